This design comes from an exercise in tuning for small area on the open sky130 flow, not from production work. At most, simulation tests tie the RTL to the original design; equivalence was not proved. The runs stand in the order in which they began. Some may have run side by side, so a run need not build on the results above it, and the first need not be the original design. Some runs may be left out. An edit can pass the tests and still lose a function that they never use. Function not checked in runs 2 to 5: the RTL went through the layout flow alone. Power figures rest on the tool's default switching activity, not on a simulated workload.

## flow/config.mk

```make
export PLATFORM = sky130hd
export DESIGN_NAME = sdf_decim
export DESIGN_NICKNAME = sdf_decim
export VERILOG_FILES = /design/flow/design.v
export SDC_FILE = /design/flow/constraint.sdc
export NUM_CORES = 4
export LEC_CHECK = 0
export CAP_MARGIN = 20
export CORE_MARGIN = 2
export CORE_UTILIZATION = 40
export SLEW_MARGIN = 20
```

## flow/constraint.sdc

```tcl
create_clock -name core_clock -period 12.5 [get_ports {clk}]
set_input_delay 2.5000 -clock core_clock [delete_from_list [all_inputs] [get_ports {clk}]]
set_output_delay 2.5000 -clock core_clock [all_outputs]
set_load 0.01 [all_outputs]
```

## flow/design.v

```verilog
module sdf_add #(
    parameter W = 10
) (
    input  wire [W-1:0] a,
    input  wire [W-1:0] b,
    input  wire         ci,
    output wire [W-1:0] s,
    output wire         co
);
    wire [W:0] c;
    assign c[0] = ci;
    genvar i;
    generate
        for (i = 0; i < W; i = i + 1) begin : g_bit
            assign s[i]   = a[i] ^ b[i] ^ c[i];
            assign c[i+1] = (a[i] & b[i]) | (c[i] & (a[i] ^ b[i]));
        end
    endgenerate
    assign co = c[W];
endmodule
module sdf_chan (
    input  wire        clk,
    input  wire [1:0]  psi,
    input  wire        v,        
    input  wire        x,        
    input  wire        z,        
    input  wire        inst_f,   
    input  wire        inst_b,
    input  wire        inst_q,
    input  wire        first_f,  
    input  wire        first_b,
    input  wire        first_q,
    output wire [39:0] y_q,
    output wire [23:0] y_b,
    output wire [14:0] y_f
);
    localparam [39:0] IQ2 = 40'h01_068b_8680;
    localparam [39:0] IQ3 = 40'he0_9475_c000;
    localparam [39:0] IQ4 = 40'h9e_80e0_0000;
    localparam [39:0] IQ5 = 40'h01_0000_0000;
    localparam [23:0] IB2 = 24'hfb_2708;
    localparam [23:0] IB3 = 24'h47_b200;
    localparam [23:0] IB4 = 24'h43_0000;
    localparam [15:0] IF2 = 16'h09b0;
    localparam [15:0] IF3 = 16'h4200;
    wire d0 = (psi == 2'd0);
    reg [39:0] g1, g2, g3, g4, lq, dq2, dq3, dq4, dq5;
    reg        cg1, cg2, cg3, cg4, clq, cq2, cq3, cq4, cq5;
    wire [9:0] g1h = z ? 10'd0 : g1[9:0];
    wire [9:0] g2h = z ? 10'd0 : g2[9:0];
    wire [9:0] g3h = z ? 10'd0 : g3[9:0];
    wire [9:0] g4h = z ? 10'd0 : g4[9:0];
    wire [9:0] lqh = (z | first_q) ? 10'd0 : lq[9:0];
    wire [9:0] iq2 = IQ2 >> (10 * psi);
    wire [9:0] iq3 = IQ3 >> (10 * psi);
    wire [9:0] iq4 = IQ4 >> (10 * psi);
    wire [9:0] iq5 = IQ5 >> (10 * psi);
    wire [9:0] dq2h = z ? iq2 : dq2[9:0];
    wire [9:0] dq3h = z ? iq3 : dq3[9:0];
    wire [9:0] dq4h = z ? iq4 : dq4[9:0];
    wire [9:0] dq5h = z ? iq5 : dq5[9:0];
    wire [9:0] s1, s2, s3, s4, sl, c2, c3, c4, yq;
    wire       o1, o2, o3, o4, ol, p2, p3, p4, p5;
    sdf_add #(10) a_g1 (.a(g1h), .b(10'd0), .ci(d0 ? (v & x) : cg1), .s(s1), .co(o1));
    sdf_add #(10) a_g2 (.a(g2h), .b(v ? s1 : 10'd0), .ci(d0 ? 1'b0 : cg2), .s(s2), .co(o2));
    sdf_add #(10) a_g3 (.a(g3h), .b(v ? s2 : 10'd0), .ci(d0 ? 1'b0 : cg3), .s(s3), .co(o3));
    sdf_add #(10) a_g4 (.a(g4h), .b(v ? s3 : 10'd0), .ci(d0 ? 1'b0 : cg4), .s(s4), .co(o4));
    sdf_add #(10) a_lq (.a(lqh), .b(v ? s4 : 10'd0), .ci(d0 ? 1'b0 : clq), .s(sl), .co(ol));
    sdf_add #(10) a_q2 (.a(sl), .b(~dq2h), .ci(d0 ? 1'b1 : cq2), .s(c2), .co(p2));
    sdf_add #(10) a_q3 (.a(c2), .b(~dq3h), .ci(d0 ? 1'b1 : cq3), .s(c3), .co(p3));
    sdf_add #(10) a_q4 (.a(c3), .b(~dq4h), .ci(d0 ? 1'b1 : cq4), .s(c4), .co(p4));
    sdf_add #(10) a_q5 (.a(c4), .b(~dq5h), .ci(d0 ? 1'b1 : cq5), .s(yq), .co(p5));
    always @(posedge clk) begin
        cg1 <= o1; cg2 <= o2; cg3 <= o3; cg4 <= o4; clq <= ol;
        cq2 <= p2; cq3 <= p3; cq4 <= p4; cq5 <= p5;
        g1  <= {s1, g1[39:10]};
        g2  <= {s2, g2[39:10]};
        g3  <= {s3, g3[39:10]};
        g4  <= {s4, g4[39:10]};
        lq  <= {inst_q ? yq : sl, lq[39:10]};
        dq2 <= {inst_q ? sl : dq2h, dq2[39:10]};
        dq3 <= {inst_q ? c2 : dq3h, dq3[39:10]};
        dq4 <= {inst_q ? c3 : dq4h, dq4[39:10]};
        dq5 <= {inst_q ? c4 : dq5h, dq5[39:10]};
    end
    assign y_q = lq;
    wire        act_b = psi[1];
    wire        b_d0  = (psi == 2'd2);
    reg  [23:0] lb, db2, db3, db4;
    reg         clb, cb2, cb3, cb4;
    wire [11:0] op_b  = (act_b & v) ? (psi[0] ? g3[33:22] : g3[31:20]) : 12'd0;
    wire [11:0] lbh   = (act_b & (z | first_b)) ? 12'd0 : lb[11:0];
    wire [11:0] ib2   = psi[0] ? IB2[23:12] : IB2[11:0];
    wire [11:0] ib3   = psi[0] ? IB3[23:12] : IB3[11:0];
    wire [11:0] ib4   = psi[0] ? IB4[23:12] : IB4[11:0];
    wire [11:0] db2h  = (act_b & z) ? ib2 : db2[11:0];
    wire [11:0] db3h  = (act_b & z) ? ib3 : db3[11:0];
    wire [11:0] db4h  = (act_b & z) ? ib4 : db4[11:0];
    wire [11:0] sb, b2, b3, yb;
    wire        ob, r2, r3, r4;
    wire        wb = act_b & inst_b;
    sdf_add #(12) a_lb (.a(lbh), .b(op_b), .ci(psi == 2'd3 ? clb : 1'b0), .s(sb), .co(ob));
    sdf_add #(12) a_b2 (.a(sb), .b(~db2h), .ci(b_d0 ? 1'b1 : cb2), .s(b2), .co(r2));
    sdf_add #(12) a_b3 (.a(b2), .b(~db3h), .ci(b_d0 ? 1'b1 : cb3), .s(b3), .co(r3));
    sdf_add #(12) a_b4 (.a(b3), .b(~db4h), .ci(b_d0 ? 1'b1 : cb4), .s(yb), .co(r4));
    always @(posedge clk) begin
        clb <= ob; cb2 <= r2; cb3 <= r3; cb4 <= r4;
        lb  <= {wb ? yb : sb,   lb[23:12]};
        db2 <= {wb ? sb : db2h, db2[23:12]};
        db3 <= {wb ? b2 : db3h, db3[23:12]};
        db4 <= {wb ? b3 : db4h, db4[23:12]};
    end
    assign y_b = lb;
    wire        act_f = (psi == 2'd1) | (psi == 2'd2);
    wire        f_d0  = (psi == 2'd1);
    reg  [15:0] lf, df2, df3;
    reg         clf, cf2, cf3;
    wire [7:0]  op_f  = (act_f & v) ? (f_d0 ? g2[37:30] : g2[35:28]) : 8'd0;
    wire [7:0]  lfh   = (act_f & (z | first_f)) ? 8'd0 : lf[7:0];
    wire [7:0]  if2   = f_d0 ? IF2[7:0] : IF2[15:8];
    wire [7:0]  if3   = f_d0 ? IF3[7:0] : IF3[15:8];
    wire [7:0]  df2h  = (act_f & z) ? if2 : df2[7:0];
    wire [7:0]  df3h  = (act_f & z) ? if3 : df3[7:0];
    wire [7:0]  sf, f2, yf;
    wire        of, q2, q3;
    wire        wf = act_f & inst_f;
    sdf_add #(8) a_lf (.a(lfh), .b(op_f), .ci(psi == 2'd2 ? clf : 1'b0), .s(sf), .co(of));
    sdf_add #(8) a_f2 (.a(sf), .b(~df2h), .ci(f_d0 ? 1'b1 : cf2), .s(f2), .co(q2));
    sdf_add #(8) a_f3 (.a(f2), .b(~df3h), .ci(f_d0 ? 1'b1 : cf3), .s(yf), .co(q3));
    always @(posedge clk) begin
        clf <= of; cf2 <= q2; cf3 <= q3;
        lf  <= {wf ? yf : sf,   lf[15:8]};
        df2 <= {wf ? sf : df2h, df2[15:8]};
        df3 <= {wf ? f2 : df3h, df3[15:8]};
    end
    assign y_f = {lf[6:0], lf[15:8]};
endmodule
module sdf_decim (
    input  wire        clk,
    input  wire        rst,          
    input  wire        en,           
    input  wire        sd_stb,       
    input  wire [2:0]  sd_bit,       
    input  wire        commit,       
    input  wire [5:0]  cfg_preset,   
    output reg         o_valid,
    output reg  [1:0]  o_chan,
    output reg  [31:0] o_word,
    output reg         o_sat
);
    wire clr = rst | ~en;
    wire stb = en & sd_stb;
    reg  [7:0] phase;
    wire [7:0] phase_next = phase + 8'd1;
    wire inst32  = (phase_next[4:0] == 5'd0);
    wire inst64  = (phase_next[5:0] == 6'd0);
    wire inst256 = (phase_next == 8'd0);
    always @(posedge clk) begin
        if (clr)
            phase <= 8'd0;
        else if (stb)
            phase <= phase_next;
    end
    wire [2:0] emit;
    wire [5:0] eff;
    genvar n;
    generate
        for (n = 0; n < 3; n = n + 1) begin : g_pre
            reg  [1:0] cur;
            reg  [1:0] pend;
            reg        pend_v;
            wire cur_inst  = (cur == 2'd1) ? inst64 :
                             (cur == 2'd2) ? inst256 : inst32;
            wire boundary  = stb & pend_v & cur_inst;
            wire [1:0] e   = boundary ? pend : cur;
            wire eff_inst  = (e == 2'd1) ? inst64 :
                             (e == 2'd2) ? inst256 : inst32;
            assign emit[n] = eff_inst & (e != 2'd3);
            assign eff[2*n+1:2*n] = e;
            always @(posedge clk) begin
                if (rst) begin
                    cur    <= 2'd0;
                    pend   <= 2'd0;
                    pend_v <= 1'b0;
                end else begin
                    if (boundary)
                        cur <= pend;
                    if (commit) begin
                        pend   <= cfg_preset[2*n+1:2*n];
                        pend_v <= 1'b1;
                    end else if (boundary) begin
                        pend_v <= 1'b0;
                    end
                end
            end
        end
    endgenerate
    reg [1:0] phi;
    always @(posedge clk) begin
        if (rst)
            phi <= 2'd0;
        else
            phi <= phi + 2'd1;
    end
    reg       p_v;
    reg [2:0] p_x;
    reg [2:0] p_inst;     
    reg [2:0] p_first;    
    reg [2:0] p_emit;
    reg [5:0] p_sel;
    always @(posedge clk) begin
        if (clr) begin
            p_v <= 1'b0;
        end else if (stb) begin
            p_v     <= 1'b1;
            p_x     <= sd_bit;
            p_inst  <= {inst256, inst64, inst32};
            p_first <= {phase_next == 8'd1, phase_next[5:0] == 6'd1,
                        phase_next[4:0] == 5'd1};
            p_emit  <= emit;
            p_sel   <= eff;
        end else if (phi == 2'd3) begin
            p_v <= 1'b0;
        end
    end
    reg zf;
    always @(posedge clk) begin
        if (clr)
            zf <= 1'b1;
        else if (phi == 2'd3)
            zf <= 1'b0;
    end
    reg       a0_v, a0_z;
    reg [2:0] a0_x, a0_inst, a0_first, a0_emit;
    reg [5:0] a0_sel;
    reg       a1_v, a1_z;
    reg [2:1] a1_x, a1_emit;
    reg [2:0] a1_inst, a1_first;
    reg [5:2] a1_sel;
    reg       a2_v, a2_z, a2_x, a2_emit;
    reg [2:0] a2_inst, a2_first;
    reg [1:0] a2_sel;
    always @(posedge clk) begin
        if (phi == 2'd3) begin
            a0_v     <= p_v & ~clr;
            a0_z     <= zf | clr;
            a0_x     <= p_x;
            a0_inst  <= p_v ? p_inst  : 3'd0;
            a0_first <= p_v ? p_first : 3'd0;
            a0_emit  <= p_v ? p_emit  : 3'd0;
            a0_sel   <= p_sel;
        end
        if (phi == 2'd0) begin
            a1_v     <= a0_v & ~clr;
            a1_z     <= a0_z;
            a1_x     <= a0_x[2:1];
            a1_inst  <= a0_inst;
            a1_first <= a0_first;
            a1_emit  <= a0_emit[2:1];
            a1_sel   <= a0_sel[5:2];
        end
        if (phi == 2'd1) begin
            a2_v     <= a1_v & ~clr;
            a2_z     <= a1_z;
            a2_x     <= a1_x[2];
            a2_inst  <= a1_inst;
            a2_first <= a1_first;
            a2_emit  <= a1_emit[2];
            a2_sel   <= a1_sel[5:4];
        end
    end
    wire [39:0] yq0, yq1, yq2;
    wire [23:0] yb0, yb1, yb2;
    wire [14:0] yf0, yf1, yf2;
    sdf_chan u_ch0 (
        .clk(clk), .psi(phi), .v(a0_v), .x(a0_x[0]), .z(a0_z),
        .inst_f(a0_inst[0]), .inst_b(a0_inst[1]), .inst_q(a0_inst[2]),
        .first_f(a0_first[0]), .first_b(a0_first[1]), .first_q(a0_first[2]),
        .y_q(yq0), .y_b(yb0), .y_f(yf0)
    );
    sdf_chan u_ch1 (
        .clk(clk), .psi(phi - 2'd1), .v(a1_v), .x(a1_x[1]), .z(a1_z),
        .inst_f(a1_inst[0]), .inst_b(a1_inst[1]), .inst_q(a1_inst[2]),
        .first_f(a1_first[0]), .first_b(a1_first[1]), .first_q(a1_first[2]),
        .y_q(yq1), .y_b(yb1), .y_f(yf1)
    );
    sdf_chan u_ch2 (
        .clk(clk), .psi(phi - 2'd2), .v(a2_v), .x(a2_x), .z(a2_z),
        .inst_f(a2_inst[0]), .inst_b(a2_inst[1]), .inst_q(a2_inst[2]),
        .first_f(a2_first[0]), .first_b(a2_first[1]), .first_q(a2_first[2]),
        .y_q(yq2), .y_b(yb2), .y_f(yf2)
    );
    reg [2:0] r_rdy, r_bit;
    reg [5:0] r_sel;
    always @(posedge clk) begin
        if (clr) begin
            r_rdy <= 3'd0;
        end else begin
            if (phi == 2'd3) begin
                r_rdy[0]   <= a0_v & a0_emit[0];
                r_bit[0]   <= a0_x[0];
                r_sel[1:0] <= a0_sel[1:0];
            end
            if (phi == 2'd0) begin
                r_rdy[1]   <= a1_v & a1_emit[1];
                r_bit[1]   <= a1_x[1];
                r_sel[3:2] <= a1_sel[3:2];
            end
            if (phi == 2'd1) begin
                r_rdy[2]   <= a2_v & a2_emit;
                r_bit[2]   <= a2_x;
                r_sel[5:4] <= a2_sel;
            end
        end
    end
    reg  [39:0] yq_c;
    reg  [23:0] yb_c;
    reg  [14:0] yf_c;
    reg  [1:0]  sel_c;
    reg         rdy_c, bit_c;
    always @(*) begin
        case (phi)
            2'd0: begin yq_c = yq0; yb_c = yb0; yf_c = yf0;
                        sel_c = r_sel[1:0]; rdy_c = r_rdy[0]; bit_c = r_bit[0]; end
            2'd1: begin yq_c = yq1; yb_c = yb1; yf_c = yf1;
                        sel_c = r_sel[3:2]; rdy_c = r_rdy[1]; bit_c = r_bit[1]; end
            default: begin yq_c = yq2; yb_c = yb2; yf_c = yf2;
                        sel_c = r_sel[5:4]; rdy_c = r_rdy[2] & ~phi[0]; bit_c = r_bit[2]; end
        endcase
    end
    reg [39:0] t;
    always @(*) begin
        case (sel_c)
            2'd1:    t = {yb_c, 16'd0};
            2'd2:    t = yq_c;
            default: t = {yf_c, 25'd0};
        endcase
    end
    wire [31:0] fl = {~t[39], t[38:8]};
    wire        up = t[7] & ((|t[6:0]) | fl[0]);
    wire [31:0] rw;
    wire        rco;
    sdf_add #(32) a_rnd (.a(fl), .b(32'd0), .ci(up), .s(rw), .co(rco));
    wire        full = (t == 40'd0) & bit_c;
    wire        ovf  = up & (fl == 32'h7FFF_FFFF);
    wire        sat  = full | ovf;
    always @(posedge clk) begin
        if (clr)
            o_valid <= 1'b0;
        else
            o_valid <= rdy_c;
        o_chan <= phi;
        o_word <= sat ? 32'h7FFF_FFFF : rw;
        o_sat  <= sat;
    end
endmodule
```

## flow/run.sh

```bash
#!/bin/bash
# synth_recipe.tcl (not shown) runs the flow's synth.tcl, then flattens the netlist and writes it again
# the make line also repeats each setting of config.mk as NAME=value (left out here)
make -C /OpenROAD-flow-scripts/flow DESIGN_CONFIG=/design/flow/config.mk WORK_HOME=/design/flow/orfs CLKGATE_MAP_FILE= SYNTH_SCRIPT=/design/flow/synth_recipe.tcl finish
```

==> metrics.md, run 1 <==
| Metric | Value |
|---|---|
| Worst slack at placement | `1.60 ns` |
| Synthesis-stage register bit count | `1701` |
| PostCTS Resize Cnt | `0` |
| # port buffers | `49` |
| Crit path launch type | `register` |
| # Post-CTS Setup Buffers | `0` |
| H-Tree Depth | `4` |
| Post-Syn Area | `58400 sq um` |
| Die area | `149000 sq um` |
| Worst slew pin tran | `1.05 ns` |
| Most used DFF post-synth | `dfxtp_1` |
| Global route overflow | `0` |
| Mapped Cells | `4793` |
| HP Class | `reg -> reg` |
| RR Startpoint | `phi[1]` |
| Hold Startpoint | `u_ch2.g1[16]` |
| Die W | `386 um` |
| Setup TNS | `0 ns` |
| Most frequent cells in the layout | `1625 x dfxtp_1, 456 x fa_1, 443 x nand2_1, 424 x inv_1, 231 x nor2_1` |
| Total design power | `0.0188 W` |
| Crit. End Element | `register` |
| Final HPWL DP | `95.0 mm` |
| Gpl congestion | `0.951` |
| Post-route ant nets | `0` |
| CTS tree | `done` |
| Final Cycle Share | `86.6%` |
| Syn Area/Cell | `12.2 sq um` |
| Max incr delay on CP | `0.59 ns` |
| Slew HR | `29.3%` |
| Worst Skew | `0.0340 ns` |
| DR iter-0 viols | `2314` |
| Top cell type's share of synthesized area | `55.7%` |
| Largest net degree at the start of global routing | `82` |
| CP Launch Point | `phi[1]` |
| Share of flip-flops with an asynchronous set or reset | `0%` |
| Post-layout min period | `10.83 ns` |
| Leakage | `28.2 nW` |
| Vias in the first global route | `33600` |
| Clk sink count | `1701` |
| Max Clock Freq | `92.3 MHz` |
| Synth warnings | `2` |
| Clock latency (worst-skew pair) | `0.80 ns` |
| Clock tree buffer depth | `3` |
| Count of cell types in the netlist | `58` |
| Post-synth top area cell | `dfxtp_1` |
| Most used cell, CP | `fa_1` |
| WL/cell | `19.0 um` |
| DRC | `0` |
| VDD IR max | `0.161 mV` |
| Post-synthesis sequential area ratio | `59.6%` |
| Cts bufs inserted | `172` |
| Setup violators final | `0` |
| First-pass GRT wire length | `202 mm` |
| Layout Nets | `5394` |
| Total number of vias | `32500` |
| Die extent in y | `386 um` |
| EDFF count, synth | `75` |
| Initial antenna violation count | `9` |
| Crit path required time | `13.14 ns` |
| GR Util All Layers | `18.0%` |
| Num rows | `140` |
| Total of max-cap violations | `0` |
| Clk pin slew, worst setup/hold paths | `0.06 ns` |
| Via/cell ratio | `4.70` |
| Cell Pwr Density | `280 nW/um^2` |
| Commonest non-fill, non-tap cell in the layout | `dfxtp_1` |
| CP Max Fanout | `11` |
| Final Hold Viols | `0` |
| Largest cells by area after synthesis | `dfxtp_1 56%, fa_1 16%, edfxtp_1 3.9%` |
| Worst path bufs/invs | `7` |
| CP top delay family | `adder cells` |
| Final WS setup | `1.67 ns` |
| Root buf cell | `clkbuf_16` |
| Layout cell share with drive strength beyond 1 | `9.68%` |
| WS Path Type | `reg -> reg` |
| Post-CTS Hold Fix Bufs | `0` |
| Starting Density | `40.2%` |
| Total wire length | `131 mm` |
| RSZ-0062 raised after global routing | `false` |
| Syn_nets | `5333` |
| Area Growth Syn to Fin | `14.6%` |
| Slowest cell on crit path | `fa_1` |
| Ant diodes | `0` |
| IO Count | `50` |
| Status | `no timing/DRC/antenna violations` |
| Worst path arrival time | `11.47 ns` |
| Slew Limit Fails | `0` |
| Core Area | `145000 sq um` |
| First-pass DRT Iterations | `5` |
-- final timing paths --
path / depth (start not counted) / to / slack (ns)
worst min-delay path: 0 / u_ch2.g1[6] / 0.30
worst max register to register: 33 / u_ch1.lq[39] / 1.67
worst max-delay path: 33 / u_ch1.lq[39] / 1.67
worst min register to register: 0 / u_ch2.g1[6] / 0.30
-- cell usage after synthesis, types with 8 or more instances --
library cell and number:
fa_1 456, buf_6 8, nand3_1 41, edfxtp_1 75
inv_1 424, o22ai_1 13, a22o_1 64, nand2_1 443
nand4_1 10, a21o_1 45, dfxtp_1 1626, mux2_2 79
clkbuf_1 159, and2_1 102, ha_1 70, nor2_1 233
buf_2 21, buf_1 25, o21ai_0 194, or2_2 21
a211oi_1 8, a22oi_1 19, and3_1 10, nand3b_2 28
nor3_1 22, a221oi_1 14, a21oi_1 211, mux2i_1 94
a21boi_0 13, nor3b_1 17, nand2b_1 58, nor4_1 8
nor2b_1 118, a32oi_1 15
-- where the power goes --
part / total [W] / internal, W / switching [W]
Clock: 0.00535 / 0.00318 / 0.00217
Combinational: 0.00596 / 0.00252 / 0.00344
Sequential: 0.00746 / 0.00689 / 0.000574
Total: 0.0188 / 0.0126 / 0.00619
-- kinds of logic (layout without fill, tap and decap cells) --
kind of cell	count (synthesis)	in the layout	share of synthesized area (%)
DFF	1701	1701	59.6
and+or+nand+nor	1122	1122	9.30
buffers and inverters	639	847	4.26
AOI/OAI and AO/OA	624	624	6.51
adders and majority gates	526	526	17.1
muxes	173	173	3.13
xor gates and xnor gates	8	8	0.120
-- through the flow --
stage	instance area [sq um]	util, %	std cells	hold slack (ns)
2_1_floorplan	58400	-	4793	0.310
3_3_place_gp	60900	41.9	6597	0.310
3_5_place_dp	60900	41.9	6597	0.312
4_1_cts	66900	46.0	6918	0.306
5_1_grt	66900	46.0	6918	0.306
6_report	66900	46.0	6918	0.304
-- final cells by class --
cell class | instances | area (sq um)
inverters | 425 | 1600
flip-flops and latches | 1701 | 34800
fillers | 13100 | 78500
clock inverters | 81 | 1140
multi-input cells | 2453 | 21200
well taps | 1917 | 2400
clock buffers | 240 | 4920
repair buffers | 101 | 881
-- metal layers --
metal,vias to the layer above,global-route usage (%),part of all wire (%)
met5,-,0,0.0099
met4,2,6.00,2.9
met3,214,3.71,6.0
met2,811,27.9,45
met1,16000,25.0,46
li1,15500,-,-
==> run 2: changes to the inputs <==
--- a/flow/design.v
+++ b/flow/design.v
@@ -204,21 +204,16 @@
     end
     reg       p_v;
     reg [2:0] p_x;
-    reg [2:0] p_inst;     
-    reg [2:0] p_first;    
-    reg [2:0] p_emit;
-    reg [5:0] p_sel;
+    reg [5:0] p_w;
     always @(posedge clk) begin
         if (clr) begin
             p_v <= 1'b0;
         end else if (stb) begin
-            p_v     <= 1'b1;
-            p_x     <= sd_bit;
-            p_inst  <= {inst256, inst64, inst32};
-            p_first <= {phase_next == 8'd1, phase_next[5:0] == 6'd1,
-                        phase_next[4:0] == 5'd1};
-            p_emit  <= emit;
-            p_sel   <= eff;
+            p_v <= 1'b1;
+            p_x <= sd_bit;
+            p_w <= {emit[2] ? eff[5:4] + 2'd1 : 2'd0,
+                    emit[1] ? eff[3:2] + 2'd1 : 2'd0,
+                    emit[0] ? eff[1:0] + 2'd1 : 2'd0};
         end else if (phi == 2'd3) begin
             p_v <= 1'b0;
         end
@@ -230,109 +225,95 @@
         else if (phi == 2'd3)
             zf <= 1'b0;
     end
-    reg       a0_v, a0_z;
-    reg [2:0] a0_x, a0_inst, a0_first, a0_emit;
-    reg [5:0] a0_sel;
-    reg       a1_v, a1_z;
-    reg [2:1] a1_x, a1_emit;
-    reg [2:0] a1_inst, a1_first;
-    reg [5:2] a1_sel;
-    reg       a2_v, a2_z, a2_x, a2_emit;
-    reg [2:0] a2_inst, a2_first;
-    reg [1:0] a2_sel;
+    reg       a_v, a_z;
+    reg [2:0] a_x;
+    reg [5:0] a_w;
+    reg [2:0] a_inst, a_first;
+    reg       b_v, b_z;
+    reg [2:0] b_inst, b_first;
     always @(posedge clk) begin
         if (phi == 2'd3) begin
-            a0_v     <= p_v & ~clr;
-            a0_z     <= zf | clr;
-            a0_x     <= p_x;
-            a0_inst  <= p_v ? p_inst  : 3'd0;
-            a0_first <= p_v ? p_first : 3'd0;
-            a0_emit  <= p_v ? p_emit  : 3'd0;
-            a0_sel   <= p_sel;
-        end
-        if (phi == 2'd0) begin
-            a1_v     <= a0_v & ~clr;
-            a1_z     <= a0_z;
-            a1_x     <= a0_x[2:1];
-            a1_inst  <= a0_inst;
-            a1_first <= a0_first;
-            a1_emit  <= a0_emit[2:1];
-            a1_sel   <= a0_sel[5:2];
-        end
-        if (phi == 2'd1) begin
-            a2_v     <= a1_v & ~clr;
-            a2_z     <= a1_z;
-            a2_x     <= a1_x[2];
-            a2_inst  <= a1_inst;
-            a2_first <= a1_first;
-            a2_emit  <= a1_emit[2];
-            a2_sel   <= a1_sel[5:4];
+            a_v     <= p_v & ~clr;
+            a_z     <= zf | clr;
+            a_x     <= p_x;
+            a_w     <= p_w;
+            a_inst  <= p_v ? {phase == 8'd0, phase[5:0] == 6'd0,
+                              phase[4:0] == 5'd0} : 3'd0;
+            a_first <= p_v ? {phase == 8'd1, phase[5:0] == 6'd1,
+                              phase[4:0] == 5'd1} : 3'd0;
+            b_v     <= a_v & ~clr;
+            b_z     <= a_z;
+            b_inst  <= a_inst;
+            b_first <= a_first;
+        end else if (clr) begin
+            a_v <= 1'b0;
+            b_v <= 1'b0;
         end
     end
+    wire       c1_old = (phi == 2'd0);
+    wire       c2_old = ~phi[1];
+    wire       v1 = c1_old ? b_v : a_v;
+    wire       z1 = c1_old ? b_z : a_z;
+    wire [2:0] i1 = c1_old ? b_inst : a_inst;
+    wire [2:0] f1 = c1_old ? b_first : a_first;
+    wire       v2 = c2_old ? b_v : a_v;
+    wire       z2 = c2_old ? b_z : a_z;
+    wire [2:0] i2 = c2_old ? b_inst : a_inst;
+    wire [2:0] f2 = c2_old ? b_first : a_first;
     wire [39:0] yq0, yq1, yq2;
     wire [23:0] yb0, yb1, yb2;
     wire [14:0] yf0, yf1, yf2;
     sdf_chan u_ch0 (
-        .clk(clk), .psi(phi), .v(a0_v), .x(a0_x[0]), .z(a0_z),
-        .inst_f(a0_inst[0]), .inst_b(a0_inst[1]), .inst_q(a0_inst[2]),
-        .first_f(a0_first[0]), .first_b(a0_first[1]), .first_q(a0_first[2]),
+        .clk(clk), .psi(phi), .v(a_v), .x(a_x[0]), .z(a_z),
+        .inst_f(a_inst[0]), .inst_b(a_inst[1]), .inst_q(a_inst[2]),
+        .first_f(a_first[0]), .first_b(a_first[1]), .first_q(a_first[2]),
         .y_q(yq0), .y_b(yb0), .y_f(yf0)
     );
     sdf_chan u_ch1 (
-        .clk(clk), .psi(phi - 2'd1), .v(a1_v), .x(a1_x[1]), .z(a1_z),
-        .inst_f(a1_inst[0]), .inst_b(a1_inst[1]), .inst_q(a1_inst[2]),
-        .first_f(a1_first[0]), .first_b(a1_first[1]), .first_q(a1_first[2]),
+        .clk(clk), .psi(phi - 2'd1), .v(v1), .x(a_x[1]), .z(z1),
+        .inst_f(i1[0]), .inst_b(i1[1]), .inst_q(i1[2]),
+        .first_f(f1[0]), .first_b(f1[1]), .first_q(f1[2]),
         .y_q(yq1), .y_b(yb1), .y_f(yf1)
     );
     sdf_chan u_ch2 (
-        .clk(clk), .psi(phi - 2'd2), .v(a2_v), .x(a2_x), .z(a2_z),
-        .inst_f(a2_inst[0]), .inst_b(a2_inst[1]), .inst_q(a2_inst[2]),
-        .first_f(a2_first[0]), .first_b(a2_first[1]), .first_q(a2_first[2]),
+        .clk(clk), .psi(phi - 2'd2), .v(v2), .x(a_x[2]), .z(z2),
+        .inst_f(i2[0]), .inst_b(i2[1]), .inst_q(i2[2]),
+        .first_f(f2[0]), .first_b(f2[1]), .first_q(f2[2]),
         .y_q(yq2), .y_b(yb2), .y_f(yf2)
     );
-    reg [2:0] r_rdy, r_bit;
-    reg [5:0] r_sel;
+    reg [5:0] r_w;
+    reg [2:0] r_bit;
     always @(posedge clk) begin
         if (clr) begin
-            r_rdy <= 3'd0;
-        end else begin
-            if (phi == 2'd3) begin
-                r_rdy[0]   <= a0_v & a0_emit[0];
-                r_bit[0]   <= a0_x[0];
-                r_sel[1:0] <= a0_sel[1:0];
-            end
-            if (phi == 2'd0) begin
-                r_rdy[1]   <= a1_v & a1_emit[1];
-                r_bit[1]   <= a1_x[1];
-                r_sel[3:2] <= a1_sel[3:2];
-            end
-            if (phi == 2'd1) begin
-                r_rdy[2]   <= a2_v & a2_emit;
-                r_bit[2]   <= a2_x;
-                r_sel[5:4] <= a2_sel;
-            end
+            r_w <= 6'd0;
+        end else if (phi == 2'd3) begin
+            r_w   <= a_v ? a_w : 6'd0;
+            r_bit <= a_x;
         end
     end
     reg  [39:0] yq_c;
     reg  [23:0] yb_c;
     reg  [14:0] yf_c;
-    reg  [1:0]  sel_c;
-    reg         rdy_c, bit_c;
+    reg  [1:0]  w_c;
+    reg         bit_c;
     always @(*) begin
         case (phi)
             2'd0: begin yq_c = yq0; yb_c = yb0; yf_c = yf0;
-                        sel_c = r_sel[1:0]; rdy_c = r_rdy[0]; bit_c = r_bit[0]; end
+                        w_c = r_w[1:0]; bit_c = r_bit[0]; end
             2'd1: begin yq_c = yq1; yb_c = yb1; yf_c = yf1;
-                        sel_c = r_sel[3:2]; rdy_c = r_rdy[1]; bit_c = r_bit[1]; end
+                        w_c = r_w[3:2]; bit_c = r_bit[1]; end
+            2'd2: begin yq_c = yq2; yb_c = yb2; yf_c = yf2;
+                        w_c = r_w[5:4]; bit_c = r_bit[2]; end
             default: begin yq_c = yq2; yb_c = yb2; yf_c = yf2;
-                        sel_c = r_sel[5:4]; rdy_c = r_rdy[2] & ~phi[0]; bit_c = r_bit[2]; end
+                        w_c = 2'd0; bit_c = r_bit[2]; end
         endcase
     end
+    wire rdy_c = (w_c != 2'd0);
     reg [39:0] t;
     always @(*) begin
-        case (sel_c)
-            2'd1:    t = {yb_c, 16'd0};
-            2'd2:    t = yq_c;
+        case (w_c)
+            2'd2:    t = {yb_c, 16'd0};
+            2'd3:    t = yq_c;
             default: t = {yf_c, 25'd0};
         endcase
     end
--- a/flow/config.mk
+++ b/flow/config.mk
@@ -8,4 +8,5 @@
 export CAP_MARGIN = 20
 export CORE_MARGIN = 2
 export CORE_UTILIZATION = 40
+export CTS_BUF_LIST = sky130_fd_sc_hd__clkbuf_4
 export SLEW_MARGIN = 20
==> run 2 against run 1 <==
Clock power decreased by about 20%. First-iteration DRC count shrank 13%. Highest routed layer is now met4. Area after synthesis fell by 2.4%. Die area shrank 2.3%. Register-to-register slack got worse by 0.35 ns. Via count up 4.6%. Worst hold slack worse by 0.038 ns. Largest cell class unchanged. Still clean on timing, DRC and antenna. Largest power group unchanged. Critical endpoint is now u_ch2.lq[39].
==> metrics.md, run 2 <==
| Metric | Value |
|---|---|
| H-Tree Depth | `5` |
| Core Area | `142000 sq um` |
| Root buf cell | `clkbuf_4` |
| GR Util All Layers | `18.6%` |
| Global route overflow | `0` |
| Mapped Cells | `4797` |
| Vias in the first global route | `35300` |
| Top cell type's share of synthesized area | `57.2%` |
| Die area | `146000 sq um` |
| Switching Fraction | `35.1%` |
| Largest cells by area after synthesis | `dfxtp_1 57%, fa_1 16%, nand2_1 3.7%` |
| Slew Limit Fails | `0` |
| WS Path Type | `reg -> reg` |
| # Post-CTS Setup Buffers | `0` |
| Total wire length | `134 mm` |
| DRC | `0` |
| Setup violators final | `0` |
| Largest family of logic cells by synthesized area | `adder cells` |
| Clk sink count | `1666` |
| Layout Nets | `5642` |
| Gpl congestion | `0.889` |
| Sequential Power Share | `40.7%` |
| Clock latency (worst-skew pair) | `1.28 ns` |
| CTS tree | `done` |
| Cts bufs inserted | `411` |
| PostCTS Resize Cnt | `0` |
| Synth warnings | `2` |
| Leakage | `27.8 nW` |
| RR Startpoint | `phi[1]` |
| Clock tree buffer depth | `4` |
| P_sw | `0.00638 W` |
| Most frequent cells in the layout | `1628 x dfxtp_1, 587 x clkbuf_4, 556 x nand2_1, 456 x fa_1, 381 x inv_1` |
| Post-route ant nets | `0` |
| DR iter-0 viols | `2011` |
| Syn Area/Cell | `11.9 sq um` |
| CP Launch Point | `phi[1]` |
| Synth top cells by count | `1629 x dfxtp_1, 557 x nand2_1, 456 x fa_1` |
| EDFF count, synth | `37` |
| VDD IR max | `0.217 mV` |
| Max incr delay on CP | `0.56 ns` |
| Die extent in y | `382 um` |
| Cell Pwr Density | `281 nW/um^2` |
| WL/cell | `18.5 um` |
| Post-layout min period | `11.18 ns` |
| Hold Startpoint | `u_ch1.g4[34]` |
| Post-synth top area cell | `dfxtp_1` |
| CP Max Fanout | `27` |
| First-pass DRT Iterations | `5` |
| XOR/XNOR Fraction of Synth Area | `0.123%` |
| Starting Density | `40.3%` |
| RSZ-0062 raised after global routing | `false` |
| Clk pin slew, worst setup/hold paths | `0.07 ns` |
| Worst Skew | `0.0893 ns` |
| Setup TNS | `0 ns` |
| Post-Syn Area | `57100 sq um` |
| Mux cell area share after synthesis | `2.25%` |
| Layout cell share with drive strength beyond 1 | `14.3%` |
| Most used cell, CP | `fa_1` |
| Largest net degree at the start of global routing | `121` |
| P_int | `0.0118 W` |
| Crit path required time | `13.62 ns` |
| Slowest cell on crit path | `fa_1` |
| Share of flip-flops with an asynchronous set or reset | `0%` |
| Fill cells | `13200` |
| Post-CTS Hold Fix Bufs | `0` |
| Total of max-cap violations | `0` |
| Adder-Cell Fraction of Synth Area | `17.7%` |
| Multi-input gate area | `21100 sq um` |
| Compound-Gate Fraction of Synth Area | `7.35%` |
| Num rows | `138` |
| Logic pwr share | `35.8%` |
| Most used DFF post-synth | `dfxtp_1` |
| # port buffers | `49` |
| IO Count | `50` |
| Syn_nets | `5345` |
| Synthesis-stage register bit count | `1666` |
| Area Growth Syn to Fin | `13.0%` |
| Final Hold Viols | `0` |
| Die W | `382 um` |
| Final HPWL DP | `95.7 mm` |
| Reg-to-reg slack, setup | `1.32 ns` |
| Max Clock Freq | `89.4 MHz` |
| HP Class | `reg -> reg` |
| Crit path launch type | `register` |
| Simple-gate portion of the synthesized area | `9.43%` |
| Worst slack at placement | `1.33 ns` |
| Clock power share | `23.6%` |
| Via/cell ratio | `4.68` |
| Crit. End Element | `register` |
| Count of cell types in the netlist | `56` |
| Status | `no timing/DRC/antenna violations` |
| Commonest non-fill, non-tap cell in the layout | `dfxtp_1` |
| Worst slew pin tran | `1.12 ns` |
| FF+latch area | `33700 sq um` |
| Final WS setup | `1.32 ns` |
| Post-synthesis sequential area ratio | `59.1%` |
| Total number of vias | `34000` |
| Worst path arrival time | `12.30 ns` |
| Most numerous cell in the Yosys netlist | `dfxtp_1` |
| First-pass GRT wire length | `206 mm` |
| Slew HR | `25.4%` |
| Initial antenna violation count | `13` |
| Final Cycle Share | `89.5%` |
## run 2: routing by layer
metal | track usage [%] | routed length, um
met1 | 25.9 | 62300
met2 | 28.1 | 59200
met3 | 4.25 | 8520
met4 | 7.77 | 4170
met5 | 0 | 0
## run 2: worst paths after layout
path | to | cells past startpoint
worst max register to register | u_ch2.lq[39] | 31
worst max-delay path | u_ch2.lq[39] | 31
worst min register to register | u_ch1.g4[24] | 0
worst min-delay path | u_ch1.g4[24] | 0
## run 2: kinds of logic after synthesis
logic type | after synthesis
AO/OA/AOI/OAI | 669
flip-flops | 1666
adder cells (fa/ha/maj) | 534
XOR/XNOR | 8
multiplexers | 121
buffers and inverters | 603
AND/OR/NAND/NOR | 1196
## run 2: power by group through the flow
stage               logic (W)  clock network, W  registers, W
detailed placement    0.00652                 0       0.00748
CTS                   0.00660           0.00440       0.00738
finish                0.00649           0.00427       0.00738
global route          0.00742           0.00470       0.00749
global placement      0.00646                 0       0.00743
floorplan             0.00447                 0       0.00722
## run 2: critical path: cells and delay by family (launching register included)
family / cells / cell delay, ns
buffers and inverters: 3 / 0.81
adder cells (fa/ha/maj): 18 / 8.37
flip-flops: 1 / 0.33
AND/OR/NAND/NOR: 8 / 1.34
AO/OA/AOI/OAI: 2 / 0.19
## run 2: final cells by class
| cell class | count | area share [%] |
|---|---|---|
| flip-flops and latches | 1666 | 52.3 |
| inverters | 383 | 2.23 |
| repair buffers | 104 | 1.42 |
| well taps | 1890 | 3.67 |
| multi-input cells | 2528 | 32.8 |
| clock inverters | 103 | 0.784 |
| clock buffers | 587 | 6.83 |
| diodes | 8 | 0.0310 |
## run 2: through the flow
stage | power (W) | hold WS, ns | cells | utilization, % | area (sq um)
global placement | 0.0139 | 0.310 | 6571 | 42.1 | 59600
CTS | 0.0184 | 0.270 | 7261 | 45.5 | 64500
global route | 0.0196 | 0.264 | 7267 | 45.6 | 64500
finish | 0.0181 | 0.265 | 7269 | 45.6 | 64500
floorplan | 0.0117 | 0.310 | 4797 | - | 57100
detailed placement | 0.0140 | 0.312 | 6571 | 42.1 | 59600
==> run 3: changes to the inputs <==
--- a/flow/config.mk
+++ b/flow/config.mk
@@ -7,6 +7,6 @@
 export LEC_CHECK = 0
 export CAP_MARGIN = 20
 export CORE_MARGIN = 2
-export CORE_UTILIZATION = 40
+export CORE_UTILIZATION = 65
 export CTS_BUF_LIST = sky130_fd_sc_hd__clkbuf_4
 export SLEW_MARGIN = 20
==> run 3 against run 2 <==
Still clean on timing, DRC and antenna. Global-route usage increased by 10 points. Clock power about the same. Final cell count down 10%. Wire length shrank 4.8%. Design area decreased by 1.4%. Fmax up 0.92%. First-iteration DRC count up 18%.
==> metrics.md, run 3 <==
| Metric | Value |
|---|---|
| RSZ-0062 raised after global routing | `false` |
| CP Max Fanout | `23` |
| Multi-input gate area | `21100 sq um` |
| Core Area | `86900 sq um` |
| Leakage | `27.8 nW` |
| Crit path launch type | `register` |
| IO Count | `50` |
| Utilization after layout | `73.2%` |
| Top cell type's share of synthesized area | `57.2%` |
| DRC | `0` |
| Setup TNS | `0 ns` |
| Share of flip-flops with an asynchronous set or reset | `0%` |
| Final Cycle Share | `88.7%` |
| First-pass GRT wire length | `197 mm` |
| Clk sink count | `1666` |
| Largest cells by area after synthesis | `dfxtp_1 57%, fa_1 16%, nand2_1 3.7%` |
| Final HPWL DP | `91.2 mm` |
| Most used cell, CP | `fa_1` |
| First-pass DRT Iterations | `5` |
| Via/cell ratio | `5.16` |
| Initial antenna violation count | `7` |
| Cts bufs inserted | `406` |
| Syn_nets | `5345` |
| Area Growth Syn to Fin | `11.4%` |
| Cell Pwr Density | `287 nW/um^2` |
| Synthesis-stage register bit count | `1666` |
| Status | `no timing/DRC/antenna violations` |
| Total wire length | `128 mm` |
| EDFF count, synth | `37` |
| Post-Syn Area | `57100 sq um` |
| Slew Limit Fails | `0` |
| GR Util All Layers | `29.1%` |
| Post-layout min period | `11.08 ns` |
| Clock tree buffer depth | `4` |
| Most numerous cell in the Yosys netlist | `dfxtp_1` |
| H-Tree Depth | `5` |
| WS Path Type | `reg -> reg` |
| Global route overflow | `0` |
| Clk pin slew, worst setup/hold paths | `0.07 ns` |
| Layout Nets | `5636` |
| Mapped Cells | `4797` |
| Most used DFF post-synth | `dfxtp_1` |
| Slowest cell on crit path | `fa_1` |
| FF+latch area | `33700 sq um` |
| VDD IR max | `0.264 mV` |
| DR iter-0 viols | `2381` |
| Die W | `300 um` |
| Post-synthesis sequential area ratio | `59.1%` |
| Post-route ant nets | `0` |
| Die extent in y | `300 um` |
| Gpl congestion | `0.929` |
| Syn Area/Cell | `11.9 sq um` |
| Root buf cell | `clkbuf_4` |
| Final Hold Viols | `0` |
| # port buffers | `49` |
| # Post-CTS Setup Buffers | `0` |
| Worst path arrival time | `12.11 ns` |
| Largest net degree at the start of global routing | `114` |
| Max Clock Freq | `90.2 MHz` |
| Most frequent cells in the layout | `1628 x dfxtp_1, 578 x clkbuf_4, 556 x nand2_1, 456 x fa_1, 381 x inv_1` |
| Synth top cells by count | `1629 x dfxtp_1, 557 x nand2_1, 456 x fa_1` |
| Vias in the first global route | `35000` |
| Crit path required time | `13.53 ns` |
| Total of max-cap violations | `0` |
| Total number of vias | `33700` |
| Total design power | `0.0183 W` |
| Post-synth top area cell | `dfxtp_1` |
| Commonest non-fill, non-tap cell in the layout | `dfxtp_1` |
| Max incr delay on CP | `0.62 ns` |
| Clock latency (worst-skew pair) | `1.24 ns` |
| Worst slew pin tran | `1.00 ns` |
| WL/cell | `19.6 um` |
| PostCTS Resize Cnt | `0` |
| HP Class | `reg -> reg` |
| Synth warnings | `2` |
| Die area | `90200 sq um` |
| Setup violators final | `0` |
| Slew HR | `33.2%` |
| CTS tree | `done` |
| Post-CTS Hold Fix Bufs | `0` |
| Fill cells | `6194` |
| Layout cell share with drive strength beyond 1 | `14.3%` |
| Worst Skew | `0.0900 ns` |
| Num rows | `108` |
| Starting Density | `65.7%` |
| Count of cell types in the netlist | `56` |
| Crit. End Element | `register` |
-- run 3: cell types whose count changed in the layout (fill, tap and decap cells not counted), moves of 2 or more --
cell	delta
diode_2	-2
clkinv_1	-2
clkinvlp_4	+2
clkinv_2	+6
clkbuf_4	-9
-- run 3: metal layers --
layer / GRT usage (%) / routed length [um] / vias up / part of all wire [%]
met5: 0 / 44 / - / 0.034
li1: - / - / 16200 / -
met1: 40.4 / 58000 / 16500 / 45
met2: 44.0 / 57700 / 872 / 45
met4: 14.1 / 5030 / 6 / 3.9
met3: 6.12 / 6840 / 235 / 5.4
-- run 3: final timing paths --
| check | start | to | slack [ns] | cells past startpoint |
|---|---|---|---|---|
| worst max-delay path | phi[1] | u_ch0.lq[39] | 1.42 | 33 |
| worst min-delay path | u_ch1.g4[10] | u_ch1.g4[0] | 0.27 | 0 |
| worst min register to register | u_ch1.g4[10] | u_ch1.g4[0] | 0.27 | 0 |
| worst max register to register | phi[1] | u_ch0.lq[39] | 1.42 | 33 |
-- run 3: where the power goes --
part / total (W) / leakage (nW) / internal, W / switching [W]
Combinational: 0.00660 / 11.0 / 0.00276 / 0.00384
Sequential: 0.00740 / 13.8 / 0.00683 / 0.000578
Clock: 0.00425 / 2.94 / 0.00222 / 0.00203
Total: 0.0183 / 27.8 / 0.0118 / 0.00645
-- run 3: area by class of cell --
type / count / share of cell area (%)
antenna: 6 / 0.0236
clock buffer: 578 / 6.83
clock inverter: 111 / 0.915
inverter: 383 / 2.26
multi-input combinational: 2528 / 33.2
sequential: 1666 / 53.0
tap: 1155 / 2.27
timing repair buffer: 103 / 1.43
-- run 3: logic make-up after synthesis --
group	Yosys count	share of synthesized area (%)
flops	1666	59.1
simple gates	1196	9.43
compound gates	669	7.35
buf+inv	603	4.04
fa+ha+maj	534	17.7
mux	121	2.25
xor+xnor	8	0.123
-- run 3: through the flow --
| step | worst slack [ns] | hold WS [ns] | std cells | instance area, sq um |
|---|---|---|---|---|
| finish | 1.42 | 0.267 | 6530 | 63600 |
| detailed placement | 1.43 | 0.312 | 5835 | 58600 |
| global route | 0.841 | 0.262 | 6529 | 63600 |
| global placement | 1.46 | 0.310 | 5835 | 58600 |
| floorplan | 1.16 | 0.310 | 4797 | 57100 |
| CTS | 1.35 | 0.277 | 6524 | 63600 |
-- run 3: worst max-delay path, delay by kind of cell, from the launching register on --
| kind | cells | cell delay (ns) |
|---|---|---|
| DFF | 1 | 0.32 |
| AOI/OAI and AO/OA | 2 | 0.44 |
| adders and majority gates | 19 | 8.75 |
| buffers and inverters | 7 | 0.91 |
| and+or+nand+nor | 5 | 0.45 |
==> run 4: changes to the inputs <==
--- a/flow/config.mk
+++ b/flow/config.mk
@@ -8,5 +8,7 @@
 export CAP_MARGIN = 20
 export CORE_MARGIN = 2
 export CORE_UTILIZATION = 65
-export CTS_BUF_LIST = sky130_fd_sc_hd__clkbuf_4
+export CTS_BUF_LIST = sky130_fd_sc_hd__clkbuf_8
+export CTS_CLUSTER_DIAMETER = 35
+export CTS_CLUSTER_SIZE = 10
 export SLEW_MARGIN = 20
==> run 4 against run 3 <==
Still clean on timing, DRC and antenna. Critical path depth fell by 2. Wire length fell by 1.1%. Combinational power rose by 0.6%. Sequential share of layout area is 0.74 points higher. Area after synthesis is the same. Synthesized cell count unchanged. Clock-buffer cell count decreased by 337. Sequential cell count is the same. Largest power group unchanged.
==> metrics.md, run 4 <==
| Metric | Value |
|---|---|
| CTS tree | `done` |
| Total number of vias | `32400` |
| Most numerous cell in the Yosys netlist | `dfxtp_1` |
| Clock tree buffer depth | `3` |
| Placed cells | `5835` |
| Slew Limit Fails | `0` |
| Die extent in y | `300 um` |
| Clk sink count | `1666` |
| Die area | `90200 sq um` |
| Clk pin slew, worst setup/hold paths | `0.07 ns` |
| GR Util All Layers | `28.8%` |
| Starting Density | `65.7%` |
| Slowest cell on crit path | `fa_1` |
| Syn Area/Cell | `11.9 sq um` |
| Worst slack at placement | `1.43 ns` |
| VDD IR max | `0.320 mV` |
| Post-DP Area | `58600 sq um` |
| Mapped Cells | `4797` |
| Post-layout min period | `11.05 ns` |
| Final Non-Filler Cells | `6171` |
| Count of cell types in the netlist | `56` |
| Clock latency (worst-skew pair) | `0.89 ns` |
| HP Class | `reg -> reg` |
| Max Clock Freq | `90.5 MHz` |
| Post-synthesis sequential area ratio | `59.1%` |
| Commonest non-fill, non-tap cell in the layout | `dfxtp_1` |
| Initial antenna violation count | `5` |
| Global route overflow | `0` |
| Crit. End Element | `register` |
| Most used cell, CP | `fa_1` |
| Hold path depth | `0` |
| Die W | `300 um` |
| DR iter-0 viols | `2403` |
| Gpl congestion | `0.929` |
| Area Growth Syn to Fin | `9.88%` |
| Post-CTS Hold Fix Bufs | `0` |
| Cell count of the worst reg-to-reg path | `31` |
| Synthesis-stage register bit count | `1666` |
| RSZ-0062 raised after global routing | `false` |
| H-Tree Depth | `4` |
| Share of flip-flops with an asynchronous set or reset | `0%` |
| Syn_nets | `5345` |
| Setup violators final | `0` |
| DRC | `0` |
| Fin area | `62700 sq um` |
| Largest net degree at the start of global routing | `114` |
| # port buffers | `49` |
| Via/cell ratio | `5.25` |
| Vias in the first global route | `33300` |
| Layout Nets | `5445` |
| Cell Pwr Density | `285 nW/um^2` |
| Leakage | `27.0 nW` |
| Top cell type's share of synthesized area | `57.2%` |
| Worst path arrival time | `11.78 ns` |
| Slew HR | `34.4%` |
| Status | `no timing/DRC/antenna violations` |
| Post-synth top area cell | `dfxtp_1` |
| IO Count | `50` |
| Most used DFF post-synth | `dfxtp_1` |
| Final Hold Viols | `0` |
| Most frequent cells in the layout | `1628 x dfxtp_1, 556 x nand2_1, 456 x fa_1, 408 x inv_1, 266 x nor2_1` |
| First-pass GRT wire length | `195 mm` |
| Crit path launch type | `register` |
| Root buf cell | `clkbuf_8` |
| Max incr delay on CP | `0.55 ns` |
| PostCTS Resize Cnt | `0` |
| Final WS setup | `1.45 ns` |
| Worst Skew | `0.0379 ns` |
| # Post-CTS Setup Buffers | `0` |
| Synth warnings | `2` |
| Core Area | `86900 sq um` |
| Final Cycle Share | `88.4%` |
| Total wire length | `126 mm` |
| Total of max-cap violations | `0` |
| Setup TNS | `0 ns` |
| CP Max Fanout | `23` |
| Layout cell share with drive strength beyond 1 | `9.30%` |
| Worst slew pin tran | `0.981 ns` |
| Post-Syn Area | `57100 sq um` |
| Cts bufs inserted | `215` |
| First-pass DRT Iterations | `5` |
| EDFF count, synth | `37` |
| Crit path required time | `13.23 ns` |
| Largest cells by area after synthesis | `dfxtp_1 57%, fa_1 16%, nand2_1 3.7%` |
| Num rows | `108` |
| WS Path Type | `reg -> reg` |
| Post-route ant nets | `0` |
| WL/cell | `20.5 um` |
| Final HPWL DP | `91.2 mm` |
| Synth top cells by count | `1629 x dfxtp_1, 557 x nand2_1, 456 x fa_1` |
-- run 4: critical path: cells and delay by family, from the launching register on --
kind,cells,cell delay (ns)
flip-flops,1,0.32
multiplexers,1,0.39
AO/OA/AOI/OAI,2,0.18
buffers and inverters,3,0.53
adder cells (fa/ha/maj),19,8.80
AND/OR/NAND/NOR,6,0.66
-- run 4: power breakdown --
| group | total, W | internal (W) | switching, W |
|---|---|---|---|
| clock | 0.00385 | 0.00193 | 0.00192 |
| combinational | 0.00664 | 0.00277 | 0.00387 |
| sequential | 0.00740 | 0.00683 | 0.000576 |
| total | 0.0179 | 0.0115 | 0.00637 |
-- run 4: path summary, 6_finish.rpt --
path	start	to	slack, ns
worst max register to register	phi[1]	u_ch1.lq[39]	1.45
worst max-delay path	phi[1]	u_ch1.lq[39]	1.45
worst min-delay path	u_ch2.df2[11]	u_ch2.df2[3]	0.31
worst min register to register	u_ch2.df2[11]	u_ch2.df2[3]	0.31
-- run 4: logic make-up (layout without fill, tap and decap cells) --
logic type      after synthesis  in the layout  share of synthesized area (%)
mux                         121            121                           2.25
fa+ha+maj                   534            534                           17.7
simple gates               1196           1196                           9.43
xor+xnor                      8              8                          0.123
buf+inv                     603            818                           4.04
flops                      1666           1666                           59.1
other cells                   0              4                              0
compound gates              669            669                           7.35
-- run 4: layout make-up --
type                       instances  area [sq um]
antenna                            4          10.0
multi-input combinational       2528         21100
tap                             1155          1450
timing repair buffer             103           908
sequential                      1666         33700
clock inverter                    91           736
clock buffer                     241          3320
fill                            6175         24200
inverter                         383          1440
-- run 4: metal layers --
metal | vias to the layer above | GRT usage [%] | wire length (um)
li1 | 15500 | - | -
met1 | 15900 | 41.4 | 58700
met2 | 786 | 45.0 | 58200
met3 | 186 | 4.68 | 5990
met4 | 2 | 9.51 | 3400
met5 | - | 0 | 16
-- run 4: stage by stage --
step	utilization [%]	total power, W	hold slack, ns
after floorplan	-	0.0117	0.310
after global placement	67.5	0.0139	0.310
after detailed placement	67.5	0.0141	0.312
after CTS	72.1	0.0180	0.300
after global routing	72.2	0.0192	0.306
final	72.2	0.0179	0.305
==> run 5: changes to the inputs <==
==> flow/flow/run.sh (new file) <==
#!/bin/bash
# Standard layout, with clock tree synthesis run without dummy loads and with
# small clock buffers. Each tool's output stays in the orfs/logs tree; make's
# own output goes to make_finish.log.
set -euo pipefail
CTS="-sink_clustering_enable -repair_clock_nets -dont_use_dummy_load -buf_list sky130_fd_sc_hd__clkbuf_4"
bash standard.sh "CTS_ARGS=$CTS" finish > make_finish.log 2>&1
==> flow/standard.sh (new file) <==
#!/bin/bash
# synth_recipe.tcl (not shown) runs the flow's synth.tcl, then flattens the netlist and writes it again
# the make line also repeats each setting of config.mk as NAME=value (left out here)
make -C /OpenROAD-flow-scripts/flow DESIGN_CONFIG=/design/flow/config.mk WORK_HOME=/design/flow/orfs CLKGATE_MAP_FILE= SYNTH_SCRIPT=/design/flow/synth_recipe.tcl "${@:-finish}"
--- a/flow/config.mk
+++ b/flow/config.mk
@@ -8,7 +8,4 @@
 export CAP_MARGIN = 20
 export CORE_MARGIN = 2
 export CORE_UTILIZATION = 65
-export CTS_BUF_LIST = sky130_fd_sc_hd__clkbuf_8
-export CTS_CLUSTER_DIAMETER = 35
-export CTS_CLUSTER_SIZE = 10
 export SLEW_MARGIN = 20
removed: flow/run.sh
==> run 5 against run 4 <==
Critical endpoint is now u_ch0.lq[39]. Largest power group unchanged. Worst hold slack got worse by 0.049 ns. Critical path type unchanged. Global-route usage about the same. Highest routed layer unchanged. Design area decreased by 1.6%. Utilization decreased by 1.1 points. Combinational power decreased by 0.8%. Sequential power about the same.
==> metrics.md, run 5 <==
| Metric | Value |
|---|---|
| Final HPWL DP | `91.2 mm` |
| First-pass DRT Iterations | `8` |
| Slowest cell on crit path | `fa_1` |
| Post-CTS Hold Fix Bufs | `0` |
| WL/cell | `20.2 um` |
| Post-synth top area cell | `dfxtp_1` |
| Final WS setup | `1.42 ns` |
| Final Hold Viols | `0` |
| Syn Area/Cell | `11.9 sq um` |
| Core Area | `86900 sq um` |
| Num rows | `108` |
| Worst Skew | `0.104 ns` |
| Slew HR | `34.6%` |
| First-pass GRT wire length | `195 mm` |
| Most used cell, CP | `fa_1` |
| Mapped Cells | `4797` |
| Status | `no timing/DRC/antenna violations` |
| PostCTS Resize Cnt | `0` |
| Clk sink count | `1666` |
| Cell Pwr Density | `279 nW/um^2` |
| Leakage | `26.7 nW` |
| Worst slew pin tran | `0.979 ns` |
| HP Class | `reg -> reg` |
| RSZ-0062 raised after global routing | `false` |
| EDFF count, synth | `37` |
| Worst path arrival time | `12.09 ns` |
| Layout cell share with drive strength beyond 1 | `11.1%` |
| Initial antenna violation count | `7` |
| Post-layout min period | `11.08 ns` |
| Largest net degree at the start of global routing | `114` |
| Syn_nets | `5345` |
| Setup violators final | `0` |
| Total of max-cap violations | `0` |
| Hold path depth | `0` |
| Crit. End Element | `register` |
| CP Max Fanout | `23` |
| # Post-CTS Setup Buffers | `0` |
| Worst slack at placement | `1.43 ns` |
| Global route overflow | `0` |
| Utilization after layout | `71.0%` |
| Post-synthesis sequential area ratio | `59.1%` |
| DR iter-0 viols | `2321` |
| # port buffers | `49` |
| Clk pin slew, worst setup/hold paths | `0.07 ns` |
| Gpl congestion | `0.929` |
| Most frequent cells in the layout | `1628 x dfxtp_1, 556 x nand2_1, 456 x fa_1, 406 x clkbuf_4, 381 x inv_1` |
| Synth warnings | `2` |
| Crit path required time | `13.51 ns` |
| GR Util All Layers | `28.8%` |
| Total number of vias | `33200` |
| Clock latency (worst-skew pair) | `1.23 ns` |
| Top cell type's share of synthesized area | `57.2%` |
| Final Cycle Share | `88.7%` |
| Area Growth Syn to Fin | `8.13%` |
| Vias in the first global route | `34500` |
| Cts bufs inserted | `406` |
| Clock tree buffer depth | `4` |
| Root buf cell | `clkbuf_4` |
| Die extent in y | `300 um` |
| Most used DFF post-synth | `dfxtp_1` |
| Final Non-Filler Cells | `6249` |
| DRC | `0` |
| Setup TNS | `0 ns` |
| Die area | `90200 sq um` |
| WS Path Type | `reg -> reg` |
| Reg-to-reg slack, setup | `1.42 ns` |
| Max incr delay on CP | `0.61 ns` |
| Most numerous cell in the Yosys netlist | `dfxtp_1` |
| Via/cell ratio | `5.31` |
| Commonest non-fill, non-tap cell in the layout | `dfxtp_1` |
| Slew Limit Fails | `0` |
| Placed cells | `5835` |
| CTS tree | `done` |
| Crit path launch type | `register` |
| Synthesis-stage register bit count | `1666` |
| IO Count | `50` |
| Starting Density | `65.7%` |
| Cell count of the worst reg-to-reg path | `31` |
| VDD IR max | `0.259 mV` |
| Max Clock Freq | `90.2 MHz` |
| Total wire length | `126 mm` |
| H-Tree Depth | `5` |
| Count of cell types in the netlist | `56` |
| Post-Syn Area | `57100 sq um` |
| Synth top cells by count | `1629 x dfxtp_1, 557 x nand2_1, 456 x fa_1` |
| Post-route ant nets | `0` |
| Die W | `300 um` |
| Largest cells by area after synthesis | `dfxtp_1 57%, fa_1 16%, nand2_1 3.7%` |
| Layout Nets | `5636` |
| Share of flip-flops with an asynchronous set or reset | `0%` |
[run 5: cells by family (layout without fill, tap and decap cells)]
logic type / after synthesis / in the layout / synth area share, %
compound gates: 669 / 669 / 7.35
simple gates: 1196 / 1196 / 9.43
xor+xnor: 8 / 8 / 0.123
buf+inv: 603 / 892 / 4.04
flops: 1666 / 1666 / 59.1
other cells: 0 / 8 / 0
mux: 121 / 121 / 2.25
fa+ha+maj: 534 / 534 / 17.7
[run 5: through the flow]
step / cell area [sq um] / power [W] / hold slack [ns]
6_report: 61700 / 0.0172 / 0.257
5_1_grt: 61700 / 0.0186 / 0.254
4_1_cts: 61700 / 0.0174 / 0.247
3_5_place_dp: 58600 / 0.0141 / 0.312
3_3_place_gp: 58600 / 0.0139 / 0.310
2_1_floorplan: 57100 / 0.0117 / 0.310
[run 5: report_power, final]
part	internal, W	switching, W
registers	0.00683	0.000574
logic	0.00275	0.00384
clock network	0.00147	0.00177
[run 5: worst paths after layout]
path,from,to
worst min-delay path,u_ch1.g2[10],u_ch1.g2[0]
worst min register to register,u_ch1.g2[10],u_ch1.g2[0]
worst max-delay path,phi[1],u_ch0.lq[39]
worst max register to register,phi[1],u_ch0.lq[39]
[run 5: layout make-up]
| type | count | area [sq um] |
|---|---|---|
| clock buffer | 406 | 3050 |
| sequential | 1666 | 33700 |
| multi-input combinational | 2528 | 21100 |
| antenna | 8 | 20.0 |
| inverter | 383 | 1440 |
| fill | 6409 | 25200 |
| timing repair buffer | 103 | 908 |
| tap | 1155 | 1450 |
[run 5: per-layer routing]
metal	part of all wire, %	global-route usage, %	up-vias
met4	4.1	13.9	2
met1	46	40.3	16100
met2	45	43.4	904
li1	-	-	15900
met3	5.5	5.95	251
met5	0.013	0	-
[run 5: critical path: cells and delay by family, from the launching register on]
family / cells / cell delay (ns)
compound gates: 2 / 0.42
buf+inv: 5 / 0.65
flops: 1 / 0.32
fa+ha+maj: 19 / 8.74
simple gates: 5 / 0.72
==> run 6: changes to the inputs <==
--- a/flow/design.v
+++ b/flow/design.v
@@ -66,10 +66,10 @@
     sdf_add #(10) a_g3 (.a(g3h), .b(v ? s2 : 10'd0), .ci(d0 ? 1'b0 : cg3), .s(s3), .co(o3));
     sdf_add #(10) a_g4 (.a(g4h), .b(v ? s3 : 10'd0), .ci(d0 ? 1'b0 : cg4), .s(s4), .co(o4));
     sdf_add #(10) a_lq (.a(lqh), .b(v ? s4 : 10'd0), .ci(d0 ? 1'b0 : clq), .s(sl), .co(ol));
-    sdf_add #(10) a_q2 (.a(sl), .b(~dq2h), .ci(d0 ? 1'b1 : cq2), .s(c2), .co(p2));
-    sdf_add #(10) a_q3 (.a(c2), .b(~dq3h), .ci(d0 ? 1'b1 : cq3), .s(c3), .co(p3));
-    sdf_add #(10) a_q4 (.a(c3), .b(~dq4h), .ci(d0 ? 1'b1 : cq4), .s(c4), .co(p4));
-    sdf_add #(10) a_q5 (.a(c4), .b(~dq5h), .ci(d0 ? 1'b1 : cq5), .s(yq), .co(p5));
+    sdf_add #(10) a_q2 (.a(sl), .b(~dq2[9:0]), .ci(d0 ? 1'b1 : cq2), .s(c2), .co(p2));
+    sdf_add #(10) a_q3 (.a(c2), .b(~dq3[9:0]), .ci(d0 ? 1'b1 : cq3), .s(c3), .co(p3));
+    sdf_add #(10) a_q4 (.a(c3), .b(~dq4[9:0]), .ci(d0 ? 1'b1 : cq4), .s(c4), .co(p4));
+    sdf_add #(10) a_q5 (.a(c4), .b(~dq5[9:0]), .ci(d0 ? 1'b1 : cq5), .s(yq), .co(p5));
     always @(posedge clk) begin
         cg1 <= o1; cg2 <= o2; cg3 <= o3; cg4 <= o4; clq <= ol;
         cq2 <= p2; cq3 <= p3; cq4 <= p4; cq5 <= p5;
@@ -100,9 +100,9 @@
     wire        ob, r2, r3, r4;
     wire        wb = act_b & inst_b;
     sdf_add #(12) a_lb (.a(lbh), .b(op_b), .ci(psi == 2'd3 ? clb : 1'b0), .s(sb), .co(ob));
-    sdf_add #(12) a_b2 (.a(sb), .b(~db2h), .ci(b_d0 ? 1'b1 : cb2), .s(b2), .co(r2));
-    sdf_add #(12) a_b3 (.a(b2), .b(~db3h), .ci(b_d0 ? 1'b1 : cb3), .s(b3), .co(r3));
-    sdf_add #(12) a_b4 (.a(b3), .b(~db4h), .ci(b_d0 ? 1'b1 : cb4), .s(yb), .co(r4));
+    sdf_add #(12) a_b2 (.a(sb), .b(~db2[11:0]), .ci(b_d0 ? 1'b1 : cb2), .s(b2), .co(r2));
+    sdf_add #(12) a_b3 (.a(b2), .b(~db3[11:0]), .ci(b_d0 ? 1'b1 : cb3), .s(b3), .co(r3));
+    sdf_add #(12) a_b4 (.a(b3), .b(~db4[11:0]), .ci(b_d0 ? 1'b1 : cb4), .s(yb), .co(r4));
     always @(posedge clk) begin
         clb <= ob; cb2 <= r2; cb3 <= r3; cb4 <= r4;
         lb  <= {wb ? yb : sb,   lb[23:12]};
@@ -125,8 +125,8 @@
     wire        of, q2, q3;
     wire        wf = act_f & inst_f;
     sdf_add #(8) a_lf (.a(lfh), .b(op_f), .ci(psi == 2'd2 ? clf : 1'b0), .s(sf), .co(of));
-    sdf_add #(8) a_f2 (.a(sf), .b(~df2h), .ci(f_d0 ? 1'b1 : cf2), .s(f2), .co(q2));
-    sdf_add #(8) a_f3 (.a(f2), .b(~df3h), .ci(f_d0 ? 1'b1 : cf3), .s(yf), .co(q3));
+    sdf_add #(8) a_f2 (.a(sf), .b(~df2[7:0]), .ci(f_d0 ? 1'b1 : cf2), .s(f2), .co(q2));
+    sdf_add #(8) a_f3 (.a(f2), .b(~df3[7:0]), .ci(f_d0 ? 1'b1 : cf3), .s(yf), .co(q3));
     always @(posedge clk) begin
         clf <= of; cf2 <= q2; cf3 <= q3;
         lf  <= {wf ? yf : sf,   lf[15:8]};
@@ -308,7 +308,6 @@
                         w_c = 2'd0; bit_c = r_bit[2]; end
         endcase
     end
-    wire rdy_c = (w_c != 2'd0);
     reg [39:0] t;
     always @(*) begin
         case (w_c)
@@ -326,12 +325,16 @@
     wire        ovf  = up & (fl == 32'h7FFF_FFFF);
     wire        sat  = full | ovf;
     always @(posedge clk) begin
-        if (clr)
-            o_valid <= 1'b0;
-        else
-            o_valid <= rdy_c;
-        o_chan <= phi;
         o_word <= sat ? 32'h7FFF_FFFF : rw;
         o_sat  <= sat;
     end
+    always @(*) begin
+        o_chan = phi - 2'd1;
+        case (phi)
+            2'd1:    o_valid = (r_w[1:0] != 2'd0);
+            2'd2:    o_valid = (r_w[3:2] != 2'd0);
+            2'd3:    o_valid = (r_w[5:4] != 2'd0);
+            default: o_valid = 1'b0;
+        endcase
+    end
 endmodule
==> flow/run.sh (new file) <==
#!/bin/bash
# synth_recipe.tcl (not shown) runs the flow's synth.tcl, then flattens the netlist and writes it again
# the make line also repeats each setting of config.mk as NAME=value (left out here)
make -C /OpenROAD-flow-scripts/flow DESIGN_CONFIG=/design/flow/config.mk WORK_HOME=/design/flow/orfs CLKGATE_MAP_FILE= SYNTH_SCRIPT=/design/flow/synth_recipe.tcl finish
--- a/flow/config.mk
+++ b/flow/config.mk
@@ -8,4 +8,7 @@
 export CAP_MARGIN = 20
 export CORE_MARGIN = 2
 export CORE_UTILIZATION = 65
+export CTS_BUF_LIST = sky130_fd_sc_hd__clkbuf_8
+export CTS_CLUSTER_DIAMETER = 30
+export CTS_CLUSTER_SIZE = 13
 export SLEW_MARGIN = 20
removed: flow/flow/run.sh
removed: flow/standard.sh
==> run 6 against run 5 <==
Sequential power increased by 0.9%. Sequential cell count decreased by 3. Critical endpoint is now u_ch1.lq[39]. Critical path type unchanged. Highest routed layer is now met4. Power increased by 15%. Sequential share of layout area decreased by 2.0 points. Die area decreased by 1.6%. Clock power increased by 62%. Global-route usage increased by 0.23 points. Design area increased by 3.7%. Combinational power increased by 8.6%. Fmax decreased by 0.22%. Via count decreased by 2.0%.
==> metrics.md, run 6 <==
| Metric | Value |
|---|---|
| Total design power | `0.0199 W` |
| Layout Nets | `5317` |
| Mapped Cells | `4584` |
| Max Clock Freq | `90.0 MHz` |
| Max incr delay on CP | `0.64 ns` |
| HP Class | `reg -> reg` |
| Layout cell share with drive strength beyond 1 | `12.2%` |
| Final Cycle Share | `88.9%` |
| Top cell type's share of synthesized area | `58.0%` |
| Synth top cells by count | `1626 x dfxtp_1, 456 x fa_1, 439 x inv_1` |
| CP Max Fanout | `43` |
| Cts bufs inserted | `279` |
| Die area | `88700 sq um` |
| Most frequent cells in the layout | `1625 x dfxtp_1, 460 x inv_1, 456 x fa_1, 438 x nand2_1, 309 x clkbuf_8` |
| Syn Area/Cell | `12.2 sq um` |
| Share of flip-flops with an asynchronous set or reset | `0%` |
| Fill cells | `5768` |
| Total of max-cap violations | `0` |
| WL/cell | `20.6 um` |
| Setup TNS | `0 ns` |
| Clock latency (worst-skew pair) | `0.95 ns` |
| Num rows | `107` |
| Metal-1 WL | `57.1 mm` |
| Sequential Power Share | `37.6%` |
| Commonest non-fill, non-tap cell in the layout | `dfxtp_1` |
| Slew Limit Fails | `0` |
| PostCTS Resize Cnt | `0` |
| Utilization after layout | `74.9%` |
| Final HPWL DP | `88.6 mm` |
| IO Count | `50` |
| First-pass GRT wire length | `195 mm` |
| Total wire length | `126 mm` |
| Die extent in y | `298 um` |
| Crit. End Element | `register` |
| Placed cells | `5630` |
| Die W | `298 um` |
| DR iter-0 viols | `2226` |
| RSZ-0062 raised after global routing | `false` |
| H-Tree Depth | `5` |
| VDD IR max | `0.260 mV` |
| # Post-CTS Setup Buffers | `0` |
| Final Non-Filler Cells | `6123` |
| Largest net degree at the start of global routing | `78` |
| Most numerous cell in the Yosys netlist | `dfxtp_1` |
| Logic pwr share | `35.9%` |
| Post-DP Area | `57700 sq um` |
| Post-Syn Area | `56100 sq um` |
| Crit path launch type | `register` |
| WL met3 | `6.52 mm` |
| Leakage | `26.6 nW` |
| Largest cells by area after synthesis | `dfxtp_1 58%, fa_1 16%, inv_1 2.9%` |
| Status | `no timing/DRC/antenna violations` |
| P_sw | `0.00718 W` |
| GR Util All Layers | `29.1%` |
| Post-CTS Hold Fix Bufs | `0` |
| Most used DFF post-synth | `dfxtp_1` |
| EDFF count, synth | `37` |
| WS Path Type | `reg -> reg` |
| Worst slew pin tran | `0.938 ns` |
| DRC | `0` |
| Post-layout min period | `11.11 ns` |
| Gpl congestion | `0.925` |
| Switching Fraction | `36.0%` |
| Global route overflow | `0` |
| Post-route ant nets | `0` |
| Clock tree buffer depth | `4` |
| Setup violators final | `0` |
| Met2 WL | `57.6 mm` |
| Clk sink count | `1663` |
| Vias in the first global route | `33800` |
| Syn_nets | `5133` |
| Core Area | `85400 sq um` |
| Final Hold Viols | `0` |
| First-pass DRT Iterations | `6` |
| Fin area | `64000 sq um` |
| CTS tree | `done` |
| Crit path required time | `13.36 ns` |
| # port buffers | `49` |
| Via/cell ratio | `5.31` |
| Area Growth Syn to Fin | `13.9%` |
| Starting Density | `65.7%` |
| Synthesis-stage register bit count | `1663` |
| Worst Skew | `0.0603 ns` |
| Synth warnings | `2` |
| Initial antenna violation count | `3` |
| Total number of vias | `32500` |
| Clock power share | `26.5%` |
| Post-synthesis sequential area ratio | `60.0%` |
| Worst path arrival time | `11.97 ns` |
| Most used cell, CP | `fa_1` |
| Slowest cell on crit path | `ha_1` |
| DR top layer | `met4` |
| Count of cell types in the netlist | `60` |
| Slew HR | `37.1%` |
| P_int | `0.0127 W` |
| Root buf cell | `clkbuf_8` |
| Clk pin slew, worst setup/hold paths | `0.08 ns` |
| Cell Pwr Density | `311 nW/um^2` |
| Post-synth top area cell | `dfxtp_1` |
==> run 6: cell types whose count changed after synthesis, moves of 20 or more <==
cell      change
a211oi_1     +91
a21o_1       -51
and3_1       -25
clkbuf_1     -29
inv_1        +58
mux2i_1      -23
nand2_1     -119
nand3_1      -28
nor2_1       -83
nor2b_1      -27
o21a_1       -24
o21ai_0      +20
o22ai_1      +22
or2_1        +28
==> run 6: final cells by class <==
type	instances	area, sq um	share of cell area, %
Tap cell	1144	1430	2.24
Timing Repair Buffer	101	906	1.42
Inverter	440	1650	2.58
Clock buffer	309	4250	6.65
Antenna cell	4	10.0	0.0156
Sequential cell	1663	33700	52.6
Clock inverter	179	1980	3.09
Multi-Input combinational cell	2283	20100	31.4
==> run 6: layer usage <==
layer / global-route usage (%) / up-vias
met1: 41.1 / 16100
met4: 12.3 / 0
met3: 4.78 / 267
met5: 0 / -
met2: 45.0 / 933
li1: - / 15200
==> run 6: worst paths after layout <==
path	endpoint	cells past startpoint	slack, ns	start
max	u_ch1.lq[39]	30	1.39	phi[0]
min	u_ch2.g2[15]	0	0.30	u_ch2.g2[25]
max reg2reg	u_ch1.lq[39]	30	1.39	phi[0]
min reg2reg	u_ch2.g2[15]	0	0.30	u_ch2.g2[25]
==> run 6: through the flow <==
| stage | worst slack [ns] | hold WS, ns |
|---|---|---|
| floorplan | 0.392 | 0.310 |
| global placement | 1.17 | 0.309 |
| detailed placement | 1.40 | 0.312 |
| CTS | 1.35 | 0.290 |
| global route | 0.876 | 0.303 |
| finish | 1.39 | 0.299 |
==> run 6: power by group through the flow <==
stage	logic (W)	clock network, W	registers (W)
2_1_floorplan	0.00493	0	0.00731
3_3_place_gp	0.00699	0	0.00752
3_5_place_dp	0.00716	0	0.00756
4_1_cts	0.00727	0.00536	0.00747
5_1_grt	0.00825	0.00559	0.00761
6_report	0.00716	0.00527	0.00748
==> run 6: cell families (layout without fill, tap and decap cells) <==
family	count (synthesis)	in the layout	synth area share [%]
compound gates	743	743	8.41
xor+xnor	9	9	0.140
fa+ha+maj	535	535	18.0
buf+inv	638	1029	4.46
flops	1663	1663	60.0
mux	86	86	1.64
other cells	0	4	0
simple gates	910	910	7.37
==> run 6: worst max-delay path, delay by kind of cell (launching register included) <==
family | cells | cell delay (ns)
AOI/OAI and AO/OA | 1 | 0.15
DFF | 1 | 0.32
adders and majority gates | 19 | 9.09
and+or+nand+nor | 6 | 0.72
buffers and inverters | 4 | 0.75
==> run 7: changes to the inputs <==
==> flow/flow/run.sh (new file) <==
#!/bin/bash
# Standard layout, with clock tree synthesis run without dummy loads and with
# small clock buffers. Each tool's output stays in the orfs/logs tree; make's
# own output goes to make_finish.log.
set -euo pipefail
CTS="-sink_clustering_enable -repair_clock_nets -dont_use_dummy_load -buf_list sky130_fd_sc_hd__clkbuf_4 -sink_clustering_size 9 -sink_clustering_max_diameter 40"
bash standard.sh "CTS_ARGS=$CTS" finish > make_finish.log 2>&1
==> flow/standard.sh (new file) <==
#!/bin/bash
# synth_recipe.tcl (not shown) runs the flow's synth.tcl, then flattens the netlist and writes it again
# the make line also repeats each setting of config.mk as NAME=value (left out here)
make -C /OpenROAD-flow-scripts/flow DESIGN_CONFIG=/design/flow/config.mk WORK_HOME=/design/flow/orfs CLKGATE_MAP_FILE= SYNTH_SCRIPT=/design/flow/synth_recipe.tcl "${@:-finish}"
--- a/flow/config.mk
+++ b/flow/config.mk
@@ -8,7 +8,4 @@
 export CAP_MARGIN = 20
 export CORE_MARGIN = 2
 export CORE_UTILIZATION = 65
-export CTS_BUF_LIST = sky130_fd_sc_hd__clkbuf_8
-export CTS_CLUSTER_DIAMETER = 30
-export CTS_CLUSTER_SIZE = 13
 export SLEW_MARGIN = 20
removed: flow/run.sh
==> run 7 against run 6 <==
Final cell count fell by 4.4%. Clock skew rose by 0.031 ns. First-iteration DRC count rose by 5.6%. Worst setup slack improved by 0.0089 ns. Sequential share of layout area rose by 4.1 points. Fmax barely moved. Critical path depth fell by 2. Clock-buffer cell count fell by 95. Largest cell class unchanged. Largest power group unchanged.
==> metrics.md, run 7 <==
| Metric | Value |
|---|---|
| Synth warnings | `2` |
| Clk pin slew, worst setup/hold paths | `0.10 ns` |
| Num rows | `107` |
| Slowest cell on crit path | `nor2b_2` |
| # port buffers | `49` |
| RSZ-0062 raised after global routing | `false` |
| Final WS setup | `1.40 ns` |
| Worst path arrival time | `12.07 ns` |
| Final HPWL DP | `88.6 mm` |
| IO Count | `50` |
| Final Cycle Share | `88.8%` |
| Post-synth top area cell | `dfxtp_1` |
| Setup TNS | `0 ns` |
| Cell count of the worst reg-to-reg path | `28` |
| Syn Area/Cell | `12.2 sq um` |
| Final Hold Viols | `0` |
| Reg-to-reg slack, setup | `1.40 ns` |
| Post-DP Area | `57700 sq um` |
| Die area | `88700 sq um` |
| WS Path Type | `reg -> reg` |
| Grt met1 use | `40.9%` |
| Most frequent cells in the layout | `1625 x dfxtp_1, 456 x fa_1, 439 x inv_1, 438 x nand2_1, 224 x a21oi_1` |
| Via/cell ratio | `5.39` |
| Clock latency (worst-skew pair) | `1.13 ns` |
| Leakage | `24.4 nW` |
| Worst slew pin tran | `0.967 ns` |
| Clock tree buffer depth | `3` |
| Post-layout min period | `11.10 ns` |
| Slew HR | `35.1%` |
| Total design power | `0.0169 W` |
| Clk sink count | `1663` |
| CP Launch Point | `b_z` |
| Gpl congestion | `0.925` |
| DRC | `0` |
| Vias in the first global route | `32300` |
| Total wire length | `122 mm` |
| Cts bufs inserted | `214` |
| # Post-CTS Setup Buffers | `0` |
| Status | `no timing/DRC/antenna violations` |
| CP Capture Point | `u_ch2.lq[39]` |
| Share of flip-flops with an asynchronous set or reset | `0%` |
| Hold Startpoint | `u_ch0.dq2[26]` |
| CP Max Fanout | `6` |
| Crit. End Element | `register` |
| Area Growth Syn to Fin | `5.70%` |
| Met3 usage in global routing | `4.46%` |
| Commonest non-fill, non-tap cell in the layout | `dfxtp_1` |
| Syn_nets | `5133` |
| RR Endpoint | `u_ch2.lq[39]` |
| WL/cell | `20.9 um` |
| EDFF count, synth | `37` |
| Total number of vias | `31500` |
| Layout Nets | `5252` |
| Max incr delay on CP | `0.75 ns` |
| First-pass DRT Iterations | `8` |
| Most numerous cell in the Yosys netlist | `dfxtp_1` |
| Most used cell, CP | `fa_1` |
| Mapped Cells | `4584` |
| Worst slack at placement | `1.40 ns` |
| Fin area | `59300 sq um` |
| HP Class | `reg -> reg` |
| RR Startpoint | `b_z` |
| Layout cell share with drive strength beyond 1 | `7.51%` |
| VDD IR max | `0.239 mV` |
| Post-CTS Hold Fix Bufs | `0` |
| Cell Pwr Density | `285 nW/um^2` |
| Crit path launch type | `register` |
| Fill cells | `6424` |
| Root buf cell | `clkbuf_4` |
| Total of max-cap violations | `0` |
| GR Util All Layers | `28.3%` |
| Worst Skew | `0.0918 ns` |
| Synth top cells by count | `1626 x dfxtp_1, 456 x fa_1, 439 x inv_1` |
| First-pass GRT wire length | `189 mm` |
| PostCTS Resize Cnt | `0` |
| Global route overflow | `0` |
| Post-synthesis sequential area ratio | `60.0%` |
| Count of cell types in the netlist | `60` |
| Setup violators final | `0` |
| Initial antenna violation count | `4` |
| Starting Density | `65.7%` |
| Crit path required time | `13.48 ns` |
| Die extent in y | `298 um` |
| DR iter-0 viols | `2350` |
| Largest net degree at the start of global routing | `78` |
| Post-route ant nets | `0` |
| Top cell type's share of synthesized area | `58.0%` |
| Max Clock Freq | `90.1 MHz` |
| Met2 usage | `43.7%` |
| H-Tree Depth | `4` |
| Most used DFF post-synth | `dfxtp_1` |
| Die W | `298 um` |
| Slew Limit Fails | `0` |
| CTS tree | `done` |
| Core Area | `85400 sq um` |
| Post-Syn Area | `56100 sq um` |
| GR peak layer | `met2` |
| Synthesis-stage register bit count | `1663` |
| Largest cells by area after synthesis | `dfxtp_1 58%, fa_1 16%, inv_1 2.9%` |
==> run 7: cell counts after synthesis <==
Identical to the previous run, type by type.
==> run 7: how the worst min path moves through the flow <==
| stage | endpoint | slack (ns) | cells past startpoint |
|---|---|---|---|
| finish | u_ch0.dq2[16] | 0.25 | 0 |
| global route | u_ch0.dq2[16] | 0.27 | 0 |
| CTS | u_ch0.dq2[16] | 0.26 | 0 |
| detailed placement | u_ch1.g1[23] | 0.31 | 0 |
| global placement | u_ch1.dq5[5] | 0.31 | 0 |
| floorplan | u_ch0.db2[0] | 0.31 | 0 |
==> run 7: metal layers <==
metal | routed length, um | up-vias
li1 | - | 14900
met4 | 4020 | 0
met3 | 6860 | 228
met5 | 0 | -
met1 | 55900 | 15500
met2 | 55400 | 838
==> run 7: power by group <==
| group | internal, W | switching, W |
|---|---|---|
| registers | 0.00680 | 0.000660 |
| logic | 0.00296 | 0.00412 |
| clock network | 0.000782 | 0.00160 |
==> run 7: cell type report <==
| cell class | count | area, sq um | share of cell area, % |
|---|---|---|---|
| tap | 1144 | 1430 | 2.41 |
| inverter | 440 | 1650 | 2.78 |
| multi-input combinational | 2283 | 20100 | 33.8 |
| antenna | 7 | 17.5 | 0.0295 |
| sequential | 1663 | 33700 | 56.7 |
| timing repair buffer | 101 | 906 | 1.53 |
| clock buffer | 214 | 1610 | 2.71 |
==> run 7: cell families after synthesis <==
| kind of cell | after synthesis | synth area share (%) |
|---|---|---|
| and+or+nand+nor | 910 | 7.37 |
| muxes | 86 | 1.64 |
| AOI/OAI and AO/OA | 743 | 8.41 |
| adders and majority gates | 535 | 18.0 |
| buffers and inverters | 638 | 4.46 |
| DFF | 1663 | 60.0 |
| xor gates and xnor gates | 9 | 0.140 |
==> run 7: stage by stage <==
stage               hold slack (ns)  cells  utilization (%)
finish                        0.250   5852             69.5
global route                  0.273   5852             69.5
CTS                           0.258   5844             69.4
detailed placement            0.312   5630             67.6
global placement              0.309   5630             67.5
floorplan                     0.310   4584                -
==> run 7: critical path: cells and delay by family, from the launching register on <==
family | cells | cell delay [ns]
buf+inv | 2 | 0.15
compound gates | 2 | 0.15
fa+ha+maj | 18 | 8.49
simple gates | 6 | 1.55
flops | 1 | 0.64
==> run 8: changes to the inputs <==
==> flow/flow/run.sh (replaced) <==
#!/bin/bash
# The standard layout (standard.sh), with one change: clock tree synthesis
# runs without dummy loads, with clkbuf_4 buffers and sink clusters of at most
# 9 flip-flops within 40 um. Each step's full log stays under orfs/logs; make's
# own output goes to make_finish.log in this folder.
set -euo pipefail
CTS="-sink_clustering_enable -repair_clock_nets -dont_use_dummy_load -buf_list sky130_fd_sc_hd__clkbuf_4 -sink_clustering_size 9 -sink_clustering_max_diameter 40"
bash standard.sh "CTS_ARGS=$CTS" finish > make_finish.log 2>&1
==> run 8 against run 7 <==
Utilization stayed put. Non-clock buffer count stayed put. Sequential share of layout area stayed put. Via count stayed put. Area after synthesis stayed put. Global-route usage stayed put. Clock-buffer cell count stayed put. Critical path depth stayed put. Wire length stayed put. Clock skew stayed put. Fmax stayed put. Register-to-register slack hardly changed. Critical path type unchanged. Largest cell class unchanged.
==> metrics.md, run 8 <==
| Metric | Value |
|---|---|
| GR Util All Layers | `28.3%` |
| Global route overflow | `0` |
| Cts bufs inserted | `214` |
| Most numerous cell in the Yosys netlist | `dfxtp_1` |
| Final HPWL DP | `88.6 mm` |
| Final Hold Viols | `0` |
| WS Path Type | `reg -> reg` |
| Clk pin slew, worst setup/hold paths | `0.10 ns` |
| Slowest cell on crit path | `nor2b_2` |
| Post-synth top area cell | `dfxtp_1` |
| Synth top cells by count | `1626 x dfxtp_1, 456 x fa_1, 439 x inv_1` |
| Clock latency (worst-skew pair) | `1.13 ns` |
| FF+latch area | `33700 sq um` |
| Most used cell, CP | `fa_1` |
| Count of cell types in the netlist | `60` |
| P_sw | `0.00638 W` |
| Multi-input gate area | `20100 sq um` |
| P_int | `0.0105 W` |
| Slew Limit Fails | `0` |
| Core Area | `85400 sq um` |
| Commonest non-fill, non-tap cell in the layout | `dfxtp_1` |
| Syn_nets | `5133` |
| Status | `no timing/DRC/antenna violations` |
| Layout cell share with drive strength beyond 1 | `7.51%` |
| CP Max Fanout | `6` |
| Root buf cell | `clkbuf_4` |
| Post-layout min period | `11.10 ns` |
| Die W | `298 um` |
| Worst Hold Endpoint | `u_ch0.dq2[16]` |
| Logic pwr share | `41.8%` |
| Max Clock Freq | `90.1 MHz` |
| Layout Nets | `5252` |
| Die area | `88700 sq um` |
| Sequential Power Share | `44.1%` |
| Starting Density | `65.7%` |
| Worst path bufs/invs | `2` |
| Total number of vias | `31500` |
| DR iter-0 viols | `2350` |
| Post-CTS Hold Fix Bufs | `0` |
| HP Class | `reg -> reg` |
| CTS tree | `done` |
| Cell Pwr Density | `285 nW/um^2` |
| RR Startpoint | `b_z` |
| Post-synthesis sequential area ratio | `60.0%` |
| Total wire length | `122 mm` |
| Post-route ant nets | `0` |
| Hold path depth | `0` |
| Top cell type's share of synthesized area | `58.0%` |
| Post-Syn Area | `56100 sq um` |
| Crit path required time | `13.48 ns` |
| Initial antenna violation count | `4` |
| Clk sink count | `1663` |
| Gpl congestion | `0.925` |
| Vias in the first global route | `32300` |
| Post-DP Area | `57700 sq um` |
| CP top delay family | `adder cells` |
| Switching Fraction | `37.7%` |
| EDFF count, synth | `37` |
| Setup violators final | `0` |
| Crit. End Element | `register` |
| RSZ-0062 raised after global routing | `false` |
| Synthesis-stage register bit count | `1663` |
| Total of max-cap violations | `0` |
| First-pass DRT Iterations | `8` |
| Most frequent cells in the layout | `1625 x dfxtp_1, 456 x fa_1, 439 x inv_1, 438 x nand2_1, 224 x a21oi_1` |
| Final Cycle Share | `88.8%` |
| PostCTS Resize Cnt | `0` |
| Worst Skew | `0.0918 ns` |
| Reg-to-reg slack, setup | `1.40 ns` |
| Die extent in y | `298 um` |
| Fin area | `59300 sq um` |
| Hold Startpoint | `u_ch0.dq2[26]` |
| Most used DFF post-synth | `dfxtp_1` |
| # Post-CTS Setup Buffers | `0` |
| Synth warnings | `2` |
| H-Tree Depth | `4` |
| DRC | `0` |
| Via/cell ratio | `5.39` |
| Share of flip-flops with an asynchronous set or reset | `0%` |
| First-pass GRT wire length | `189 mm` |
| Slew HR | `35.1%` |
| Setup TNS | `0 ns` |
| Worst slew pin tran | `0.967 ns` |
| Clock tree buffer depth | `3` |
| Num rows | `107` |
| Largest net degree at the start of global routing | `78` |
| VDD IR max | `0.239 mV` |
| Syn Area/Cell | `12.2 sq um` |
| Largest cells by area after synthesis | `dfxtp_1 58%, fa_1 16%, inv_1 2.9%` |
| # port buffers | `49` |
| Worst path arrival time | `12.07 ns` |
| Leakage | `24.4 nW` |
| Cell count of the worst reg-to-reg path | `28` |
| Max incr delay on CP | `0.75 ns` |
| Crit path launch type | `register` |
| WL/cell | `20.9 um` |
| IO Count | `50` |
| Mapped Cells | `4584` |
| RR Endpoint | `u_ch2.lq[39]` |
| Fill cells | `6424` |
| Area Growth Syn to Fin | `5.70%` |
| Clock power share | `14.1%` |
run 8: cell counts in the layout (fill, tap and decap cells not counted):
Identical to the previous run, type by type.
run 8: final cells by class:
class	count	area share (%)
Inverter	440	2.78
Sequential cell	1663	56.7
Tap cell	1144	2.41
Clock buffer	214	2.71
Antenna cell	7	0.0295
Multi-Input combinational cell	2283	33.8
Timing Repair Buffer	101	1.53
run 8: routing by layer:
layer	vias to the layer above	track usage (%)	share of wire (%)
met2	838	43.7	45
met1	15500	40.9	46
met3	228	4.46	5.6
met5	-	0	0
li1	14900	-	-
met4	0	10.3	3.3
run 8: through the flow:
step / std cells / util [%] / power [W] / hold WS (ns) / setup WS (ns)
CTS: 5844 / 69.4 / 0.0171 / 0.258 / 1.38
detailed placement: 5630 / 67.6 / 0.0147 / 0.312 / 1.40
global route: 5852 / 69.5 / 0.0185 / 0.273 / 0.975
global placement: 5630 / 67.5 / 0.0145 / 0.309 / 1.17
finish: 5852 / 69.5 / 0.0169 / 0.250 / 1.40
floorplan: 4584 / - / 0.0122 / 0.310 / 0.392
run 8: kinds of logic (layout without fill, tap and decap cells):
logic type | after synthesis | in the layout | share of synthesized area (%)
AOI/OAI and AO/OA | 743 | 743 | 8.41
xor gates and xnor gates | 9 | 9 | 0.140
adders and majority gates | 535 | 535 | 18.0
buffers and inverters | 638 | 755 | 4.46
DFF | 1663 | 1663 | 60.0
muxes | 86 | 86 | 1.64
other | 0 | 7 | 0
and+or+nand+nor | 910 | 910 | 7.37
run 8: power groups by stage:
| stage | Combinational, W | Sequential [W] | Clock (W) |
|---|---|---|---|
| floorplan | 0.00493 | 0.00731 | 0 |
| global placement | 0.00699 | 0.00752 | 0 |
| detailed placement | 0.00716 | 0.00756 | 0 |
| CTS | 0.00723 | 0.00745 | 0.00246 |
| global route | 0.00823 | 0.00760 | 0.00266 |
| finish | 0.00708 | 0.00746 | 0.00238 |
run 8: worst max path at each step:
stage,from,endpoint,cells past startpoint
3_3_place_gp,b_z,u_ch2.lq[39],28
2_1_floorplan,phi[1],u_ch1.lq[39],41
4_1_cts,b_z,u_ch2.lq[39],28
5_1_grt,phi[0],u_ch1.lq[39],30
3_5_place_dp,b_z,u_ch2.lq[39],28
6_report,b_z,u_ch2.lq[39],28
==> run 9: changes to the inputs <==
==> flow/flow/run.sh (replaced) <==
#!/bin/bash
# The standard layout (standard.sh), with one change: clock tree synthesis
# runs without dummy loads, with clkbuf_4 buffers and sink clusters of at most
# 9 flip-flops within 40 um. Each step's full log stays under orfs/logs; make's
# own output goes to make_finish.log in this folder.
set -euo pipefail
CTS="-sink_clustering_enable -repair_clock_nets -dont_use_dummy_load -buf_list sky130_fd_sc_hd__clkbuf_4 -sink_clustering_size 11 -sink_clustering_max_diameter 40"
bash standard.sh "CTS_ARGS=$CTS" finish > make_finish.log 2>&1
==> run 9 against run 8 <==
Clock skew is 0.015 ns higher. Critical endpoint unchanged. Critical path depth unchanged. Final cell count shrank 0.41%. Largest cell class unchanged. Combinational power barely moved. Synthesized cell count stayed put. Still clean on timing, DRC and antenna.
==> metrics.md, run 9 <==
| Metric | Value |
|---|---|
| RSZ-0062 raised after global routing | `false` |
| Largest cells by area after synthesis | `dfxtp_1 58%, fa_1 16%, inv_1 2.9%` |
| Logic pwr share | `42.1%` |
| H-Tree Depth | `4` |
| Slew Limit Fails | `0` |
| Fill cells | `6430` |
| P_int | `0.0105 W` |
| WS Path Type | `reg -> reg` |
| Setup violators final | `0` |
| Crit. End Element | `register` |
| Post-layout min period | `11.06 ns` |
| Multi-input gate area | `20100 sq um` |
| Most numerous cell in the Yosys netlist | `dfxtp_1` |
| Cell Pwr Density | `284 nW/um^2` |
| Syn_nets | `5133` |
| CTS tree | `done` |
| First-pass DRT Iterations | `6` |
| Post-route ant nets | `0` |
| Largest net degree at the start of global routing | `78` |
| # port buffers | `49` |
| Switching Fraction | `37.8%` |
| Worst slack at placement | `1.40 ns` |
| DR iter-0 viols | `2233` |
| CP Max Fanout | `6` |
| Initial antenna violation count | `4` |
| Count of cell types in the netlist | `60` |
| GR Util All Layers | `28.2%` |
| Clk pin slew, worst setup/hold paths | `0.11 ns` |
| Mapped Cells | `4584` |
| # Post-CTS Setup Buffers | `0` |
| Num rows | `107` |
| Via/cell ratio | `5.40` |
| Post-CTS Hold Fix Bufs | `0` |
| DRC | `0` |
| Status | `no timing/DRC/antenna violations` |
| PostCTS Resize Cnt | `0` |
| First-pass GRT wire length | `189 mm` |
| Worst Skew | `0.107 ns` |
| Max incr delay on CP | `0.77 ns` |
| Post-synth top area cell | `dfxtp_1` |
| Crit path launch type | `register` |
| Starting Density | `65.7%` |
| Most used DFF post-synth | `dfxtp_1` |
| FF+latch area | `33700 sq um` |
| WL/cell | `20.9 um` |
| Top cell type's share of synthesized area | `58.0%` |
| Leakage | `24.3 nW` |
| Worst path arrival time | `12.04 ns` |
| Most used cell, CP | `fa_1` |
| Crit path required time | `13.48 ns` |
| Post-Syn Area | `56100 sq um` |
| Total number of vias | `31500` |
| Final Cycle Share | `88.4%` |
| Final WS setup | `1.44 ns` |
| Sequential Power Share | `44.4%` |
| Die extent in y | `298 um` |
| Global route overflow | `0` |
| Most frequent cells in the layout | `1625 x dfxtp_1, 456 x fa_1, 439 x inv_1, 438 x nand2_1, 224 x a21oi_1` |
| Worst slew pin tran | `0.933 ns` |
| Layout Nets | `5227` |
| Core Area | `85400 sq um` |
| Die W | `298 um` |
| Layout cell share with drive strength beyond 1 | `7.01%` |
| Clock tree buffer depth | `3` |
| Final Hold Viols | `0` |
| Post-synthesis sequential area ratio | `60.0%` |
| Total design power | `0.0168 W` |
| Syn Area/Cell | `12.2 sq um` |
| HP Class | `reg -> reg` |
| VDD IR max | `0.241 mV` |
| Die area | `88700 sq um` |
| Slowest cell on crit path | `nor2b_2` |
| Synth top cells by count | `1626 x dfxtp_1, 456 x fa_1, 439 x inv_1` |
| Cts bufs inserted | `189` |
| Setup TNS | `0 ns` |
| Commonest non-fill, non-tap cell in the layout | `dfxtp_1` |
| Vias in the first global route | `32100` |
| Clock latency (worst-skew pair) | `1.13 ns` |
| Area Growth Syn to Fin | `5.37%` |
| Root buf cell | `clkbuf_4` |
| Gpl congestion | `0.925` |
| Clk sink count | `1663` |
| Total of max-cap violations | `0` |
| Clock power share | `13.5%` |
| Slew HR | `37.4%` |
| Share of flip-flops with an asynchronous set or reset | `0%` |
| P_sw | `0.00635 W` |
| Final HPWL DP | `88.6 mm` |
| EDFF count, synth | `37` |
| Max Clock Freq | `90.4 MHz` |
| Total wire length | `122 mm` |
| Utilization after layout | `69.3%` |
| Synth warnings | `2` |
| IO Count | `50` |
| Synthesis-stage register bit count | `1663` |
run 9: routing by layer:
| layer | track usage [%] | share of wire (%) | up-vias |
|---|---|---|---|
| li1 | - | - | 14900 |
| met1 | 41.0 | 46 | 15500 |
| met2 | 43.7 | 46 | 852 |
| met3 | 4.33 | 5.6 | 202 |
| met4 | 9.61 | 3.0 | 0 |
| met5 | 0 | 0 | - |
run 9: power groups by stage:
stage | Sequential, W | Clock (W) | Combinational [W]
3_5_place_dp | 0.00756 | 0 | 0.00716
3_3_place_gp | 0.00752 | 0 | 0.00699
6_report | 0.00746 | 0.00226 | 0.00708
4_1_cts | 0.00745 | 0.00233 | 0.00723
5_1_grt | 0.00759 | 0.00253 | 0.00823
2_1_floorplan | 0.00731 | 0 | 0.00493
run 9: cells by family after synthesis:
logic type	share of synthesized area, %
multiplexers	1.64
XOR/XNOR	0.140
adder cells (fa/ha/maj)	18.0
AO/OA/AOI/OAI	8.41
buffers and inverters	4.46
AND/OR/NAND/NOR	7.37
flip-flops	60.0
run 9: critical path, delay by kind of cell, from the launching register on:
kind	cells	cell delay, ns
adders and majority gates	18	8.46
and+or+nand+nor	6	1.57
DFF	1	0.64
buffers and inverters	2	0.15
AOI/OAI and AO/OA	2	0.14
run 9: final timing paths:
kind | cells after the start | to | slack (ns) | from
setup / recovery | 28 | u_ch2.lq[39] | 1.44 | b_z
hold reg to reg | 0 | u_ch2.df2[6] | 0.26 | u_ch2.df2[14]
setup reg to reg | 28 | u_ch2.lq[39] | 1.44 | b_z
hold / removal | 0 | u_ch2.df2[6] | 0.26 | u_ch2.df2[14]
run 9: through the flow:
stage                     cells  hold slack (ns)  instance area, sq um
final                      5828            0.262                 59200
after global routing       5828            0.247                 59200
after CTS                  5819            0.251                 59100
after detailed placement   5630            0.312                 57700
after global placement     5630            0.309                 57700
after floorplan            4584            0.310                 56100
run 9: final cells by class:
class,instances,area share [%]
Inverter,440,2.79
Sequential cell,1663,56.9
Timing Repair Buffer,101,1.53
Clock buffer,189,2.40
Antenna cell,8,0.0338
Multi-Input combinational cell,2283,33.9
Tap cell,1144,2.42

afterwards: timing with drivers on the ports:
In the flow no input, the clock included, has a driving cell. The finished layouts below were timed again as built, in two steps. Step 1: set_driving_cell puts a clkbuf_16 on clk and a buf_2 on each other input, an assumption about the parent block. Step 2 moves the port delays by t, midway between the first and last clock arrival at a register: inputs arrive t later, outputs are due t later. That takes back most of the time a late clock gives input paths. a / b / c = ideal / step 1 / step 2; a / b = the first two.
| run | shift t [ns] | setup slack, ns | clock arrival spread, ns | worst register clock-pin slew, ns | worst data-port slew with drivers (ns) |
|---|---|---|---|---|---|
| run 1 | 0.857 | 1.669 / 1.669 / 1.669 | 0.038 / 0.037 | 0.07 / 0.07 | 0.06 |
| run 2 | 1.317 | 1.317 / 1.317 / 1.317 | 0.109 / 0.109 | 0.08 / 0.08 | 0.09 |
| run 3 | 1.256 | 1.419 / 1.419 / 1.419 | 0.091 / 0.091 | 0.08 / 0.08 | 0.07 |
| run 4 | 0.930 | 1.448 / 1.448 / 1.448 | 0.040 / 0.039 | 0.08 / 0.08 | 0.07 |
| run 5 | 1.245 | 1.417 / 1.417 / 1.417 | 0.104 / 0.104 | 0.07 / 0.07 | 0.08 |
| run 6 | 0.985 | 1.392 / 1.392 / 1.392 | 0.061 / 0.060 | 0.09 / 0.09 | 0.04 |
| run 7 | 1.150 | 1.401 / 1.401 / 1.401 | 0.095 / 0.096 | 0.11 / 0.11 | 0.04 |
| run 8 | 1.150 | 1.401 / 1.401 / 1.401 | 0.095 / 0.096 | 0.11 / 0.11 | 0.04 |
| run 9 | 1.129 | 1.444 / 1.444 / 1.444 | 0.130 / 0.130 | 0.12 / 0.12 | 0.04 |
After both steps setup and hold are still met in every run listed.
